This is an optimization exercise on Yosys and OpenROAD, whose aim is small area, a short achievable clock period and few clock cycles per item, not a production implementation. Function was checked by simulation only, so behaviour that the tests miss may differ from the original. Runs are listed by start time; runs that overlapped did not see each other's results, and the first one shown may already differ from the original design. Some runs may be left out. An edit can pass the tests and still lose a function that they never use. Power is estimated from default activity; no workload was simulated.

**design/flow/config.mk**
```make
export PLATFORM = sky130hd
export DESIGN_NAME = le_lane
export DESIGN_NICKNAME = le_lane
export VERILOG_FILES = /design/flow/design.v
export SDC_FILE = /design/flow/constraint.sdc
export NUM_CORES = 4
export LEC_CHECK = 0
export CAP_MARGIN = 40
export CORE_MARGIN = 2
export CORE_UTILIZATION = 30
export PLACE_DENSITY = 0.45
export SETUP_SLACK_MARGIN = 0.6
export SLEW_MARGIN = 20
```
**design/flow/constraint.sdc**
```tcl
create_clock -name core_clock -period 18.0 [get_ports {clk}]
set_input_delay 3.6000 -clock core_clock [delete_from_list [all_inputs] [get_ports {clk}]]
set_output_delay 3.6000 -clock core_clock [all_outputs]
set_load 0.01 [all_outputs]
```
**design/flow/design.v**
```verilog
module le_lane (
    input  wire         clk,
    input  wire         rst,
    input  wire         in_valid,
    output wire         in_ready,
    input  wire [4:0]   in_type,
    input  wire [3:0]   in_opt,
    input  wire         in_run,
    input  wire         in_init,
    input  wire         in_link_hi,
    input  wire         in_link_lo,
    input  wire [31:0]  in_x0,
    input  wire [31:0]  in_x1,
    input  wire [255:0] in_bank,
    input  wire [255:0] in_state,
    output reg          out_valid,
    output reg  [31:0]  out_y,
    output reg  [255:0] out_state,
    output reg          out_sat
);
    localparam T_HYS2  = 5'h01, T_HYS3 = 5'h02, T_HYSI = 5'h03, T_INT = 5'h04;
    localparam T_FILT  = 5'h10, T_MODEL = 5'h11, T_LIMIT = 5'h12, T_RAMP = 5'h13;
    localparam T_SUM   = 5'h14, T_SCALE = 5'h15;
    localparam S_IDLE = 2'd0, S_MAC = 2'd1, S_RND = 2'd2, S_DONE = 2'd3;
    localparam signed [33:0] SMAX = 34'sd2147483647;
    localparam signed [33:0] SMIN = -34'sd2147483648;
    reg [1:0]   st;
    reg [4:0]   r_type;
    reg [3:0]   r_opt;
    reg         r_run, r_init, r_lhi, r_llo;
    reg [31:0]  r_x0, r_x1;
    reg [31:0]  w [0:7];
    reg [31:0]  s [0:7];
    reg [2:0]   k;           
    reg         phase;       
    reg         r_sat;
    reg [31:0]  r_acc0;      
    reg signed [99:0] acc;
    assign in_ready = (st == S_IDLE);
    integer i;
    wire signed [31:0] x0 = r_x0;
    wire signed [31:0] x1 = r_x1;
    wire signed [33:0] e  = {{2{x0[31]}}, x0} - {{2{x1[31]}}, x1};
    reg [2:0] nterms;
    always @(*) begin
        case (r_type)
            T_SCALE: nterms = 3'd1;
            T_MODEL: nterms = 3'd2;
            T_FILT:  nterms = 3'd5;
            T_INT:   nterms = 3'd1;
            default: nterms = 3'd0;
        endcase
    end
    wire uses_mac = (nterms != 3'd0);
    reg signed [32:0] op_a;
    always @(*) begin
        op_a = 33'sd0;
        case (r_type)
            T_SCALE: op_a = {x0[31], x0};
            T_MODEL: op_a = (k == 3'd0) ? {s[0][31], s[0]} : {x0[31], x0};
            T_FILT: begin
                case (k)
                    3'd0: op_a = {x0[31], x0};
                    3'd1: op_a = {s[0][31], s[0]};
                    3'd2: op_a = {s[1][31], s[1]};
                    3'd3: op_a = -{s[2][31], s[2]};
                    default: op_a = -{s[3][31], s[3]};
                endcase
            end
            T_INT: op_a = phase ? {r_acc0[31], r_acc0} : e[32:0];
            default: op_a = 33'sd0;
        endcase
    end
    wire [2:0] cidx = (r_type == T_INT && phase) ? 3'd1 : k;
    wire signed [31:0] op_b = w[cidx];
    reg  [4:0] shf;
    always @(*) begin
        case (cidx)
            3'd0: shf = w[7][4:0];
            3'd1: shf = w[7][9:5];
            3'd2: shf = w[7][14:10];
            3'd3: shf = w[7][19:15];
            default: shf = w[7][24:20];
        endcase
    end
    wire [4:0] lsh = shf ^ 5'b10000;
    wire signed [64:0] prod = op_a * op_b;
    wire signed [99:0] term = $signed({{35{prod[64]}}, prod}) <<< lsh;
    reg signed [31:0] addend;
    always @(*) begin
        case (r_type)
            T_SCALE, T_MODEL: addend = w[6];
            T_INT:            addend = phase ? x0 : 32'sd0;
            default:          addend = 32'sd0;
        endcase
    end
    wire signed [99:0] acc_init = $signed({{68{addend[31]}}, addend}) <<< 47;
    wire signed [52:0] q    = acc[99:47];
    wire [46:0]        rem  = acc[46:0];
    wire               rup  = rem[46] & ((|rem[45:0]) | q[0]);
    wire signed [52:0] qr   = q + {52'd0, rup};
    wire               r_hi = (qr > $signed({21'd0, 32'h7fffffff}));
    wire               r_lo = (qr < $signed({{21{1'b1}}, 32'h80000000}));
    wire [31:0]        rsat = r_hi ? 32'h7fffffff : r_lo ? 32'h80000000 : qr[31:0];
    wire               rovf = r_hi | r_lo;
    function [31:0] sat34;
        input signed [33:0] v;
        begin
            if (v > SMAX)      sat34 = 32'h7fffffff;
            else if (v < SMIN) sat34 = 32'h80000000;
            else               sat34 = v[31:0];
        end
    endfunction
    function ovf34;
        input signed [33:0] v;
        begin
            ovf34 = (v > SMAX) || (v < SMIN);
        end
    endfunction
    function [31:0] clamp32;
        input signed [31:0] v;
        input signed [31:0] lo;
        input signed [31:0] hi;
        begin
            if (v < lo)      clamp32 = lo;
            else if (v > hi) clamp32 = hi;
            else             clamp32 = v;
        end
    endfunction
    function stop_fn;
        input [3:0] opt;
        input       lhi;
        input       llo;
        input signed [33:0] inc;
        reg pos, neg;
        begin
            pos = (inc > 34'sd0);
            neg = (inc < 34'sd0);
            if (opt[1:0] != 2'd1)
                stop_fn = 1'b0;
            else if (opt[2])
                stop_fn = (lhi & neg) | (llo & pos);
            else
                stop_fn = (lhi & pos) | (llo & neg);
        end
    endfunction
    wire signed [33:0] h_w0  = {{2{w[0][31]}}, w[0]};
    wire signed [33:0] h_w1  = {{2{w[1][31]}}, w[1]};
    wire [31:0] hys2_lv = (e > h_w0) ? 32'd1 : (e < -h_w0) ? 32'd0 : s[0];
    wire [31:0] hys2_y  = (hys2_lv == 32'd1) ? w[2] : w[1];
    reg  [31:0] hys3_lv;
    always @(*) begin
        if (e > h_w0)                                   hys3_lv = 32'd1;
        else if (e < -h_w0)                             hys3_lv = 32'd2;
        else if ((s[0] == 32'd1 && e <= h_w1) ||
                 (s[0] == 32'd2 && e >= -h_w1))         hys3_lv = 32'd0;
        else                                            hys3_lv = s[0];
    end
    wire [31:0] hys3_y = (hys3_lv == 32'd1) ? w[4] : (hys3_lv == 32'd2) ? w[2] : w[3];
    wire signed [33:0] hysi_inc = (e > h_w0) ? h_w1 : (e < -h_w0) ? -h_w1 : 34'sd0;
    wire signed [33:0] hysi_sum = {{2{s[0][31]}}, s[0]} + hysi_inc;
    wire               hysi_upd = r_run & ~stop_fn(r_opt, r_lhi, r_llo, hysi_inc);
    wire [31:0]        hysi_sat = sat34(hysi_sum);
    wire [31:0]        hysi_a   = hysi_upd ? ((r_opt[1:0] == 2'd2) ? clamp32(hysi_sat, w[2], w[3]) : hysi_sat)
                                           : s[0];
    wire               hysi_ovf = hysi_upd & ovf34(hysi_sum);
    wire signed [31:0] lim_m   = x1[31] ? 32'sd0 : x1;
    wire signed [31:0] w0s = w[0];
    wire signed [31:0] w1s = w[1];
    wire signed [31:0] lim_hi  = (r_opt[3] && lim_m < w1s) ? lim_m : w1s;
    wire signed [31:0] lim_lo  = (r_opt[3] && -lim_m > w0s) ? -lim_m : w0s;
    wire signed [31:0] lim_mx  = (x0 > lim_lo) ? x0 : lim_lo;
    wire               lim_fhi = (lim_mx > lim_hi);
    wire               lim_flo = (x0 < lim_lo);
    wire [31:0]        lim_y   = lim_fhi ? lim_hi : lim_mx;
    wire [31:0]        lim_cnt = (lim_fhi | lim_flo) ? ((s[0] == 32'hffffffff) ? s[0] : s[0] + 32'd1) : s[0];
    wire signed [33:0] rmp_y1 = {{2{s[6][31]}}, s[6]};
    wire signed [33:0] rmp_d  = {{2{x0[31]}}, x0} - rmp_y1;
    wire signed [33:0] rmp_up = {{2{w[0][31]}}, w[0]};
    wire signed [33:0] rmp_dn = -{{2{w[1][31]}}, w[1]};
    wire signed [33:0] rmp_dm = (rmp_d < rmp_dn) ? rmp_dn : rmp_d;
    wire signed [33:0] rmp_dc = (rmp_dm > rmp_up) ? rmp_up : rmp_dm;
    wire signed [33:0] rmp_sum = rmp_y1 + rmp_dc;
    wire [31:0]        rmp_y  = (r_opt[0] & r_init & r_run) ? x0 : rmp_sum[31:0];
    wire signed [33:0] sum_a = r_opt[0] ? -{{2{x0[31]}}, x0} : {{2{x0[31]}}, x0};
    wire signed [33:0] sum_b = r_opt[1] ? -{{2{x1[31]}}, x1} : {{2{x1[31]}}, x1};
    wire signed [33:0] sum_v = sum_a + sum_b + {{2{w[6][31]}}, w[6]};
    wire signed [33:0] int_inc  = {{2{rsat[31]}}, rsat};
    wire signed [33:0] int_sum  = {{2{s[0][31]}}, s[0]} + int_inc;
    wire               int_upd  = ~stop_fn(r_opt, r_lhi, r_llo, int_inc);
    wire [31:0]        int_sat  = sat34(int_sum);
    wire [31:0]        int_i    = int_upd ? ((r_opt[1:0] == 2'd2) ? clamp32(int_sat, w[2], w[3]) : int_sat)
                                          : s[0];
    wire               int_ovf  = rovf | (int_upd & ovf34(int_sum));
    reg [31:0] y_n;
    reg [31:0] st_n [0:7];
    reg        sat_n;
    always @(*) begin
        for (i = 0; i < 8; i = i + 1) st_n[i] = s[i];
        y_n   = x0;
        sat_n = 1'b0;
        case (r_type)
            T_HYS2: begin
                st_n[0] = hys2_lv;
                y_n     = hys2_y;
            end
            T_HYS3: begin
                st_n[0] = hys3_lv;
                y_n     = hys3_y;
            end
            T_HYSI: begin
                st_n[0] = hysi_a;
                y_n     = hysi_a;
                sat_n   = hysi_ovf;
            end
            T_INT: begin
                st_n[0] = r_acc0;
                y_n     = rsat;
                sat_n   = r_sat | rovf;
            end
            T_FILT: begin
                y_n     = rsat;
                st_n[0] = x0;
                st_n[1] = s[0];
                st_n[2] = rsat;
                st_n[3] = s[2];
                sat_n   = rovf;
            end
            T_MODEL: begin
                y_n     = rsat;
                st_n[0] = rsat;
                sat_n   = rovf;
            end
            T_LIMIT: begin
                y_n      = lim_y;
                st_n[0]  = lim_cnt;
                st_n[7][17] = lim_fhi;
                st_n[7][18] = lim_flo;
            end
            T_RAMP:  y_n = rmp_y;
            T_SUM: begin
                y_n   = sat34(sum_v);
                sat_n = ovf34(sum_v);
            end
            T_SCALE: begin
                y_n   = rsat;
                sat_n = rovf;
            end
            default: y_n = x0;
        endcase
        st_n[6] = y_n;
        if (sat_n && st_n[7][15:0] != 16'hffff)
            st_n[7][15:0] = st_n[7][15:0] + 16'd1;
    end
    always @(posedge clk) begin
        if (rst) begin
            st        <= S_IDLE;
            out_valid <= 1'b0;
            k         <= 3'd0;
            phase     <= 1'b0;
            r_sat     <= 1'b0;
        end else begin
            out_valid <= 1'b0;
            case (st)
                S_IDLE: begin
                    if (in_valid) begin
                        r_type <= in_type;
                        r_opt  <= in_opt;
                        r_run  <= in_run;
                        r_init <= in_init;
                        r_lhi  <= in_link_hi;
                        r_llo  <= in_link_lo;
                        r_x0   <= in_x0;
                        r_x1   <= in_x1;
                        for (i = 0; i < 8; i = i + 1) begin
                            w[i] <= in_bank[32*i +: 32];
                            s[i] <= in_state[32*i +: 32];
                        end
                        k     <= 3'd0;
                        phase <= 1'b0;
                        r_sat <= 1'b0;
                        st    <= S_MAC;
                    end
                end
                S_MAC: begin
                    if (!uses_mac) begin
                        st <= S_DONE;
                    end else begin
                        if (k == 3'd0)
                            acc <= acc_init + term;
                        else
                            acc <= acc + term;
                        if (k == nterms - 3'd1)
                            st <= S_RND;
                        else
                            k <= k + 3'd1;
                    end
                end
                S_RND: begin
                    if (r_type == T_INT && !phase) begin
                        if (r_run) begin
                            r_acc0 <= int_i;
                            r_sat  <= int_ovf;
                        end else begin
                            r_acc0 <= s[0];
                            r_sat  <= 1'b0;
                        end
                        phase <= 1'b1;
                        k     <= 3'd0;
                        st    <= S_MAC;
                    end else begin
                        st <= S_DONE;
                    end
                end
                default: begin
                    out_valid <= 1'b1;
                    out_y     <= y_n;
                    out_sat   <= sat_n;
                    for (i = 0; i < 8; i = i + 1)
                        out_state[32*i +: 32] <= st_n[i];
                    st <= S_IDLE;
                end
            endcase
        end
    end
endmodule
```
**design/flow/run.sh**
```bash
#!/bin/bash
# synth_recipe.tcl (not shown) runs the flow's synth.tcl, then flattens the netlist and writes it again
# the make line also repeats each setting of config.mk as NAME=value (left out here)
make -C /OpenROAD-flow-scripts/flow DESIGN_CONFIG=/design/flow/config.mk WORK_HOME=/design/flow/orfs CLKGATE_MAP_FILE= SYNTH_SCRIPT=/design/flow/synth_recipe.tcl finish
```
==> results of run 1 <==
==> cells in the mapped netlist, types with 38 or more instances <==
master       n  share of area [%]
o31ai_1     71               0.43
nand4_1    168               0.85
mux2_2     113                1.0
ha_1       997                 10
a21o_1     316                1.9
and2_1      99               0.50
a222oi_1    96               0.78
a221oi_1    64               0.45
o221ai_1    45               0.32
or2_2       41               0.21
clkbuf_1   666                2.0
and3_1     104               0.53
o21ai_0    691                2.8
a21oi_1    832                3.4
o211ai_1    85               0.52
inv_1     1639                5.0
nor3_1     189               0.76
nand2_1   1430                4.3
a211oi_1   132               0.80
o21a_1     161               0.98
nand2b_1   237                1.2
buf_1       61               0.18
a221o_1     38               0.31
nor4_1      99               0.50
fa_1      1153                 19
xnor2_1    434                3.1
a22oi_1     55               0.33
xor2_1     190                1.3
a31oi_1    117               0.59
nand3_1    289                1.2
a22o_1      51               0.36
or3_1       85               0.43
nor2b_1    197                1.0
mux2i_1    213                1.7
o21bai_1    75               0.45
nor2_1    1157                3.5
edfxtp_1   978                 24
==> cells by family after synthesis <==
logic type	after synthesis
adders and majority gates	2157
and+or+nand+nor	4211
xor gates and xnor gates	624
buffers and inverters	2412
DFF	986
AOI/OAI and AO/OA	3206
muxes	327
==> layout make-up <==
type                       count  area, sq um  share of cell area [%]
antenna                      104        260.3                  0.1717
clock buffer                 161         3518                   2.321
clock inverter                80        862.1                  0.5686
inverter                    1641         6160                   4.063
multi-input combinational  10530        86180                   56.84
sequential                   986        29530                   19.48
tap                         5451         6820                   4.499
timing repair buffer        2052        18280                   12.06
==> where the power goes <==
part	total (mW)	leakage [nW]	switching [mW]	internal, mW
Sequential	3.01	9.02	0.175	2.83
Combinational	24.5	54.4	14.9	9.61
Clock	2.79	2.13	1.19	1.60
Total	30.3	65.5	16.2	14.0
==> worst paths after layout <==
path                                          from                        to  cells past startpoint
worst max-delay path             r_x0[0]$_DFFE_PP_         acc[91]$_DFFE_PP_                     66
worst min-delay path            s[5][10]$_DFFE_PP_  out_state[170]$_DFFE_PP_                      0
worst max register to register   r_x0[0]$_DFFE_PP_         acc[91]$_DFFE_PP_                     66
worst min register to register  s[5][10]$_DFFE_PP_  out_state[170]$_DFFE_PP_                      0
==> critical path: cells and delay by family (launching register included) <==
kind / cells / cell delay, ns
xor gates and xnor gates: 2 / 0.36
adders and majority gates: 12 / 5.62
and+or+nand+nor: 11 / 1.88
DFF: 1 / 0.33
buffers and inverters: 14 / 2.11
AOI/OAI and AO/OA: 27 / 6.02
==> state kept, by name, summed over array words and instances (netlist names), 2 cells and up <==
signal and count:
r_x1 32, st 2, r_acc0 32, r_x0 32, w 256, s 256
acc 100, k 3, out_state 225, out_y 31, r_type 5, r_opt 4
==> metal layers <==
metal / track usage (%) / share of wire [%]
met3: 12.55 / 11
met5: 0.6129 / 0.15
met4: 21.67 / 7.1
met1: 45.53 / 41
met2: 50.89 / 41
==> per-stage QoR <==
step | instance area [sq um] | setup WS, ns | util [%]
final | 151600 | 1.221 | 36.96
after CTS | 150900 | 0.6879 | 36.79
after global placement | 145900 | 0.7030 | 35.56
after floorplan | 123800 | 2.289 | -
after detailed placement | 146500 | 0.7293 | 35.73
after global routing | 151400 | 0.5695 | 36.91
==> what timing repair did <==
action	in CTS	in global routing
gates resized for setup	0	29
setup buffers	0	6
setup endpoints to repair	0	28
==> flow_summary.toml, run 1 <==
[layout]
final_common_cell = "inv_1"
nFillCells = 42610
final_cells = 21000
layout_common_cells = "inv_1 (1,638), nand2_1 (1,426), fa_1 (1,153)"
drive_gt1_share_pct = 10.97
syn_to_final_growth_pct = 22.45
final_net_count = 18080

[global_route]
grt-ovfl-total = 0
track_usage_pct = 35.54
grt_max_degree = 159
antenna_found_initial = 141
grt_pass1_wl_um = 1016000
grt_pass1_vias = 116800

[sta]
fmax_ghz = 0.05960
worst_slew_pin_slew_ns = 1.448
rsz0062_at_grt = "true"
finalSetupViolCount = 0
fin_tns_setup_ns = 0
relSlewSlack_pct = 3.434
hold_viol = 0
worst_hold_slack_ns = 0.4112
skew_ns = 0.08637
post-route-period-util_pct = 93.22
finalMaxSlewViolations = 0
fin_crit_ns = 16.78

[synth]
yosysUniqueCellTypes = 96
synth-async-reset-ratio_pct = 0
yosys.area_share.simple_pct = 15.77
synth_xor_area_share_pct = 4.414
syn_area_per_cell_sq_um = 8.892
ys_ff_latch = 986
synth-edff-count = 978
synth_comb_area_leader = "adder cells"
muxShareOfSynthArea_pct = 2.768
synthesis.nets = 16670
synth_compound_area_share_pct = 16.99
synthAdderAreaFrac_pct = 28.78
ys_warn_count = 4
synth_cells = 13920
yosysSeqAreaShare_pct = 23.85
synth-main-ff-cell = "edfxtp_1"
syn_area_sq_um = 123800

[clock_tree]
cts_tree = "done"
clkSinkCount = 986
insertion_delay_ns = 0.93
clk_pin_slew_ns = 0.07
clockBufferDepth = 4
cts_root_buffer = "clkbuf_16"
htree_levels = 4
ctsHoldBuffers = 0
numCtsBuffers = 136

[worst_setup_path]
crit_path_max_fanout = 24
slowest_stage = "o22ai_1"
slowest_delay_ns = 0.77
crit_path_frequent_cell = "fa_1"
startpoint_type = "flop"
worst-setup-path-type = "flop to flop"
required_ns = 18.58
cp-end-kind = "flop"
cp.arrival_ns = 17.36
regToRegSetupSlack_ns = 1.22

[detailed_routing]
dr_total_vias = 120700
wl_um = 759100
first_iter_violations = 15810
drtAntennaViolNets = 0
detail_route.first_pass.iterations = 9
drc = 0
wire_per_inst_um = 36.15
drt-vias-per-instance = 5.746

[placement]
portBuffers = 882
gp_congestion = 1.112
hpwl_um = 639900
placedCellCount = 20630

[die]
die_area_sq_um = 417800
initial_core_util_pct = 30.18
ioPinCount = 883
fp.dieW_um = 646.4
rows = 235
core_area_sq_um = 410200
fp.dieH_um = 646.4

[power_and_ir_drop]
leakage_nw = 65.50
p_per_area_nw_per_um2 = 199.7
ir_drop_mv = 0.2629
total_power_mw = 30.27

[run_status]
status = "finished clean"

[min_path]
hp-class = "flop to flop"

[run]
cap_violations = 0
Testbench counts, summed over its fixed seeds: cycles 19,525, items 4,000.
==> run 2, diff against run 1 <==
==> design/flow/design.v (replaced) <==
module le_lane (
    input  wire         clk,
    input  wire         rst,
    input  wire         in_valid,
    output wire         in_ready,
    input  wire [4:0]   in_type,
    input  wire [3:0]   in_opt,
    input  wire         in_run,
    input  wire         in_init,
    input  wire         in_link_hi,
    input  wire         in_link_lo,
    input  wire [31:0]  in_x0,
    input  wire [31:0]  in_x1,
    input  wire [255:0] in_bank,
    input  wire [255:0] in_state,
    output reg          out_valid,
    output wire [31:0]  out_y,
    output wire [255:0] out_state,
    output reg          out_sat
);
    localparam T_HYS2  = 5'h01, T_HYS3 = 5'h02, T_HYSI = 5'h03, T_INT = 5'h04;
    localparam T_FILT  = 5'h10, T_MODEL = 5'h11, T_LIMIT = 5'h12, T_RAMP = 5'h13;
    localparam T_SUM   = 5'h14, T_SCALE = 5'h15;
    integer i;
    wire [31:0] x0 = in_x0;
    wire [31:0] x1 = in_x1;
    wire [31:0] w0 = in_bank[31:0],    w1 = in_bank[63:32],   w2 = in_bank[95:64];
    wire [31:0] w3 = in_bank[127:96],  w4 = in_bank[159:128], w6 = in_bank[223:192];
    wire [31:0] w7 = in_bank[255:224];
    wire [31:0] s0 = in_state[31:0],   s1 = in_state[63:32],  s2 = in_state[95:64];
    wire [31:0] s3 = in_state[127:96], s6 = in_state[223:192], s7 = in_state[255:224];
    wire is_filt  = (in_type == T_FILT);
    wire is_model = (in_type == T_MODEL);
    wire is_scale = (in_type == T_SCALE);
    wire is_int   = (in_type == T_INT);
    wire is_hysi  = (in_type == T_HYSI);
    wire int_r    = is_int & in_run;           
    wire one_term = is_scale | (is_int & ~in_run);
    wire is_mac   = is_filt | is_model | is_scale | is_int;
    reg [31:0] r_x0, r_x1, r_s0, r_s6, r_w0, r_w1, r_w2, r_w3, r_w6;
    reg  [3:0] r_opt;
    reg        r_run, r_init, r_lhi, r_llo;
    always @(posedge clk) begin
        r_x0 <= x0; r_x1 <= x1; r_s0 <= s0; r_s6 <= s6;
        r_w0 <= w0; r_w1 <= w1; r_w2 <= w2; r_w3 <= w3; r_w6 <= w6;
        r_opt <= in_opt; r_run <= in_run; r_init <= in_init; r_lhi <= in_link_hi; r_llo <= in_link_lo;
    end
    reg r_filt, r_model, r_int, r_intr, r_hysi, r_hys2, r_hys3, r_limit, r_ramp, r_sum, r_mac, r_pass;
    always @(posedge clk) begin
        r_filt  <= is_filt;  r_model <= is_model; r_int  <= is_int;   r_intr  <= int_r;
        r_hysi  <= is_hysi;  r_hys2  <= (in_type == T_HYS2); r_hys3 <= (in_type == T_HYS3);
        r_limit <= (in_type == T_LIMIT); r_ramp <= (in_type == T_RAMP); r_sum <= (in_type == T_SUM);
        r_mac   <= is_mac;
        r_pass  <= ~is_mac & ~is_hysi & (in_type != T_HYS2) & (in_type != T_HYS3) &
                   (in_type != T_LIMIT) & (in_type != T_RAMP) & (in_type != T_SUM);
    end
    reg  [2:0] cc;        
    reg  [1:0] pv;        
    reg        rdy;       
    reg        fin_done;  
    reg  [1:0] fin_age;   
    reg  [1:0] res_typ;   
    assign in_ready = rdy;
    wire accept = in_valid & rdy;
    reg        iss;       
    reg        iss_fin;   
    reg  [2:0] kt;        
    always @(*) begin
        iss = 1'b0; iss_fin = 1'b0; kt = cc;
        if (in_valid) begin
            if (is_filt) begin
                iss = (cc <= 3'd4); iss_fin = (cc == 3'd4);
            end else if (is_model) begin
                iss = (cc <= 3'd1); iss_fin = (cc == 3'd1);
            end else if (one_term) begin
                iss = ~fin_done & (pv <= 2'd2); iss_fin = iss; kt = 3'd0;
            end else if (int_r) begin
                iss = (cc <= 3'd1) | (cc == 3'd5);
                iss_fin = (cc == 3'd5);
                kt = (cc == 3'd5) ? 3'd5 : cc;
            end
        end
    end
    reg  signed [31:0] op_a;
    reg         [15:0] op_bo, op_bt, op_bn;    
    reg         [4:0]  op_sh;
    reg                op_neg, op_first;
    reg  signed [32:0] e_r;
    always @(posedge clk) e_r <= {x0[31], x0} - {x1[31], x1};
    wire signed [33:0] e34   = {e_r[32], e_r};
    wire signed [33:0] w0_34 = {{2{r_w0[31]}}, r_w0};
    wire f_gt0 = e34 > w0_34;                           
    wire f_lt0 = (e34 + w0_34) < 34'sd0;                
    wire signed [33:0] w1_34 = {{2{r_w1[31]}}, r_w1};
    wire f_le1 = e34 <= w1_34;                          
    wire f_ge1 = (e34 + w1_34) >= 34'sd0;               
    wire [31:0] u_a;
    wire        u_sat;
    reg  signed [31:0] na;
    reg  signed [31:0] nb;
    reg         [4:0]  nsh;
    reg                nneg;
    always @(*) begin
        na = x0; nb = w0; nsh = w7[4:0]; nneg = 1'b0;
        if (is_filt) begin
            case (cc)
                3'd0: begin na = x0; nb = w0; nsh = w7[4:0]; end
                3'd1: begin na = s0; nb = w1; nsh = w7[9:5]; end
                3'd2: begin na = s1; nb = w2; nsh = w7[14:10]; end
                3'd3: begin na = s2; nb = w3; nsh = w7[19:15]; nneg = 1'b1; end
                default: begin na = s3; nb = w4; nsh = w7[24:20]; nneg = 1'b1; end
            endcase
        end else if (is_model) begin
            if (cc == 3'd0) begin na = s0; nb = w0; nsh = w7[4:0]; end
            else            begin na = x0; nb = w1; nsh = w7[9:5]; end
        end else if (is_int) begin
            if (kt == 3'd5)      begin na = u_a; nb = w1; nsh = w7[9:5]; end
            else if (~in_run)    begin na = s0; nb = w1; nsh = w7[9:5]; end
            else if (kt == 3'd0) begin na = x0; nb = w0; nsh = w7[4:0]; end
            else                 begin na = x1; nb = w0; nsh = w7[4:0]; nneg = 1'b1; end
        end
    end
    always @(posedge clk) begin
        op_a     <= na;
        for (i = 0; i < 16; i = i + 1) begin
            op_bo[i] <= nb[2*i] ^ ((i == 0) ? 1'b0 : nb[2*i-1]);
            op_bt[i] <= (nb[2*i+1] & ~nb[2*i] & ((i == 0) ? 1'b1 : ~nb[2*i-1])) |
                        (~nb[2*i+1] & nb[2*i] & ((i == 0) ? 1'b0 : nb[2*i-1]));
            op_bn[i] <= nb[2*i+1] & ~(nb[2*i] & ((i == 0) ? 1'b0 : nb[2*i-1]));
        end
        op_sh    <= nsh ^ 5'b10000;    
        op_neg   <= nneg;
        op_first <= ~(is_filt | is_model | (int_r & cc == 3'd1)) | (cc == 3'd0);
    end
    reg signed [63:0] pr;
    reg        [4:0]  pr_sh;
    reg               pr_neg, pr_first;
    wire       [63:0] prod;
    mul32x32e u_mul (.a(op_a), .bo(op_bo), .bt(op_bt), .bn(op_bn), .p(prod));
    always @(posedge clk) begin
        pr       <= prod;
        pr_sh    <= op_sh;
        pr_neg   <= op_neg;
        pr_first <= op_first;
    end
    reg  signed [97:0] acc;
    wire signed [97:0] term  = $signed({{34{pr[63]}}, pr}) <<< pr_sh;
    wire signed [97:0] base  = pr_first ? 98'sd0 : acc;
    always @(posedge clk)
        acc <= base + (term ^ {98{pr_neg}}) + {97'd0, pr_neg};
    reg  [255:0] ost;         
    assign out_state = ost;
    assign out_y     = ost[223:192];          
    wire [31:0] o_s0 = ost[31:0],    o_s6 = ost[223:192], o_s7 = ost[255:224];
    wire        rnd_res = (pv == 2'd1);              
    wire [31:0] addend  = rnd_res ? o_s6 : 32'd0;
    wire signed [50:0] q   = acc[97:47];
    wire        [46:0] rem = acc[46:0];
    wire        rup  = rem[46] & ((|rem[45:0]) | (q[0] ^ addend[0]));
    wire signed [51:0] qa  = {q[50], q} + {{20{addend[31]}}, addend} + {51'd0, rup};
    wire        r_hi = ~qa[51] & (|qa[50:31]);
    wire        r_lo =  qa[51] & ~(&qa[50:31]);
    wire        rovf = r_hi | r_lo;
    wire [31:0] rsat = r_hi ? 32'h7fffffff : r_lo ? 32'h80000000 : qa[31:0];
    reg  signed [33:0] u_inc;
    reg                u_rovf;
    wire signed [33:0] hy_neg = 34'sd0 - w1_34;       
    wire signed [33:0] hy_inc = f_gt0 ? w1_34 : f_lt0 ? hy_neg : 34'sd0;
    always @(posedge clk) begin
        u_inc  <= r_hysi ? hy_inc : {{2{rsat[31]}}, rsat};
        u_rovf <= rovf;
    end
    wire signed [33:0] u_sum = {{2{r_s0[31]}}, r_s0} + u_inc;
    wire        u_pos = ~u_inc[33] & (|u_inc[32:0]);
    wire        u_neg = u_inc[33];
    wire        u_stop = (r_opt[1:0] == 2'd1) &
                         (r_opt[2] ? ((r_lhi & u_neg) | (r_llo & u_pos))
                                    : ((r_lhi & u_pos) | (r_llo & u_neg)));
    wire        u_upd = r_run & ~u_stop;
    wire        u_ovh = ~u_sum[33] & (u_sum[32] | u_sum[31]);
    wire        u_ovl =  u_sum[33] & ~(u_sum[32] & u_sum[31]);
    wire [31:0] u_st  = u_ovh ? 32'h7fffffff : u_ovl ? 32'h80000000 : u_sum[31:0];
    wire signed [34:0] u_dlo = {r_s0[31], r_s0[31], r_s0[31], r_s0} + ({u_inc[33], u_inc} - {{3{r_w2[31]}}, r_w2});
    wire signed [34:0] u_dhi = {r_s0[31], r_s0[31], r_s0[31], r_s0} + ({u_inc[33], u_inc} - {{3{r_w3[31]}}, r_w3});
    wire        u_clo = u_dlo[34];
    wire        u_chi = ~u_dhi[34] & (|u_dhi[33:0]);
    wire [31:0] u_cl  = (r_opt[1:0] == 2'd2) ? (u_clo ? r_w2 : u_chi ? r_w3 : u_st) : u_st;
    assign u_a   = u_upd ? u_cl : r_s0;
    assign u_sat = (r_int & u_rovf) | (u_upd & (u_ovh | u_ovl));
    wire        [33:0] sum_a = {{2{r_x0[31]}}, r_x0} ^ {34{r_opt[0]}};
    wire        [33:0] sum_b = {{2{r_x1[31]}}, r_x1} ^ {34{r_opt[1]}};
    wire        [33:0] sum_v = sum_a + sum_b + {{2{r_w6[31]}}, r_w6} +
                               {32'd0, r_opt[0] & r_opt[1], r_opt[0] ^ r_opt[1]};
    wire        sum_ovh = ~sum_v[33] & (sum_v[32] | sum_v[31]);
    wire        sum_ovl =  sum_v[33] & ~(sum_v[32] & sum_v[31]);
    wire [31:0] sum_y   = sum_ovh ? 32'h7fffffff : sum_ovl ? 32'h80000000 : sum_v[31:0];
    wire [33:0] rmp_x  = {{2{r_x0[31]}}, r_x0}, rmp_s6 = {{2{r_s6[31]}}, r_s6};
    wire [33:0] rmp_w0 = {{2{r_w0[31]}}, r_w0}, rmp_w1 = {{2{r_w1[31]}}, r_w1};
    wire [33:0] rmp_t1 = rmp_x + ~rmp_s6 + rmp_w1 + 34'd1;
    wire [33:0] rmp_t2 = rmp_w0 + rmp_w1;
    wire [33:0] rmp_t3 = rmp_s6 + rmp_w0 + ~rmp_x + 34'd1;
    wire        f_r1 = rmp_t1[33];                    
    wire        f_r2 = rmp_t2[33];                    
    wire        f_r3 = rmp_t3[33];                    
    wire        rmp_sub = f_r1 & ~f_r2;               
    wire        rmp_add = f_r1 ? f_r2 : f_r3;         
    wire [31:0] rmp_pw0 = r_s6 + r_w0;
    wire [31:0] rmp_mw1 = r_s6 - r_w1;
    wire [31:0] rmp_y   = ((r_opt[0] & r_init & r_run) | ~(rmp_sub | rmp_add)) ? r_x0 :
                          rmp_sub ? rmp_mw1 : rmp_pw0;
    wire [31:0] lm_i = x1[31] ? 32'd0 : x1;
    reg         hi_m, lo_m;
    always @(posedge clk) begin
        hi_m <= in_opt[3] & ($signed({1'b0, lm_i}) < $signed({w1[31], w1}));       
        lo_m <= in_opt[3] & (($signed({1'b0, lm_i}) + $signed({w0[31], w0})) < 0);  
    end
    wire [31:0] lm  = r_x1[31] ? 32'd0 : r_x1;       
    wire [31:0] nlm = 32'd0 - lm;                     
    wire [31:0] lim_hi  = hi_m ? lm : r_w1;
    wire [31:0] lim_lo  = lo_m ? nlm : r_w0;
    wire [33:0] lim_t1  = {{2{r_x0[31]}}, r_x0} + (lo_m ? {2'b00, lm} : ~{{2{r_w0[31]}}, r_w0}) + {33'd0, ~lo_m};
    wire [33:0] lim_t2  = {{2{lim_hi[31] & ~hi_m}}, lim_hi} + ~{{2{r_x0[31]}}, r_x0} + 34'd1;
    wire [33:0] lim_t3  = {{2{lim_hi[31] & ~hi_m}}, lim_hi} + (lo_m ? {2'b00, lm} : ~{{2{r_w0[31]}}, r_w0}) + {33'd0, ~lo_m};
    wire        lim_ge  = ~lim_t1[33];
    wire        lim_fhi = lim_ge ? lim_t2[33] : lim_t3[33];    
    wire        lim_flo = ~lim_ge;
    wire [31:0] lim_mx  = lim_ge ? r_x0 : lim_lo;
    wire [31:0] lim_y   = lim_fhi ? lim_hi : lim_mx;
    wire [31:0] lim_cnt = (lim_fhi | lim_flo) ? ((&r_s0) ? r_s0 : r_s0 + 32'd1) : r_s0;
    wire        s0_is1 = (r_s0 == 32'd1), s0_is2 = (r_s0 == 32'd2);
    wire [31:0] hys2_l = f_gt0 ? 32'd1 : f_lt0 ? 32'd0 : r_s0;
    wire        hys2_1 = f_gt0 | (~f_lt0 & s0_is1);             
    wire [31:0] hys2_y = hys2_1 ? w2 : w1;
    wire        hys3_z = (s0_is1 & f_le1) | (s0_is2 & f_ge1);    
    wire [31:0] hys3_l = f_gt0 ? 32'd1 : f_lt0 ? 32'd2 : hys3_z ? 32'd0 : r_s0;
    wire        hys3_1 = f_gt0 | (~f_lt0 & ~hys3_z & s0_is1);    
    wire        hys3_2 = ~f_gt0 & (f_lt0 | (~hys3_z & s0_is2));  
    wire [31:0] hys3_y = hys3_1 ? w4 : hys3_2 ? w2 : w3;
    reg [31:0] d_y, d_s0;
    reg        d_sat;
    always @(*) begin
        d_y   = ({32{r_pass}}  & r_x0)   | ({32{r_hys2}}  & hys2_y) | ({32{r_hys3}} & hys3_y) |
                ({32{r_hysi}}  & u_a)    | ({32{r_limit}} & lim_y)  | ({32{r_ramp}} & rmp_y)  |
                ({32{r_sum}}   & sum_y);
        d_s0  = ({32{r_pass | r_ramp | r_sum}} & r_s0) | ({32{r_hys2}} & hys2_l) |
                ({32{r_hys3}}  & hys3_l) | ({32{r_hysi}} & u_a) | ({32{r_limit}} & lim_cnt);
        d_sat = (r_hysi & u_sat) | (r_sum & (sum_ovh | sum_ovl));
    end
    function [15:0] cnt_inc;
        input [15:0] c;
        input        sat;
        cnt_inc = (sat && c != 16'hffff) ? c + 16'd1 : c;
    endfunction
    wire mac_acc = r_mac;                   
    always @(posedge clk) begin
        if (accept) begin
            if (mac_acc) begin
                ost[31:0]    <= r_filt ? x0 : r_int ? u_a : s0;
                ost[63:32]   <= r_filt ? s0 : s1;
                ost[95:64]   <= s2;
                ost[127:96]  <= r_filt ? s2 : s3;
                ost[191:128] <= in_state[191:128];
                ost[223:192] <= r_filt ? 32'd0 : r_int ? x0 : w6;    
                ost[255:224] <= s7;
                out_sat      <= r_intr & u_sat;
            end else begin
                ost[31:0]    <= d_s0;
                ost[191:32]  <= in_state[191:32];
                ost[223:192] <= d_y;
                ost[255:224] <= {s7[31:19],
                                 r_limit ? lim_flo : s7[18],
                                 r_limit ? lim_fhi : s7[17],
                                 s7[16], cnt_inc(s7[15:0], d_sat)};
                out_sat      <= d_sat;
            end
        end else if (rnd_res) begin
            ost[223:192]   <= rsat;
            if (res_typ == 2'd2) ost[31:0]  <= rsat;
            if (res_typ == 2'd1) ost[95:64] <= rsat;
            ost[255:224]   <= {o_s7[31:16], cnt_inc(o_s7[15:0], out_sat | rovf)};
            out_sat        <= out_sat | rovf;
        end
    end
    always @(posedge clk) begin
        if (rst) begin
            cc <= 3'd0; pv <= 2'd0; rdy <= 1'b0; fin_done <= 1'b0; fin_age <= 2'd0;
            res_typ <= 2'd0; out_valid <= 1'b0;
        end else begin
            out_valid <= (accept & ~mac_acc) | (pv == 2'd1);
            if (accept) begin
                res_typ <= r_filt ? 2'd1 : r_model ? 2'd2 : 2'd0;
                pv      <= ~mac_acc ? 2'd0 : (iss_fin ? 2'd3 : 2'd3 - fin_age);
            end else if (pv != 2'd0) begin
                pv <= pv - 2'd1;
            end
            if (accept | ~in_valid) begin
                cc <= 3'd0; fin_done <= 1'b0; fin_age <= 2'd0;
            end else begin
                if (cc != 3'd7) cc <= cc + 3'd1;
                if (iss_fin) begin fin_done <= 1'b1; fin_age <= 2'd1; end
                else if (fin_done && fin_age != 2'd3) fin_age <= fin_age + 2'd1;
            end
            rdy <= rdy_n;
        end
    end
    reg  rdy_n;
    wire [1:0] pv_n  = (pv != 2'd0) ? pv - 2'd1 : 2'd0;
    wire [2:0] cc_n  = (cc == 3'd7) ? cc : cc + 3'd1;
    always @(*) begin
        rdy_n = 1'b0;
        if (in_valid & ~accept & (pv_n == 2'd0)) begin
            if (is_filt)        rdy_n = (cc_n == 3'd4);
            else if (is_model)  rdy_n = (cc_n >= 3'd1);
            else if (one_term)  rdy_n = 1'b1;      
            else if (int_r)     rdy_n = (cc_n == 3'd5);
            else if (is_hysi)   rdy_n = (cc_n >= 3'd2);
            else                rdy_n = 1'b1;
        end
    end
endmodule
module mul32x32e (
    input  wire [31:0] a,
    input  wire [15:0] bo,
    input  wire [15:0] bt,
    input  wire [15:0] bn,
    output wire [63:0] p
);
    wire [32:0] a34 = {a[31], a};
    wire [33:0] a35 = {a[31], a, 1'b0};   
    wire one0 = bo[0];
    wire two0 = bt[0];
    wire neg0 = bn[0];
    wire [32:0] pp0;
    assign pp0 = (({33{one0}} & a34) | ({33{two0}} & a35[32:0])) ^ {33{neg0}};
    wire one1 = bo[1];
    wire two1 = bt[1];
    wire neg1 = bn[1];
    wire [32:0] pp1;
    assign pp1 = (({33{one1}} & a34) | ({33{two1}} & a35[32:0])) ^ {33{neg1}};
    wire one2 = bo[2];
    wire two2 = bt[2];
    wire neg2 = bn[2];
    wire [32:0] pp2;
    assign pp2 = (({33{one2}} & a34) | ({33{two2}} & a35[32:0])) ^ {33{neg2}};
    wire one3 = bo[3];
    wire two3 = bt[3];
    wire neg3 = bn[3];
    wire [32:0] pp3;
    assign pp3 = (({33{one3}} & a34) | ({33{two3}} & a35[32:0])) ^ {33{neg3}};
    wire one4 = bo[4];
    wire two4 = bt[4];
    wire neg4 = bn[4];
    wire [32:0] pp4;
    assign pp4 = (({33{one4}} & a34) | ({33{two4}} & a35[32:0])) ^ {33{neg4}};
    wire one5 = bo[5];
    wire two5 = bt[5];
    wire neg5 = bn[5];
    wire [32:0] pp5;
    assign pp5 = (({33{one5}} & a34) | ({33{two5}} & a35[32:0])) ^ {33{neg5}};
    wire one6 = bo[6];
    wire two6 = bt[6];
    wire neg6 = bn[6];
    wire [32:0] pp6;
    assign pp6 = (({33{one6}} & a34) | ({33{two6}} & a35[32:0])) ^ {33{neg6}};
    wire one7 = bo[7];
    wire two7 = bt[7];
    wire neg7 = bn[7];
    wire [32:0] pp7;
    assign pp7 = (({33{one7}} & a34) | ({33{two7}} & a35[32:0])) ^ {33{neg7}};
    wire one8 = bo[8];
    wire two8 = bt[8];
    wire neg8 = bn[8];
    wire [32:0] pp8;
    assign pp8 = (({33{one8}} & a34) | ({33{two8}} & a35[32:0])) ^ {33{neg8}};
    wire one9 = bo[9];
    wire two9 = bt[9];
    wire neg9 = bn[9];
    wire [32:0] pp9;
    assign pp9 = (({33{one9}} & a34) | ({33{two9}} & a35[32:0])) ^ {33{neg9}};
    wire one10 = bo[10];
    wire two10 = bt[10];
    wire neg10 = bn[10];
    wire [32:0] pp10;
    assign pp10 = (({33{one10}} & a34) | ({33{two10}} & a35[32:0])) ^ {33{neg10}};
    wire one11 = bo[11];
    wire two11 = bt[11];
    wire neg11 = bn[11];
    wire [32:0] pp11;
    assign pp11 = (({33{one11}} & a34) | ({33{two11}} & a35[32:0])) ^ {33{neg11}};
    wire one12 = bo[12];
    wire two12 = bt[12];
    wire neg12 = bn[12];
    wire [32:0] pp12;
    assign pp12 = (({33{one12}} & a34) | ({33{two12}} & a35[32:0])) ^ {33{neg12}};
    wire one13 = bo[13];
    wire two13 = bt[13];
    wire neg13 = bn[13];
    wire [32:0] pp13;
    assign pp13 = (({33{one13}} & a34) | ({33{two13}} & a35[32:0])) ^ {33{neg13}};
    wire one14 = bo[14];
    wire two14 = bt[14];
    wire neg14 = bn[14];
    wire [32:0] pp14;
    assign pp14 = (({33{one14}} & a34) | ({33{two14}} & a35[32:0])) ^ {33{neg14}};
    wire one15 = bo[15];
    wire two15 = bt[15];
    wire neg15 = bn[15];
    wire [32:0] pp15;
    assign pp15 = (({33{one15}} & a34) | ({33{two15}} & a35[32:0])) ^ {33{neg15}};
    wire t1 = pp0[24] ^ pp1[22];
    wire t2 = pp0[24] & pp1[22];
    wire t3 = pp0[25] ^ pp1[23];
    wire t4 = pp0[25] & pp1[23];
    wire t5 = pp0[26] ^ pp1[24] ^ pp2[22];
    wire t6 = (pp0[26] & pp1[24]) | (pp0[26] & pp2[22]) | (pp1[24] & pp2[22]);
    wire t7 = pp3[20] ^ pp4[18];
    wire t8 = pp3[20] & pp4[18];
    wire t9 = pp0[27] ^ pp1[25] ^ pp2[23];
    wire t10 = (pp0[27] & pp1[25]) | (pp0[27] & pp2[23]) | (pp1[25] & pp2[23]);
    wire t11 = pp3[21] ^ pp4[19];
    wire t12 = pp3[21] & pp4[19];
    wire t13 = pp0[28] ^ pp1[26] ^ pp2[24];
    wire t14 = (pp0[28] & pp1[26]) | (pp0[28] & pp2[24]) | (pp1[26] & pp2[24]);
    wire t15 = pp3[22] ^ pp4[20] ^ pp5[18];
    wire t16 = (pp3[22] & pp4[20]) | (pp3[22] & pp5[18]) | (pp4[20] & pp5[18]);
    wire t17 = pp6[16] ^ pp7[14];
    wire t18 = pp6[16] & pp7[14];
    wire t19 = pp0[29] ^ pp1[27] ^ pp2[25];
    wire t20 = (pp0[29] & pp1[27]) | (pp0[29] & pp2[25]) | (pp1[27] & pp2[25]);
    wire t21 = pp3[23] ^ pp4[21] ^ pp5[19];
    wire t22 = (pp3[23] & pp4[21]) | (pp3[23] & pp5[19]) | (pp4[21] & pp5[19]);
    wire t23 = pp6[17] ^ pp7[15];
    wire t24 = pp6[17] & pp7[15];
    wire t25 = pp0[30] ^ pp1[28] ^ pp2[26];
    wire t26 = (pp0[30] & pp1[28]) | (pp0[30] & pp2[26]) | (pp1[28] & pp2[26]);
    wire t27 = pp3[24] ^ pp4[22] ^ pp5[20];
    wire t28 = (pp3[24] & pp4[22]) | (pp3[24] & pp5[20]) | (pp4[22] & pp5[20]);
    wire t29 = pp6[18] ^ pp7[16] ^ pp8[14];
    wire t30 = (pp6[18] & pp7[16]) | (pp6[18] & pp8[14]) | (pp7[16] & pp8[14]);
    wire t31 = pp9[12] ^ pp10[10];
    wire t32 = pp9[12] & pp10[10];
    wire t33 = pp0[31] ^ pp1[29] ^ pp2[27];
    wire t34 = (pp0[31] & pp1[29]) | (pp0[31] & pp2[27]) | (pp1[29] & pp2[27]);
    wire t35 = pp3[25] ^ pp4[23] ^ pp5[21];
    wire t36 = (pp3[25] & pp4[23]) | (pp3[25] & pp5[21]) | (pp4[23] & pp5[21]);
    wire t37 = pp6[19] ^ pp7[17] ^ pp8[15];
    wire t38 = (pp6[19] & pp7[17]) | (pp6[19] & pp8[15]) | (pp7[17] & pp8[15]);
    wire t39 = pp9[13] ^ pp10[11];
    wire t40 = pp9[13] & pp10[11];
    wire t41 = ~pp0[32] ^ pp1[30] ^ pp2[28];
    wire t42 = (~pp0[32] & pp1[30]) | (~pp0[32] & pp2[28]) | (pp1[30] & pp2[28]);
    wire t43 = pp3[26] ^ pp4[24] ^ pp5[22];
    wire t44 = (pp3[26] & pp4[24]) | (pp3[26] & pp5[22]) | (pp4[24] & pp5[22]);
    wire t45 = pp6[20] ^ pp7[18] ^ pp8[16];
    wire t46 = (pp6[20] & pp7[18]) | (pp6[20] & pp8[16]) | (pp7[18] & pp8[16]);
    wire t47 = pp9[14] ^ pp10[12] ^ pp11[10];
    wire t48 = (pp9[14] & pp10[12]) | (pp9[14] & pp11[10]) | (pp10[12] & pp11[10]);
    wire t49 = pp1[31] ^ pp2[29] ^ pp3[27];
    wire t50 = (pp1[31] & pp2[29]) | (pp1[31] & pp3[27]) | (pp2[29] & pp3[27]);
    wire t51 = pp4[25] ^ pp5[23] ^ pp6[21];
    wire t52 = (pp4[25] & pp5[23]) | (pp4[25] & pp6[21]) | (pp5[23] & pp6[21]);
    wire t53 = pp7[19] ^ pp8[17] ^ pp9[15];
    wire t54 = (pp7[19] & pp8[17]) | (pp7[19] & pp9[15]) | (pp8[17] & pp9[15]);
    wire t55 = pp10[13] ^ pp11[11];
    wire t56 = pp10[13] & pp11[11];
    wire t57 = ~pp1[32] ^ pp2[30] ^ pp3[28];
    wire t58 = (~pp1[32] & pp2[30]) | (~pp1[32] & pp3[28]) | (pp2[30] & pp3[28]);
    wire t59 = pp4[26] ^ pp5[24] ^ pp6[22];
    wire t60 = (pp4[26] & pp5[24]) | (pp4[26] & pp6[22]) | (pp5[24] & pp6[22]);
    wire t61 = pp7[20] ^ pp8[18] ^ pp9[16];
    wire t62 = (pp7[20] & pp8[18]) | (pp7[20] & pp9[16]) | (pp8[18] & pp9[16]);
    wire t63 = pp2[31] ^ pp3[29] ^ pp4[27];
    wire t64 = (pp2[31] & pp3[29]) | (pp2[31] & pp4[27]) | (pp3[29] & pp4[27]);
    wire t65 = pp5[25] ^ pp6[23] ^ pp7[21];
    wire t66 = (pp5[25] & pp6[23]) | (pp5[25] & pp7[21]) | (pp6[23] & pp7[21]);
    wire t67 = pp8[19] ^ pp9[17];
    wire t68 = pp8[19] & pp9[17];
    wire t69 = ~pp2[32] ^ pp3[30] ^ pp4[28];
    wire t70 = (~pp2[32] & pp3[30]) | (~pp2[32] & pp4[28]) | (pp3[30] & pp4[28]);
    wire t71 = pp5[26] ^ pp6[24] ^ pp7[22];
    wire t72 = (pp5[26] & pp6[24]) | (pp5[26] & pp7[22]) | (pp6[24] & pp7[22]);
    wire t73 = pp3[31] ^ pp4[29] ^ pp5[27];
    wire t74 = (pp3[31] & pp4[29]) | (pp3[31] & pp5[27]) | (pp4[29] & pp5[27]);
    wire t75 = pp6[25] ^ pp7[23];
    wire t76 = pp6[25] & pp7[23];
    wire t77 = ~pp3[32] ^ pp4[30] ^ pp5[28];
    wire t78 = (~pp3[32] & pp4[30]) | (~pp3[32] & pp5[28]) | (pp4[30] & pp5[28]);
    wire t79 = pp4[31] ^ pp5[29];
    wire t80 = pp4[31] & pp5[29];
    wire t81 = pp0[16] ^ pp1[14];
    wire t82 = pp0[16] & pp1[14];
    wire t83 = pp0[17] ^ pp1[15];
    wire t84 = pp0[17] & pp1[15];
    wire t85 = pp0[18] ^ pp1[16] ^ pp2[14];
    wire t86 = (pp0[18] & pp1[16]) | (pp0[18] & pp2[14]) | (pp1[16] & pp2[14]);
    wire t87 = pp3[12] ^ pp4[10];
    wire t88 = pp3[12] & pp4[10];
    wire t89 = pp0[19] ^ pp1[17] ^ pp2[15];
    wire t90 = (pp0[19] & pp1[17]) | (pp0[19] & pp2[15]) | (pp1[17] & pp2[15]);
    wire t91 = pp3[13] ^ pp4[11];
    wire t92 = pp3[13] & pp4[11];
    wire t93 = pp0[20] ^ pp1[18] ^ pp2[16];
    wire t94 = (pp0[20] & pp1[18]) | (pp0[20] & pp2[16]) | (pp1[18] & pp2[16]);
    wire t95 = pp3[14] ^ pp4[12] ^ pp5[10];
    wire t96 = (pp3[14] & pp4[12]) | (pp3[14] & pp5[10]) | (pp4[12] & pp5[10]);
    wire t97 = pp6[8] ^ pp7[6];
    wire t98 = pp6[8] & pp7[6];
    wire t99 = pp0[21] ^ pp1[19] ^ pp2[17];
    wire t100 = (pp0[21] & pp1[19]) | (pp0[21] & pp2[17]) | (pp1[19] & pp2[17]);
    wire t101 = pp3[15] ^ pp4[13] ^ pp5[11];
    wire t102 = (pp3[15] & pp4[13]) | (pp3[15] & pp5[11]) | (pp4[13] & pp5[11]);
    wire t103 = pp6[9] ^ pp7[7];
    wire t104 = pp6[9] & pp7[7];
    wire t105 = pp0[22] ^ pp1[20] ^ pp2[18];
    wire t106 = (pp0[22] & pp1[20]) | (pp0[22] & pp2[18]) | (pp1[20] & pp2[18]);
    wire t107 = pp3[16] ^ pp4[14] ^ pp5[12];
    wire t108 = (pp3[16] & pp4[14]) | (pp3[16] & pp5[12]) | (pp4[14] & pp5[12]);
    wire t109 = pp6[10] ^ pp7[8] ^ pp8[6];
    wire t110 = (pp6[10] & pp7[8]) | (pp6[10] & pp8[6]) | (pp7[8] & pp8[6]);
    wire t111 = pp9[4] ^ pp10[2];
    wire t112 = pp9[4] & pp10[2];
    wire t113 = pp0[23] ^ pp1[21] ^ pp2[19];
    wire t114 = (pp0[23] & pp1[21]) | (pp0[23] & pp2[19]) | (pp1[21] & pp2[19]);
    wire t115 = pp3[17] ^ pp4[15] ^ pp5[13];
    wire t116 = (pp3[17] & pp4[15]) | (pp3[17] & pp5[13]) | (pp4[15] & pp5[13]);
    wire t117 = pp6[11] ^ pp7[9] ^ pp8[7];
    wire t118 = (pp6[11] & pp7[9]) | (pp6[11] & pp8[7]) | (pp7[9] & pp8[7]);
    wire t119 = pp9[5] ^ pp10[3];
    wire t120 = pp9[5] & pp10[3];
    wire t121 = t1 ^ pp2[20] ^ pp3[18];
    wire t122 = (t1 & pp2[20]) | (t1 & pp3[18]) | (pp2[20] & pp3[18]);
    wire t123 = pp4[16] ^ pp5[14] ^ pp6[12];
    wire t124 = (pp4[16] & pp5[14]) | (pp4[16] & pp6[12]) | (pp5[14] & pp6[12]);
    wire t125 = pp7[10] ^ pp8[8] ^ pp9[6];
    wire t126 = (pp7[10] & pp8[8]) | (pp7[10] & pp9[6]) | (pp8[8] & pp9[6]);
    wire t127 = pp10[4] ^ pp11[2] ^ pp12[0];
    wire t128 = (pp10[4] & pp11[2]) | (pp10[4] & pp12[0]) | (pp11[2] & pp12[0]);
    wire t129 = t3 ^ pp2[21] ^ pp3[19];
    wire t130 = (t3 & pp2[21]) | (t3 & pp3[19]) | (pp2[21] & pp3[19]);
    wire t131 = pp4[17] ^ pp5[15] ^ pp6[13];
    wire t132 = (pp4[17] & pp5[15]) | (pp4[17] & pp6[13]) | (pp5[15] & pp6[13]);
    wire t133 = pp7[11] ^ pp8[9] ^ pp9[7];
    wire t134 = (pp7[11] & pp8[9]) | (pp7[11] & pp9[7]) | (pp8[9] & pp9[7]);
    wire t135 = pp10[5] ^ pp11[3] ^ pp12[1];
    wire t136 = (pp10[5] & pp11[3]) | (pp10[5] & pp12[1]) | (pp11[3] & pp12[1]);
    wire t137 = t5 ^ t7 ^ pp5[16];
    wire t138 = (t5 & t7) | (t5 & pp5[16]) | (t7 & pp5[16]);
    wire t139 = pp6[14] ^ pp7[12] ^ pp8[10];
    wire t140 = (pp6[14] & pp7[12]) | (pp6[14] & pp8[10]) | (pp7[12] & pp8[10]);
    wire t141 = pp9[8] ^ pp10[6] ^ pp11[4];
    wire t142 = (pp9[8] & pp10[6]) | (pp9[8] & pp11[4]) | (pp10[6] & pp11[4]);
    wire t143 = pp12[2] ^ pp13[0] ^ neg13;
    wire t144 = (pp12[2] & pp13[0]) | (pp12[2] & neg13) | (pp13[0] & neg13);
    wire t145 = t9 ^ t11 ^ pp5[17];
    wire t146 = (t9 & t11) | (t9 & pp5[17]) | (t11 & pp5[17]);
    wire t147 = pp6[15] ^ pp7[13] ^ pp8[11];
    wire t148 = (pp6[15] & pp7[13]) | (pp6[15] & pp8[11]) | (pp7[13] & pp8[11]);
    wire t149 = pp9[9] ^ pp10[7] ^ pp11[5];
    wire t150 = (pp9[9] & pp10[7]) | (pp9[9] & pp11[5]) | (pp10[7] & pp11[5]);
    wire t151 = pp12[3] ^ pp13[1] ^ t6;
    wire t152 = (pp12[3] & pp13[1]) | (pp12[3] & t6) | (pp13[1] & t6);
    wire t153 = t13 ^ t15 ^ t17;
    wire t154 = (t13 & t15) | (t13 & t17) | (t15 & t17);
    wire t155 = pp8[12] ^ pp9[10] ^ pp10[8];
    wire t156 = (pp8[12] & pp9[10]) | (pp8[12] & pp10[8]) | (pp9[10] & pp10[8]);
    wire t157 = pp11[6] ^ pp12[4] ^ pp13[2];
    wire t158 = (pp11[6] & pp12[4]) | (pp11[6] & pp13[2]) | (pp12[4] & pp13[2]);
    wire t159 = pp14[0] ^ neg14 ^ t10;
    wire t160 = (pp14[0] & neg14) | (pp14[0] & t10) | (neg14 & t10);
    wire t161 = t19 ^ t21 ^ t23;
    wire t162 = (t19 & t21) | (t19 & t23) | (t21 & t23);
    wire t163 = pp8[13] ^ pp9[11] ^ pp10[9];
    wire t164 = (pp8[13] & pp9[11]) | (pp8[13] & pp10[9]) | (pp9[11] & pp10[9]);
    wire t165 = pp11[7] ^ pp12[5] ^ pp13[3];
    wire t166 = (pp11[7] & pp12[5]) | (pp11[7] & pp13[3]) | (pp12[5] & pp13[3]);
    wire t167 = pp14[1] ^ t14 ^ t16;
    wire t168 = (pp14[1] & t14) | (pp14[1] & t16) | (t14 & t16);
    wire t169 = t25 ^ t27 ^ t29;
    wire t170 = (t25 & t27) | (t25 & t29) | (t27 & t29);
    wire t171 = t31 ^ pp11[8] ^ pp12[6];
    wire t172 = (t31 & pp11[8]) | (t31 & pp12[6]) | (pp11[8] & pp12[6]);
    wire t173 = pp13[4] ^ pp14[2] ^ pp15[0];
    wire t174 = (pp13[4] & pp14[2]) | (pp13[4] & pp15[0]) | (pp14[2] & pp15[0]);
    wire t175 = neg15 ^ t20 ^ t22;
    wire t176 = (neg15 & t20) | (neg15 & t22) | (t20 & t22);
    wire t177 = t33 ^ t35 ^ t37;
    wire t178 = (t33 & t35) | (t33 & t37) | (t35 & t37);
    wire t179 = t39 ^ pp11[9] ^ pp12[7];
    wire t180 = (t39 & pp11[9]) | (t39 & pp12[7]) | (pp11[9] & pp12[7]);
    wire t181 = pp13[5] ^ pp14[3] ^ pp15[1];
    wire t182 = (pp13[5] & pp14[3]) | (pp13[5] & pp15[1]) | (pp14[3] & pp15[1]);
    wire t183 = t26 ^ t28 ^ t30;
    wire t184 = (t26 & t28) | (t26 & t30) | (t28 & t30);
    wire t185 = t41 ^ t43 ^ t45;
    wire t186 = (t41 & t43) | (t41 & t45) | (t43 & t45);
    wire t187 = t47 ^ pp12[8] ^ pp13[6];
    wire t188 = (t47 & pp12[8]) | (t47 & pp13[6]) | (pp12[8] & pp13[6]);
    wire t189 = pp14[4] ^ pp15[2] ^ 1'b1;
    wire t190 = (pp14[4] & pp15[2]) | (pp14[4] & 1'b1) | (pp15[2] & 1'b1);
    wire t191 = t34 ^ t36 ^ t38;
    wire t192 = (t34 & t36) | (t34 & t38) | (t36 & t38);
    wire t193 = t49 ^ t51 ^ t53;
    wire t194 = (t49 & t51) | (t49 & t53) | (t51 & t53);
    wire t195 = t55 ^ pp12[9] ^ pp13[7];
    wire t196 = (t55 & pp12[9]) | (t55 & pp13[7]) | (pp12[9] & pp13[7]);
    wire t197 = pp14[5] ^ pp15[3] ^ 1'b1;
    wire t198 = (pp14[5] & pp15[3]) | (pp14[5] & 1'b1) | (pp15[3] & 1'b1);
    wire t199 = t42 ^ t44 ^ t46;
    wire t200 = (t42 & t44) | (t42 & t46) | (t44 & t46);
    wire t201 = t57 ^ t59 ^ t61;
    wire t202 = (t57 & t59) | (t57 & t61) | (t59 & t61);
    wire t203 = pp10[14] ^ pp11[12] ^ pp12[10];
    wire t204 = (pp10[14] & pp11[12]) | (pp10[14] & pp12[10]) | (pp11[12] & pp12[10]);
    wire t205 = pp13[8] ^ pp14[6] ^ pp15[4];
    wire t206 = (pp13[8] & pp14[6]) | (pp13[8] & pp15[4]) | (pp14[6] & pp15[4]);
    wire t207 = t50 ^ t52 ^ t54;
    wire t208 = (t50 & t52) | (t50 & t54) | (t52 & t54);
    wire t209 = t63 ^ t65 ^ t67;
    wire t210 = (t63 & t65) | (t63 & t67) | (t65 & t67);
    wire t211 = pp10[15] ^ pp11[13] ^ pp12[11];
    wire t212 = (pp10[15] & pp11[13]) | (pp10[15] & pp12[11]) | (pp11[13] & pp12[11]);
    wire t213 = pp13[9] ^ pp14[7] ^ pp15[5];
    wire t214 = (pp13[9] & pp14[7]) | (pp13[9] & pp15[5]) | (pp14[7] & pp15[5]);
    wire t215 = 1'b1 ^ t58 ^ t60;
    wire t216 = (1'b1 & t58) | (1'b1 & t60) | (t58 & t60);
    wire t217 = t69 ^ t71 ^ pp8[20];
    wire t218 = (t69 & t71) | (t69 & pp8[20]) | (t71 & pp8[20]);
    wire t219 = pp9[18] ^ pp10[16] ^ pp11[14];
    wire t220 = (pp9[18] & pp10[16]) | (pp9[18] & pp11[14]) | (pp10[16] & pp11[14]);
    wire t221 = pp12[12] ^ pp13[10] ^ pp14[8];
    wire t222 = (pp12[12] & pp13[10]) | (pp12[12] & pp14[8]) | (pp13[10] & pp14[8]);
    wire t223 = pp15[6] ^ t64 ^ t66;
    wire t224 = (pp15[6] & t64) | (pp15[6] & t66) | (t64 & t66);
    wire t225 = t73 ^ t75 ^ pp8[21];
    wire t226 = (t73 & t75) | (t73 & pp8[21]) | (t75 & pp8[21]);
    wire t227 = pp9[19] ^ pp10[17] ^ pp11[15];
    wire t228 = (pp9[19] & pp10[17]) | (pp9[19] & pp11[15]) | (pp10[17] & pp11[15]);
    wire t229 = pp12[13] ^ pp13[11] ^ pp14[9];
    wire t230 = (pp12[13] & pp13[11]) | (pp12[13] & pp14[9]) | (pp13[11] & pp14[9]);
    wire t231 = pp15[7] ^ 1'b1 ^ t70;
    wire t232 = (pp15[7] & 1'b1) | (pp15[7] & t70) | (1'b1 & t70);
    wire t233 = t77 ^ pp6[26] ^ pp7[24];
    wire t234 = (t77 & pp6[26]) | (t77 & pp7[24]) | (pp6[26] & pp7[24]);
    wire t235 = pp8[22] ^ pp9[20] ^ pp10[18];
    wire t236 = (pp8[22] & pp9[20]) | (pp8[22] & pp10[18]) | (pp9[20] & pp10[18]);
    wire t237 = pp11[16] ^ pp12[14] ^ pp13[12];
    wire t238 = (pp11[16] & pp12[14]) | (pp11[16] & pp13[12]) | (pp12[14] & pp13[12]);
    wire t239 = pp14[10] ^ pp15[8] ^ t74;
    wire t240 = (pp14[10] & pp15[8]) | (pp14[10] & t74) | (pp15[8] & t74);
    wire t241 = t79 ^ pp6[27] ^ pp7[25];
    wire t242 = (t79 & pp6[27]) | (t79 & pp7[25]) | (pp6[27] & pp7[25]);
    wire t243 = pp8[23] ^ pp9[21] ^ pp10[19];
    wire t244 = (pp8[23] & pp9[21]) | (pp8[23] & pp10[19]) | (pp9[21] & pp10[19]);
    wire t245 = pp11[17] ^ pp12[15] ^ pp13[13];
    wire t246 = (pp11[17] & pp12[15]) | (pp11[17] & pp13[13]) | (pp12[15] & pp13[13]);
    wire t247 = pp14[11] ^ pp15[9] ^ 1'b1;
    wire t248 = (pp14[11] & pp15[9]) | (pp14[11] & 1'b1) | (pp15[9] & 1'b1);
    wire t249 = ~pp4[32] ^ pp5[30] ^ pp6[28];
    wire t250 = (~pp4[32] & pp5[30]) | (~pp4[32] & pp6[28]) | (pp5[30] & pp6[28]);
    wire t251 = pp7[26] ^ pp8[24] ^ pp9[22];
    wire t252 = (pp7[26] & pp8[24]) | (pp7[26] & pp9[22]) | (pp8[24] & pp9[22]);
    wire t253 = pp10[20] ^ pp11[18] ^ pp12[16];
    wire t254 = (pp10[20] & pp11[18]) | (pp10[20] & pp12[16]) | (pp11[18] & pp12[16]);
    wire t255 = pp13[14] ^ pp14[12] ^ pp15[10];
    wire t256 = (pp13[14] & pp14[12]) | (pp13[14] & pp15[10]) | (pp14[12] & pp15[10]);
    wire t257 = pp5[31] ^ pp6[29] ^ pp7[27];
    wire t258 = (pp5[31] & pp6[29]) | (pp5[31] & pp7[27]) | (pp6[29] & pp7[27]);
    wire t259 = pp8[25] ^ pp9[23] ^ pp10[21];
    wire t260 = (pp8[25] & pp9[23]) | (pp8[25] & pp10[21]) | (pp9[23] & pp10[21]);
    wire t261 = pp11[19] ^ pp12[17] ^ pp13[15];
    wire t262 = (pp11[19] & pp12[17]) | (pp11[19] & pp13[15]) | (pp12[17] & pp13[15]);
    wire t263 = pp14[13] ^ pp15[11];
    wire t264 = pp14[13] & pp15[11];
    wire t265 = ~pp5[32] ^ pp6[30] ^ pp7[28];
    wire t266 = (~pp5[32] & pp6[30]) | (~pp5[32] & pp7[28]) | (pp6[30] & pp7[28]);
    wire t267 = pp8[26] ^ pp9[24] ^ pp10[22];
    wire t268 = (pp8[26] & pp9[24]) | (pp8[26] & pp10[22]) | (pp9[24] & pp10[22]);
    wire t269 = pp11[20] ^ pp12[18] ^ pp13[16];
    wire t270 = (pp11[20] & pp12[18]) | (pp11[20] & pp13[16]) | (pp12[18] & pp13[16]);
    wire t271 = pp6[31] ^ pp7[29] ^ pp8[27];
    wire t272 = (pp6[31] & pp7[29]) | (pp6[31] & pp8[27]) | (pp7[29] & pp8[27]);
    wire t273 = pp9[25] ^ pp10[23] ^ pp11[21];
    wire t274 = (pp9[25] & pp10[23]) | (pp9[25] & pp11[21]) | (pp10[23] & pp11[21]);
    wire t275 = pp12[19] ^ pp13[17];
    wire t276 = pp12[19] & pp13[17];
    wire t277 = ~pp6[32] ^ pp7[30] ^ pp8[28];
    wire t278 = (~pp6[32] & pp7[30]) | (~pp6[32] & pp8[28]) | (pp7[30] & pp8[28]);
    wire t279 = pp9[26] ^ pp10[24] ^ pp11[22];
    wire t280 = (pp9[26] & pp10[24]) | (pp9[26] & pp11[22]) | (pp10[24] & pp11[22]);
    wire t281 = pp7[31] ^ pp8[29] ^ pp9[27];
    wire t282 = (pp7[31] & pp8[29]) | (pp7[31] & pp9[27]) | (pp8[29] & pp9[27]);
    wire t283 = pp10[25] ^ pp11[23];
    wire t284 = pp10[25] & pp11[23];
    wire t285 = ~pp7[32] ^ pp8[30] ^ pp9[28];
    wire t286 = (~pp7[32] & pp8[30]) | (~pp7[32] & pp9[28]) | (pp8[30] & pp9[28]);
    wire t287 = pp8[31] ^ pp9[29];
    wire t288 = pp8[31] & pp9[29];
    wire t289 = pp0[10] ^ pp1[8];
    wire t290 = pp0[10] & pp1[8];
    wire t291 = pp0[11] ^ pp1[9];
    wire t292 = pp0[11] & pp1[9];
    wire t293 = pp0[12] ^ pp1[10] ^ pp2[8];
    wire t294 = (pp0[12] & pp1[10]) | (pp0[12] & pp2[8]) | (pp1[10] & pp2[8]);
    wire t295 = pp3[6] ^ pp4[4];
    wire t296 = pp3[6] & pp4[4];
    wire t297 = pp0[13] ^ pp1[11] ^ pp2[9];
    wire t298 = (pp0[13] & pp1[11]) | (pp0[13] & pp2[9]) | (pp1[11] & pp2[9]);
    wire t299 = pp3[7] ^ pp4[5];
    wire t300 = pp3[7] & pp4[5];
    wire t301 = pp0[14] ^ pp1[12] ^ pp2[10];
    wire t302 = (pp0[14] & pp1[12]) | (pp0[14] & pp2[10]) | (pp1[12] & pp2[10]);
    wire t303 = pp3[8] ^ pp4[6] ^ pp5[4];
    wire t304 = (pp3[8] & pp4[6]) | (pp3[8] & pp5[4]) | (pp4[6] & pp5[4]);
    wire t305 = pp6[2] ^ pp7[0];
    wire t306 = pp6[2] & pp7[0];
    wire t307 = pp0[15] ^ pp1[13] ^ pp2[11];
    wire t308 = (pp0[15] & pp1[13]) | (pp0[15] & pp2[11]) | (pp1[13] & pp2[11]);
    wire t309 = pp3[9] ^ pp4[7] ^ pp5[5];
    wire t310 = (pp3[9] & pp4[7]) | (pp3[9] & pp5[5]) | (pp4[7] & pp5[5]);
    wire t311 = pp6[3] ^ pp7[1];
    wire t312 = pp6[3] & pp7[1];
    wire t313 = t81 ^ pp2[12] ^ pp3[10];
    wire t314 = (t81 & pp2[12]) | (t81 & pp3[10]) | (pp2[12] & pp3[10]);
    wire t315 = pp4[8] ^ pp5[6] ^ pp6[4];
    wire t316 = (pp4[8] & pp5[6]) | (pp4[8] & pp6[4]) | (pp5[6] & pp6[4]);
    wire t317 = pp7[2] ^ pp8[0] ^ neg8;
    wire t318 = (pp7[2] & pp8[0]) | (pp7[2] & neg8) | (pp8[0] & neg8);
    wire t319 = t83 ^ pp2[13] ^ pp3[11];
    wire t320 = (t83 & pp2[13]) | (t83 & pp3[11]) | (pp2[13] & pp3[11]);
    wire t321 = pp4[9] ^ pp5[7] ^ pp6[5];
    wire t322 = (pp4[9] & pp5[7]) | (pp4[9] & pp6[5]) | (pp5[7] & pp6[5]);
    wire t323 = pp7[3] ^ pp8[1] ^ t82;
    wire t324 = (pp7[3] & pp8[1]) | (pp7[3] & t82) | (pp8[1] & t82);
    wire t325 = t85 ^ t87 ^ pp5[8];
    wire t326 = (t85 & t87) | (t85 & pp5[8]) | (t87 & pp5[8]);
    wire t327 = pp6[6] ^ pp7[4] ^ pp8[2];
    wire t328 = (pp6[6] & pp7[4]) | (pp6[6] & pp8[2]) | (pp7[4] & pp8[2]);
    wire t329 = pp9[0] ^ neg9 ^ t84;
    wire t330 = (pp9[0] & neg9) | (pp9[0] & t84) | (neg9 & t84);
    wire t331 = t89 ^ t91 ^ pp5[9];
    wire t332 = (t89 & t91) | (t89 & pp5[9]) | (t91 & pp5[9]);
    wire t333 = pp6[7] ^ pp7[5] ^ pp8[3];
    wire t334 = (pp6[7] & pp7[5]) | (pp6[7] & pp8[3]) | (pp7[5] & pp8[3]);
    wire t335 = pp9[1] ^ t86 ^ t88;
    wire t336 = (pp9[1] & t86) | (pp9[1] & t88) | (t86 & t88);
    wire t337 = t93 ^ t95 ^ t97;
    wire t338 = (t93 & t95) | (t93 & t97) | (t95 & t97);
    wire t339 = pp8[4] ^ pp9[2] ^ pp10[0];
    wire t340 = (pp8[4] & pp9[2]) | (pp8[4] & pp10[0]) | (pp9[2] & pp10[0]);
    wire t341 = neg10 ^ t90 ^ t92;
    wire t342 = (neg10 & t90) | (neg10 & t92) | (t90 & t92);
    wire t343 = t99 ^ t101 ^ t103;
    wire t344 = (t99 & t101) | (t99 & t103) | (t101 & t103);
    wire t345 = pp8[5] ^ pp9[3] ^ pp10[1];
    wire t346 = (pp8[5] & pp9[3]) | (pp8[5] & pp10[1]) | (pp9[3] & pp10[1]);
    wire t347 = t94 ^ t96 ^ t98;
    wire t348 = (t94 & t96) | (t94 & t98) | (t96 & t98);
    wire t349 = t105 ^ t107 ^ t109;
    wire t350 = (t105 & t107) | (t105 & t109) | (t107 & t109);
    wire t351 = t111 ^ pp11[0] ^ neg11;
    wire t352 = (t111 & pp11[0]) | (t111 & neg11) | (pp11[0] & neg11);
    wire t353 = t100 ^ t102 ^ t104;
    wire t354 = (t100 & t102) | (t100 & t104) | (t102 & t104);
    wire t355 = t113 ^ t115 ^ t117;
    wire t356 = (t113 & t115) | (t113 & t117) | (t115 & t117);
    wire t357 = t119 ^ pp11[1] ^ t106;
    wire t358 = (t119 & pp11[1]) | (t119 & t106) | (pp11[1] & t106);
    wire t359 = t108 ^ t110 ^ t112;
    wire t360 = (t108 & t110) | (t108 & t112) | (t110 & t112);
    wire t361 = t121 ^ t123 ^ t125;
    wire t362 = (t121 & t123) | (t121 & t125) | (t123 & t125);
    wire t363 = t127 ^ neg12 ^ t114;
    wire t364 = (t127 & neg12) | (t127 & t114) | (neg12 & t114);
    wire t365 = t116 ^ t118 ^ t120;
    wire t366 = (t116 & t118) | (t116 & t120) | (t118 & t120);
    wire t367 = t129 ^ t131 ^ t133;
    wire t368 = (t129 & t131) | (t129 & t133) | (t131 & t133);
    wire t369 = t135 ^ t2 ^ t122;
    wire t370 = (t135 & t2) | (t135 & t122) | (t2 & t122);
    wire t371 = t124 ^ t126 ^ t128;
    wire t372 = (t124 & t126) | (t124 & t128) | (t126 & t128);
    wire t373 = t137 ^ t139 ^ t141;
    wire t374 = (t137 & t139) | (t137 & t141) | (t139 & t141);
    wire t375 = t143 ^ t4 ^ t130;
    wire t376 = (t143 & t4) | (t143 & t130) | (t4 & t130);
    wire t377 = t132 ^ t134 ^ t136;
    wire t378 = (t132 & t134) | (t132 & t136) | (t134 & t136);
    wire t379 = t145 ^ t147 ^ t149;
    wire t380 = (t145 & t147) | (t145 & t149) | (t147 & t149);
    wire t381 = t151 ^ t8 ^ t138;
    wire t382 = (t151 & t8) | (t151 & t138) | (t8 & t138);
    wire t383 = t140 ^ t142 ^ t144;
    wire t384 = (t140 & t142) | (t140 & t144) | (t142 & t144);
    wire t385 = t153 ^ t155 ^ t157;
    wire t386 = (t153 & t155) | (t153 & t157) | (t155 & t157);
    wire t387 = t159 ^ t12 ^ t146;
    wire t388 = (t159 & t12) | (t159 & t146) | (t12 & t146);
    wire t389 = t148 ^ t150 ^ t152;
    wire t390 = (t148 & t150) | (t148 & t152) | (t150 & t152);
    wire t391 = t161 ^ t163 ^ t165;
    wire t392 = (t161 & t163) | (t161 & t165) | (t163 & t165);
    wire t393 = t167 ^ t18 ^ t154;
    wire t394 = (t167 & t18) | (t167 & t154) | (t18 & t154);
    wire t395 = t156 ^ t158 ^ t160;
    wire t396 = (t156 & t158) | (t156 & t160) | (t158 & t160);
    wire t397 = t169 ^ t171 ^ t173;
    wire t398 = (t169 & t171) | (t169 & t173) | (t171 & t173);
    wire t399 = t175 ^ t24 ^ t162;
    wire t400 = (t175 & t24) | (t175 & t162) | (t24 & t162);
    wire t401 = t164 ^ t166 ^ t168;
    wire t402 = (t164 & t166) | (t164 & t168) | (t166 & t168);
    wire t403 = t177 ^ t179 ^ t181;
    wire t404 = (t177 & t179) | (t177 & t181) | (t179 & t181);
    wire t405 = t183 ^ t32 ^ t170;
    wire t406 = (t183 & t32) | (t183 & t170) | (t32 & t170);
    wire t407 = t172 ^ t174 ^ t176;
    wire t408 = (t172 & t174) | (t172 & t176) | (t174 & t176);
    wire t409 = t185 ^ t187 ^ t189;
    wire t410 = (t185 & t187) | (t185 & t189) | (t187 & t189);
    wire t411 = t191 ^ t40 ^ t178;
    wire t412 = (t191 & t40) | (t191 & t178) | (t40 & t178);
    wire t413 = t180 ^ t182 ^ t184;
    wire t414 = (t180 & t182) | (t180 & t184) | (t182 & t184);
    wire t415 = t193 ^ t195 ^ t197;
    wire t416 = (t193 & t195) | (t193 & t197) | (t195 & t197);
    wire t417 = t199 ^ t48 ^ t186;
    wire t418 = (t199 & t48) | (t199 & t186) | (t48 & t186);
    wire t419 = t188 ^ t190 ^ t192;
    wire t420 = (t188 & t190) | (t188 & t192) | (t190 & t192);
    wire t421 = t201 ^ t203 ^ t205;
    wire t422 = (t201 & t203) | (t201 & t205) | (t203 & t205);
    wire t423 = t207 ^ t56 ^ t194;
    wire t424 = (t207 & t56) | (t207 & t194) | (t56 & t194);
    wire t425 = t196 ^ t198 ^ t200;
    wire t426 = (t196 & t198) | (t196 & t200) | (t198 & t200);
    wire t427 = t209 ^ t211 ^ t213;
    wire t428 = (t209 & t211) | (t209 & t213) | (t211 & t213);
    wire t429 = t215 ^ t62 ^ t202;
    wire t430 = (t215 & t62) | (t215 & t202) | (t62 & t202);
    wire t431 = t204 ^ t206 ^ t208;
    wire t432 = (t204 & t206) | (t204 & t208) | (t206 & t208);
    wire t433 = t217 ^ t219 ^ t221;
    wire t434 = (t217 & t219) | (t217 & t221) | (t219 & t221);
    wire t435 = t223 ^ t68 ^ t210;
    wire t436 = (t223 & t68) | (t223 & t210) | (t68 & t210);
    wire t437 = t212 ^ t214 ^ t216;
    wire t438 = (t212 & t214) | (t212 & t216) | (t214 & t216);
    wire t439 = t225 ^ t227 ^ t229;
    wire t440 = (t225 & t227) | (t225 & t229) | (t227 & t229);
    wire t441 = t231 ^ t72 ^ t218;
    wire t442 = (t231 & t72) | (t231 & t218) | (t72 & t218);
    wire t443 = t220 ^ t222 ^ t224;
    wire t444 = (t220 & t222) | (t220 & t224) | (t222 & t224);
    wire t445 = t233 ^ t235 ^ t237;
    wire t446 = (t233 & t235) | (t233 & t237) | (t235 & t237);
    wire t447 = t239 ^ t76 ^ t226;
    wire t448 = (t239 & t76) | (t239 & t226) | (t76 & t226);
    wire t449 = t228 ^ t230 ^ t232;
    wire t450 = (t228 & t230) | (t228 & t232) | (t230 & t232);
    wire t451 = t241 ^ t243 ^ t245;
    wire t452 = (t241 & t243) | (t241 & t245) | (t243 & t245);
    wire t453 = t247 ^ t78 ^ t234;
    wire t454 = (t247 & t78) | (t247 & t234) | (t78 & t234);
    wire t455 = t236 ^ t238 ^ t240;
    wire t456 = (t236 & t238) | (t236 & t240) | (t238 & t240);
    wire t457 = t249 ^ t251 ^ t253;
    wire t458 = (t249 & t251) | (t249 & t253) | (t251 & t253);
    wire t459 = t255 ^ t80 ^ t242;
    wire t460 = (t255 & t80) | (t255 & t242) | (t80 & t242);
    wire t461 = t244 ^ t246 ^ t248;
    wire t462 = (t244 & t246) | (t244 & t248) | (t246 & t248);
    wire t463 = t257 ^ t259 ^ t261;
    wire t464 = (t257 & t259) | (t257 & t261) | (t259 & t261);
    wire t465 = t263 ^ 1'b1 ^ t250;
    wire t466 = (t263 & 1'b1) | (t263 & t250) | (1'b1 & t250);
    wire t467 = t252 ^ t254 ^ t256;
    wire t468 = (t252 & t254) | (t252 & t256) | (t254 & t256);
    wire t469 = t265 ^ t267 ^ t269;
    wire t470 = (t265 & t267) | (t265 & t269) | (t267 & t269);
    wire t471 = pp14[14] ^ pp15[12] ^ t258;
    wire t472 = (pp14[14] & pp15[12]) | (pp14[14] & t258) | (pp15[12] & t258);
    wire t473 = t260 ^ t262 ^ t264;
    wire t474 = (t260 & t262) | (t260 & t264) | (t262 & t264);
    wire t475 = t271 ^ t273 ^ t275;
    wire t476 = (t271 & t273) | (t271 & t275) | (t273 & t275);
    wire t477 = pp14[15] ^ pp15[13] ^ 1'b1;
    wire t478 = (pp14[15] & pp15[13]) | (pp14[15] & 1'b1) | (pp15[13] & 1'b1);
    wire t479 = t266 ^ t268 ^ t270;
    wire t480 = (t266 & t268) | (t266 & t270) | (t268 & t270);
    wire t481 = t277 ^ t279 ^ pp12[20];
    wire t482 = (t277 & t279) | (t277 & pp12[20]) | (t279 & pp12[20]);
    wire t483 = pp13[18] ^ pp14[16] ^ pp15[14];
    wire t484 = (pp13[18] & pp14[16]) | (pp13[18] & pp15[14]) | (pp14[16] & pp15[14]);
    wire t485 = t272 ^ t274 ^ t276;
    wire t486 = (t272 & t274) | (t272 & t276) | (t274 & t276);
    wire t487 = t281 ^ t283 ^ pp12[21];
    wire t488 = (t281 & t283) | (t281 & pp12[21]) | (t283 & pp12[21]);
    wire t489 = pp13[19] ^ pp14[17] ^ pp15[15];
    wire t490 = (pp13[19] & pp14[17]) | (pp13[19] & pp15[15]) | (pp14[17] & pp15[15]);
    wire t491 = 1'b1 ^ t278 ^ t280;
    wire t492 = (1'b1 & t278) | (1'b1 & t280) | (t278 & t280);
    wire t493 = t285 ^ pp10[26] ^ pp11[24];
    wire t494 = (t285 & pp10[26]) | (t285 & pp11[24]) | (pp10[26] & pp11[24]);
    wire t495 = pp12[22] ^ pp13[20] ^ pp14[18];
    wire t496 = (pp12[22] & pp13[20]) | (pp12[22] & pp14[18]) | (pp13[20] & pp14[18]);
    wire t497 = pp15[16] ^ t282 ^ t284;
    wire t498 = (pp15[16] & t282) | (pp15[16] & t284) | (t282 & t284);
    wire t499 = t287 ^ pp10[27] ^ pp11[25];
    wire t500 = (t287 & pp10[27]) | (t287 & pp11[25]) | (pp10[27] & pp11[25]);
    wire t501 = pp12[23] ^ pp13[21] ^ pp14[19];
    wire t502 = (pp12[23] & pp13[21]) | (pp12[23] & pp14[19]) | (pp13[21] & pp14[19]);
    wire t503 = pp15[17] ^ 1'b1 ^ t286;
    wire t504 = (pp15[17] & 1'b1) | (pp15[17] & t286) | (1'b1 & t286);
    wire t505 = ~pp8[32] ^ pp9[30] ^ pp10[28];
    wire t506 = (~pp8[32] & pp9[30]) | (~pp8[32] & pp10[28]) | (pp9[30] & pp10[28]);
    wire t507 = pp11[26] ^ pp12[24] ^ pp13[22];
    wire t508 = (pp11[26] & pp12[24]) | (pp11[26] & pp13[22]) | (pp12[24] & pp13[22]);
    wire t509 = pp14[20] ^ pp15[18] ^ t288;
    wire t510 = (pp14[20] & pp15[18]) | (pp14[20] & t288) | (pp15[18] & t288);
    wire t511 = pp9[31] ^ pp10[29] ^ pp11[27];
    wire t512 = (pp9[31] & pp10[29]) | (pp9[31] & pp11[27]) | (pp10[29] & pp11[27]);
    wire t513 = pp12[25] ^ pp13[23] ^ pp14[21];
    wire t514 = (pp12[25] & pp13[23]) | (pp12[25] & pp14[21]) | (pp13[23] & pp14[21]);
    wire t515 = pp15[19] ^ 1'b1;
    wire t516 = pp15[19] & 1'b1;
    wire t517 = ~pp9[32] ^ pp10[30] ^ pp11[28];
    wire t518 = (~pp9[32] & pp10[30]) | (~pp9[32] & pp11[28]) | (pp10[30] & pp11[28]);
    wire t519 = pp12[26] ^ pp13[24] ^ pp14[22];
    wire t520 = (pp12[26] & pp13[24]) | (pp12[26] & pp14[22]) | (pp13[24] & pp14[22]);
    wire t521 = pp10[31] ^ pp11[29] ^ pp12[27];
    wire t522 = (pp10[31] & pp11[29]) | (pp10[31] & pp12[27]) | (pp11[29] & pp12[27]);
    wire t523 = pp13[25] ^ pp14[23];
    wire t524 = pp13[25] & pp14[23];
    wire t525 = ~pp10[32] ^ pp11[30] ^ pp12[28];
    wire t526 = (~pp10[32] & pp11[30]) | (~pp10[32] & pp12[28]) | (pp11[30] & pp12[28]);
    wire t527 = pp11[31] ^ pp12[29];
    wire t528 = pp11[31] & pp12[29];
    wire t529 = pp0[6] ^ pp1[4];
    wire t530 = pp0[6] & pp1[4];
    wire t531 = pp0[7] ^ pp1[5];
    wire t532 = pp0[7] & pp1[5];
    wire t533 = pp0[8] ^ pp1[6] ^ pp2[4];
    wire t534 = (pp0[8] & pp1[6]) | (pp0[8] & pp2[4]) | (pp1[6] & pp2[4]);
    wire t535 = pp3[2] ^ pp4[0];
    wire t536 = pp3[2] & pp4[0];
    wire t537 = pp0[9] ^ pp1[7] ^ pp2[5];
    wire t538 = (pp0[9] & pp1[7]) | (pp0[9] & pp2[5]) | (pp1[7] & pp2[5]);
    wire t539 = pp3[3] ^ pp4[1];
    wire t540 = pp3[3] & pp4[1];
    wire t541 = t289 ^ pp2[6] ^ pp3[4];
    wire t542 = (t289 & pp2[6]) | (t289 & pp3[4]) | (pp2[6] & pp3[4]);
    wire t543 = pp4[2] ^ pp5[0] ^ neg5;
    wire t544 = (pp4[2] & pp5[0]) | (pp4[2] & neg5) | (pp5[0] & neg5);
    wire t545 = t291 ^ pp2[7] ^ pp3[5];
    wire t546 = (t291 & pp2[7]) | (t291 & pp3[5]) | (pp2[7] & pp3[5]);
    wire t547 = pp4[3] ^ pp5[1] ^ t290;
    wire t548 = (pp4[3] & pp5[1]) | (pp4[3] & t290) | (pp5[1] & t290);
    wire t549 = t293 ^ t295 ^ pp5[2];
    wire t550 = (t293 & t295) | (t293 & pp5[2]) | (t295 & pp5[2]);
    wire t551 = pp6[0] ^ neg6 ^ t292;
    wire t552 = (pp6[0] & neg6) | (pp6[0] & t292) | (neg6 & t292);
    wire t553 = t297 ^ t299 ^ pp5[3];
    wire t554 = (t297 & t299) | (t297 & pp5[3]) | (t299 & pp5[3]);
    wire t555 = pp6[1] ^ t294 ^ t296;
    wire t556 = (pp6[1] & t294) | (pp6[1] & t296) | (t294 & t296);
    wire t557 = t301 ^ t303 ^ t305;
    wire t558 = (t301 & t303) | (t301 & t305) | (t303 & t305);
    wire t559 = neg7 ^ t298 ^ t300;
    wire t560 = (neg7 & t298) | (neg7 & t300) | (t298 & t300);
    wire t561 = t307 ^ t309 ^ t311;
    wire t562 = (t307 & t309) | (t307 & t311) | (t309 & t311);
    wire t563 = t302 ^ t304 ^ t306;
    wire t564 = (t302 & t304) | (t302 & t306) | (t304 & t306);
    wire t565 = t313 ^ t315 ^ t317;
    wire t566 = (t313 & t315) | (t313 & t317) | (t315 & t317);
    wire t567 = t308 ^ t310 ^ t312;
    wire t568 = (t308 & t310) | (t308 & t312) | (t310 & t312);
    wire t569 = t319 ^ t321 ^ t323;
    wire t570 = (t319 & t321) | (t319 & t323) | (t321 & t323);
    wire t571 = t314 ^ t316 ^ t318;
    wire t572 = (t314 & t316) | (t314 & t318) | (t316 & t318);
    wire t573 = t325 ^ t327 ^ t329;
    wire t574 = (t325 & t327) | (t325 & t329) | (t327 & t329);
    wire t575 = t320 ^ t322 ^ t324;
    wire t576 = (t320 & t322) | (t320 & t324) | (t322 & t324);
    wire t577 = t331 ^ t333 ^ t335;
    wire t578 = (t331 & t333) | (t331 & t335) | (t333 & t335);
    wire t579 = t326 ^ t328 ^ t330;
    wire t580 = (t326 & t328) | (t326 & t330) | (t328 & t330);
    wire t581 = t337 ^ t339 ^ t341;
    wire t582 = (t337 & t339) | (t337 & t341) | (t339 & t341);
    wire t583 = t332 ^ t334 ^ t336;
    wire t584 = (t332 & t334) | (t332 & t336) | (t334 & t336);
    wire t585 = t343 ^ t345 ^ t347;
    wire t586 = (t343 & t345) | (t343 & t347) | (t345 & t347);
    wire t587 = t338 ^ t340 ^ t342;
    wire t588 = (t338 & t340) | (t338 & t342) | (t340 & t342);
    wire t589 = t349 ^ t351 ^ t353;
    wire t590 = (t349 & t351) | (t349 & t353) | (t351 & t353);
    wire t591 = t344 ^ t346 ^ t348;
    wire t592 = (t344 & t346) | (t344 & t348) | (t346 & t348);
    wire t593 = t355 ^ t357 ^ t359;
    wire t594 = (t355 & t357) | (t355 & t359) | (t357 & t359);
    wire t595 = t350 ^ t352 ^ t354;
    wire t596 = (t350 & t352) | (t350 & t354) | (t352 & t354);
    wire t597 = t361 ^ t363 ^ t365;
    wire t598 = (t361 & t363) | (t361 & t365) | (t363 & t365);
    wire t599 = t356 ^ t358 ^ t360;
    wire t600 = (t356 & t358) | (t356 & t360) | (t358 & t360);
    wire t601 = t367 ^ t369 ^ t371;
    wire t602 = (t367 & t369) | (t367 & t371) | (t369 & t371);
    wire t603 = t362 ^ t364 ^ t366;
    wire t604 = (t362 & t364) | (t362 & t366) | (t364 & t366);
    wire t605 = t373 ^ t375 ^ t377;
    wire t606 = (t373 & t375) | (t373 & t377) | (t375 & t377);
    wire t607 = t368 ^ t370 ^ t372;
    wire t608 = (t368 & t370) | (t368 & t372) | (t370 & t372);
    wire t609 = t379 ^ t381 ^ t383;
    wire t610 = (t379 & t381) | (t379 & t383) | (t381 & t383);
    wire t611 = t374 ^ t376 ^ t378;
    wire t612 = (t374 & t376) | (t374 & t378) | (t376 & t378);
    wire t613 = t385 ^ t387 ^ t389;
    wire t614 = (t385 & t387) | (t385 & t389) | (t387 & t389);
    wire t615 = t380 ^ t382 ^ t384;
    wire t616 = (t380 & t382) | (t380 & t384) | (t382 & t384);
    wire t617 = t391 ^ t393 ^ t395;
    wire t618 = (t391 & t393) | (t391 & t395) | (t393 & t395);
    wire t619 = t386 ^ t388 ^ t390;
    wire t620 = (t386 & t388) | (t386 & t390) | (t388 & t390);
    wire t621 = t397 ^ t399 ^ t401;
    wire t622 = (t397 & t399) | (t397 & t401) | (t399 & t401);
    wire t623 = t392 ^ t394 ^ t396;
    wire t624 = (t392 & t394) | (t392 & t396) | (t394 & t396);
    wire t625 = t403 ^ t405 ^ t407;
    wire t626 = (t403 & t405) | (t403 & t407) | (t405 & t407);
    wire t627 = t398 ^ t400 ^ t402;
    wire t628 = (t398 & t400) | (t398 & t402) | (t400 & t402);
    wire t629 = t409 ^ t411 ^ t413;
    wire t630 = (t409 & t411) | (t409 & t413) | (t411 & t413);
    wire t631 = t404 ^ t406 ^ t408;
    wire t632 = (t404 & t406) | (t404 & t408) | (t406 & t408);
    wire t633 = t415 ^ t417 ^ t419;
    wire t634 = (t415 & t417) | (t415 & t419) | (t417 & t419);
    wire t635 = t410 ^ t412 ^ t414;
    wire t636 = (t410 & t412) | (t410 & t414) | (t412 & t414);
    wire t637 = t421 ^ t423 ^ t425;
    wire t638 = (t421 & t423) | (t421 & t425) | (t423 & t425);
    wire t639 = t416 ^ t418 ^ t420;
    wire t640 = (t416 & t418) | (t416 & t420) | (t418 & t420);
    wire t641 = t427 ^ t429 ^ t431;
    wire t642 = (t427 & t429) | (t427 & t431) | (t429 & t431);
    wire t643 = t422 ^ t424 ^ t426;
    wire t644 = (t422 & t424) | (t422 & t426) | (t424 & t426);
    wire t645 = t433 ^ t435 ^ t437;
    wire t646 = (t433 & t435) | (t433 & t437) | (t435 & t437);
    wire t647 = t428 ^ t430 ^ t432;
    wire t648 = (t428 & t430) | (t428 & t432) | (t430 & t432);
    wire t649 = t439 ^ t441 ^ t443;
    wire t650 = (t439 & t441) | (t439 & t443) | (t441 & t443);
    wire t651 = t434 ^ t436 ^ t438;
    wire t652 = (t434 & t436) | (t434 & t438) | (t436 & t438);
    wire t653 = t445 ^ t447 ^ t449;
    wire t654 = (t445 & t447) | (t445 & t449) | (t447 & t449);
    wire t655 = t440 ^ t442 ^ t444;
    wire t656 = (t440 & t442) | (t440 & t444) | (t442 & t444);
    wire t657 = t451 ^ t453 ^ t455;
    wire t658 = (t451 & t453) | (t451 & t455) | (t453 & t455);
    wire t659 = t446 ^ t448 ^ t450;
    wire t660 = (t446 & t448) | (t446 & t450) | (t448 & t450);
    wire t661 = t457 ^ t459 ^ t461;
    wire t662 = (t457 & t459) | (t457 & t461) | (t459 & t461);
    wire t663 = t452 ^ t454 ^ t456;
    wire t664 = (t452 & t454) | (t452 & t456) | (t454 & t456);
    wire t665 = t463 ^ t465 ^ t467;
    wire t666 = (t463 & t465) | (t463 & t467) | (t465 & t467);
    wire t667 = t458 ^ t460 ^ t462;
    wire t668 = (t458 & t460) | (t458 & t462) | (t460 & t462);
    wire t669 = t469 ^ t471 ^ t473;
    wire t670 = (t469 & t471) | (t469 & t473) | (t471 & t473);
    wire t671 = t464 ^ t466 ^ t468;
    wire t672 = (t464 & t466) | (t464 & t468) | (t466 & t468);
    wire t673 = t475 ^ t477 ^ t479;
    wire t674 = (t475 & t477) | (t475 & t479) | (t477 & t479);
    wire t675 = t470 ^ t472 ^ t474;
    wire t676 = (t470 & t472) | (t470 & t474) | (t472 & t474);
    wire t677 = t481 ^ t483 ^ t485;
    wire t678 = (t481 & t483) | (t481 & t485) | (t483 & t485);
    wire t679 = t476 ^ t478 ^ t480;
    wire t680 = (t476 & t478) | (t476 & t480) | (t478 & t480);
    wire t681 = t487 ^ t489 ^ t491;
    wire t682 = (t487 & t489) | (t487 & t491) | (t489 & t491);
    wire t683 = t482 ^ t484 ^ t486;
    wire t684 = (t482 & t484) | (t482 & t486) | (t484 & t486);
    wire t685 = t493 ^ t495 ^ t497;
    wire t686 = (t493 & t495) | (t493 & t497) | (t495 & t497);
    wire t687 = t488 ^ t490 ^ t492;
    wire t688 = (t488 & t490) | (t488 & t492) | (t490 & t492);
    wire t689 = t499 ^ t501 ^ t503;
    wire t690 = (t499 & t501) | (t499 & t503) | (t501 & t503);
    wire t691 = t494 ^ t496 ^ t498;
    wire t692 = (t494 & t496) | (t494 & t498) | (t496 & t498);
    wire t693 = t505 ^ t507 ^ t509;
    wire t694 = (t505 & t507) | (t505 & t509) | (t507 & t509);
    wire t695 = t500 ^ t502 ^ t504;
    wire t696 = (t500 & t502) | (t500 & t504) | (t502 & t504);
    wire t697 = t511 ^ t513 ^ t515;
    wire t698 = (t511 & t513) | (t511 & t515) | (t513 & t515);
    wire t699 = t506 ^ t508 ^ t510;
    wire t700 = (t506 & t508) | (t506 & t510) | (t508 & t510);
    wire t701 = t517 ^ t519 ^ pp15[20];
    wire t702 = (t517 & t519) | (t517 & pp15[20]) | (t519 & pp15[20]);
    wire t703 = t512 ^ t514 ^ t516;
    wire t704 = (t512 & t514) | (t512 & t516) | (t514 & t516);
    wire t705 = t521 ^ t523 ^ pp15[21];
    wire t706 = (t521 & t523) | (t521 & pp15[21]) | (t523 & pp15[21]);
    wire t707 = 1'b1 ^ t518 ^ t520;
    wire t708 = (1'b1 & t518) | (1'b1 & t520) | (t518 & t520);
    wire t709 = t525 ^ pp13[26] ^ pp14[24];
    wire t710 = (t525 & pp13[26]) | (t525 & pp14[24]) | (pp13[26] & pp14[24]);
    wire t711 = pp15[22] ^ t522 ^ t524;
    wire t712 = (pp15[22] & t522) | (pp15[22] & t524) | (t522 & t524);
    wire t713 = t527 ^ pp13[27] ^ pp14[25];
    wire t714 = (t527 & pp13[27]) | (t527 & pp14[25]) | (pp13[27] & pp14[25]);
    wire t715 = pp15[23] ^ 1'b1 ^ t526;
    wire t716 = (pp15[23] & 1'b1) | (pp15[23] & t526) | (1'b1 & t526);
    wire t717 = ~pp11[32] ^ pp12[30] ^ pp13[28];
    wire t718 = (~pp11[32] & pp12[30]) | (~pp11[32] & pp13[28]) | (pp12[30] & pp13[28]);
    wire t719 = pp14[26] ^ pp15[24] ^ t528;
    wire t720 = (pp14[26] & pp15[24]) | (pp14[26] & t528) | (pp15[24] & t528);
    wire t721 = pp12[31] ^ pp13[29] ^ pp14[27];
    wire t722 = (pp12[31] & pp13[29]) | (pp12[31] & pp14[27]) | (pp13[29] & pp14[27]);
    wire t723 = pp15[25] ^ 1'b1;
    wire t724 = pp15[25] & 1'b1;
    wire t725 = ~pp12[32] ^ pp13[30] ^ pp14[28];
    wire t726 = (~pp12[32] & pp13[30]) | (~pp12[32] & pp14[28]) | (pp13[30] & pp14[28]);
    wire t727 = pp13[31] ^ pp14[29];
    wire t728 = pp13[31] & pp14[29];
    wire t729 = pp0[4] ^ pp1[2];
    wire t730 = pp0[4] & pp1[2];
    wire t731 = pp0[5] ^ pp1[3];
    wire t732 = pp0[5] & pp1[3];
    wire t733 = t529 ^ pp2[2] ^ pp3[0];
    wire t734 = (t529 & pp2[2]) | (t529 & pp3[0]) | (pp2[2] & pp3[0]);
    wire t735 = t531 ^ pp2[3] ^ pp3[1];
    wire t736 = (t531 & pp2[3]) | (t531 & pp3[1]) | (pp2[3] & pp3[1]);
    wire t737 = t533 ^ t535 ^ neg4;
    wire t738 = (t533 & t535) | (t533 & neg4) | (t535 & neg4);
    wire t739 = t537 ^ t539 ^ t534;
    wire t740 = (t537 & t539) | (t537 & t534) | (t539 & t534);
    wire t741 = t541 ^ t543 ^ t538;
    wire t742 = (t541 & t543) | (t541 & t538) | (t543 & t538);
    wire t743 = t545 ^ t547 ^ t542;
    wire t744 = (t545 & t547) | (t545 & t542) | (t547 & t542);
    wire t745 = t549 ^ t551 ^ t546;
    wire t746 = (t549 & t551) | (t549 & t546) | (t551 & t546);
    wire t747 = t553 ^ t555 ^ t550;
    wire t748 = (t553 & t555) | (t553 & t550) | (t555 & t550);
    wire t749 = t557 ^ t559 ^ t554;
    wire t750 = (t557 & t559) | (t557 & t554) | (t559 & t554);
    wire t751 = t561 ^ t563 ^ t558;
    wire t752 = (t561 & t563) | (t561 & t558) | (t563 & t558);
    wire t753 = t565 ^ t567 ^ t562;
    wire t754 = (t565 & t567) | (t565 & t562) | (t567 & t562);
    wire t755 = t569 ^ t571 ^ t566;
    wire t756 = (t569 & t571) | (t569 & t566) | (t571 & t566);
    wire t757 = t573 ^ t575 ^ t570;
    wire t758 = (t573 & t575) | (t573 & t570) | (t575 & t570);
    wire t759 = t577 ^ t579 ^ t574;
    wire t760 = (t577 & t579) | (t577 & t574) | (t579 & t574);
    wire t761 = t581 ^ t583 ^ t578;
    wire t762 = (t581 & t583) | (t581 & t578) | (t583 & t578);
    wire t763 = t585 ^ t587 ^ t582;
    wire t764 = (t585 & t587) | (t585 & t582) | (t587 & t582);
    wire t765 = t589 ^ t591 ^ t586;
    wire t766 = (t589 & t591) | (t589 & t586) | (t591 & t586);
    wire t767 = t593 ^ t595 ^ t590;
    wire t768 = (t593 & t595) | (t593 & t590) | (t595 & t590);
    wire t769 = t597 ^ t599 ^ t594;
    wire t770 = (t597 & t599) | (t597 & t594) | (t599 & t594);
    wire t771 = t601 ^ t603 ^ t598;
    wire t772 = (t601 & t603) | (t601 & t598) | (t603 & t598);
    wire t773 = t605 ^ t607 ^ t602;
    wire t774 = (t605 & t607) | (t605 & t602) | (t607 & t602);
    wire t775 = t609 ^ t611 ^ t606;
    wire t776 = (t609 & t611) | (t609 & t606) | (t611 & t606);
    wire t777 = t613 ^ t615 ^ t610;
    wire t778 = (t613 & t615) | (t613 & t610) | (t615 & t610);
    wire t779 = t617 ^ t619 ^ t614;
    wire t780 = (t617 & t619) | (t617 & t614) | (t619 & t614);
    wire t781 = t621 ^ t623 ^ t618;
    wire t782 = (t621 & t623) | (t621 & t618) | (t623 & t618);
    wire t783 = t625 ^ t627 ^ t622;
    wire t784 = (t625 & t627) | (t625 & t622) | (t627 & t622);
    wire t785 = t629 ^ t631 ^ t626;
    wire t786 = (t629 & t631) | (t629 & t626) | (t631 & t626);
    wire t787 = t633 ^ t635 ^ t630;
    wire t788 = (t633 & t635) | (t633 & t630) | (t635 & t630);
    wire t789 = t637 ^ t639 ^ t634;
    wire t790 = (t637 & t639) | (t637 & t634) | (t639 & t634);
    wire t791 = t641 ^ t643 ^ t638;
    wire t792 = (t641 & t643) | (t641 & t638) | (t643 & t638);
    wire t793 = t645 ^ t647 ^ t642;
    wire t794 = (t645 & t647) | (t645 & t642) | (t647 & t642);
    wire t795 = t649 ^ t651 ^ t646;
    wire t796 = (t649 & t651) | (t649 & t646) | (t651 & t646);
    wire t797 = t653 ^ t655 ^ t650;
    wire t798 = (t653 & t655) | (t653 & t650) | (t655 & t650);
    wire t799 = t657 ^ t659 ^ t654;
    wire t800 = (t657 & t659) | (t657 & t654) | (t659 & t654);
    wire t801 = t661 ^ t663 ^ t658;
    wire t802 = (t661 & t663) | (t661 & t658) | (t663 & t658);
    wire t803 = t665 ^ t667 ^ t662;
    wire t804 = (t665 & t667) | (t665 & t662) | (t667 & t662);
    wire t805 = t669 ^ t671 ^ t666;
    wire t806 = (t669 & t671) | (t669 & t666) | (t671 & t666);
    wire t807 = t673 ^ t675 ^ t670;
    wire t808 = (t673 & t675) | (t673 & t670) | (t675 & t670);
    wire t809 = t677 ^ t679 ^ t674;
    wire t810 = (t677 & t679) | (t677 & t674) | (t679 & t674);
    wire t811 = t681 ^ t683 ^ t678;
    wire t812 = (t681 & t683) | (t681 & t678) | (t683 & t678);
    wire t813 = t685 ^ t687 ^ t682;
    wire t814 = (t685 & t687) | (t685 & t682) | (t687 & t682);
    wire t815 = t689 ^ t691 ^ t686;
    wire t816 = (t689 & t691) | (t689 & t686) | (t691 & t686);
    wire t817 = t693 ^ t695 ^ t690;
    wire t818 = (t693 & t695) | (t693 & t690) | (t695 & t690);
    wire t819 = t697 ^ t699 ^ t694;
    wire t820 = (t697 & t699) | (t697 & t694) | (t699 & t694);
    wire t821 = t701 ^ t703 ^ t698;
    wire t822 = (t701 & t703) | (t701 & t698) | (t703 & t698);
    wire t823 = t705 ^ t707 ^ t702;
    wire t824 = (t705 & t707) | (t705 & t702) | (t707 & t702);
    wire t825 = t709 ^ t711 ^ t706;
    wire t826 = (t709 & t711) | (t709 & t706) | (t711 & t706);
    wire t827 = t713 ^ t715 ^ t710;
    wire t828 = (t713 & t715) | (t713 & t710) | (t715 & t710);
    wire t829 = t717 ^ t719 ^ t714;
    wire t830 = (t717 & t719) | (t717 & t714) | (t719 & t714);
    wire t831 = t721 ^ t723 ^ t718;
    wire t832 = (t721 & t723) | (t721 & t718) | (t723 & t718);
    wire t833 = t725 ^ pp15[26] ^ t722;
    wire t834 = (t725 & pp15[26]) | (t725 & t722) | (pp15[26] & t722);
    wire t835 = t727 ^ pp15[27] ^ 1'b1;
    wire t836 = (t727 & pp15[27]) | (t727 & 1'b1) | (pp15[27] & 1'b1);
    wire t837 = ~pp13[32] ^ pp14[30] ^ pp15[28];
    wire t838 = (~pp13[32] & pp14[30]) | (~pp13[32] & pp15[28]) | (pp14[30] & pp15[28]);
    wire t839 = pp14[31] ^ pp15[29];
    wire t840 = pp14[31] & pp15[29];
    wire t841 = pp0[2] ^ pp1[0];
    wire t842 = pp0[2] & pp1[0];
    wire t843 = pp0[3] ^ pp1[1];
    wire t844 = pp0[3] & pp1[1];
    wire t845 = t729 ^ pp2[0] ^ neg2;
    wire t846 = (t729 & pp2[0]) | (t729 & neg2) | (pp2[0] & neg2);
    wire t847 = t731 ^ pp2[1] ^ t730;
    wire t848 = (t731 & pp2[1]) | (t731 & t730) | (pp2[1] & t730);
    wire t849 = t733 ^ neg3 ^ t732;
    wire t850 = (t733 & neg3) | (t733 & t732) | (neg3 & t732);
    wire t851 = t735 ^ t530 ^ t734;
    wire t852 = (t735 & t530) | (t735 & t734) | (t530 & t734);
    wire t853 = t737 ^ t532 ^ t736;
    wire t854 = (t737 & t532) | (t737 & t736) | (t532 & t736);
    wire t855 = t739 ^ t536 ^ t738;
    wire t856 = (t739 & t536) | (t739 & t738) | (t536 & t738);
    wire t857 = t741 ^ t540 ^ t740;
    wire t858 = (t741 & t540) | (t741 & t740) | (t540 & t740);
    wire t859 = t743 ^ t544 ^ t742;
    wire t860 = (t743 & t544) | (t743 & t742) | (t544 & t742);
    wire t861 = t745 ^ t548 ^ t744;
    wire t862 = (t745 & t548) | (t745 & t744) | (t548 & t744);
    wire t863 = t747 ^ t552 ^ t746;
    wire t864 = (t747 & t552) | (t747 & t746) | (t552 & t746);
    wire t865 = t749 ^ t556 ^ t748;
    wire t866 = (t749 & t556) | (t749 & t748) | (t556 & t748);
    wire t867 = t751 ^ t560 ^ t750;
    wire t868 = (t751 & t560) | (t751 & t750) | (t560 & t750);
    wire t869 = t753 ^ t564 ^ t752;
    wire t870 = (t753 & t564) | (t753 & t752) | (t564 & t752);
    wire t871 = t755 ^ t568 ^ t754;
    wire t872 = (t755 & t568) | (t755 & t754) | (t568 & t754);
    wire t873 = t757 ^ t572 ^ t756;
    wire t874 = (t757 & t572) | (t757 & t756) | (t572 & t756);
    wire t875 = t759 ^ t576 ^ t758;
    wire t876 = (t759 & t576) | (t759 & t758) | (t576 & t758);
    wire t877 = t761 ^ t580 ^ t760;
    wire t878 = (t761 & t580) | (t761 & t760) | (t580 & t760);
    wire t879 = t763 ^ t584 ^ t762;
    wire t880 = (t763 & t584) | (t763 & t762) | (t584 & t762);
    wire t881 = t765 ^ t588 ^ t764;
    wire t882 = (t765 & t588) | (t765 & t764) | (t588 & t764);
    wire t883 = t767 ^ t592 ^ t766;
    wire t884 = (t767 & t592) | (t767 & t766) | (t592 & t766);
    wire t885 = t769 ^ t596 ^ t768;
    wire t886 = (t769 & t596) | (t769 & t768) | (t596 & t768);
    wire t887 = t771 ^ t600 ^ t770;
    wire t888 = (t771 & t600) | (t771 & t770) | (t600 & t770);
    wire t889 = t773 ^ t604 ^ t772;
    wire t890 = (t773 & t604) | (t773 & t772) | (t604 & t772);
    wire t891 = t775 ^ t608 ^ t774;
    wire t892 = (t775 & t608) | (t775 & t774) | (t608 & t774);
    wire t893 = t777 ^ t612 ^ t776;
    wire t894 = (t777 & t612) | (t777 & t776) | (t612 & t776);
    wire t895 = t779 ^ t616 ^ t778;
    wire t896 = (t779 & t616) | (t779 & t778) | (t616 & t778);
    wire t897 = t781 ^ t620 ^ t780;
    wire t898 = (t781 & t620) | (t781 & t780) | (t620 & t780);
    wire t899 = t783 ^ t624 ^ t782;
    wire t900 = (t783 & t624) | (t783 & t782) | (t624 & t782);
    wire t901 = t785 ^ t628 ^ t784;
    wire t902 = (t785 & t628) | (t785 & t784) | (t628 & t784);
    wire t903 = t787 ^ t632 ^ t786;
    wire t904 = (t787 & t632) | (t787 & t786) | (t632 & t786);
    wire t905 = t789 ^ t636 ^ t788;
    wire t906 = (t789 & t636) | (t789 & t788) | (t636 & t788);
    wire t907 = t791 ^ t640 ^ t790;
    wire t908 = (t791 & t640) | (t791 & t790) | (t640 & t790);
    wire t909 = t793 ^ t644 ^ t792;
    wire t910 = (t793 & t644) | (t793 & t792) | (t644 & t792);
    wire t911 = t795 ^ t648 ^ t794;
    wire t912 = (t795 & t648) | (t795 & t794) | (t648 & t794);
    wire t913 = t797 ^ t652 ^ t796;
    wire t914 = (t797 & t652) | (t797 & t796) | (t652 & t796);
    wire t915 = t799 ^ t656 ^ t798;
    wire t916 = (t799 & t656) | (t799 & t798) | (t656 & t798);
    wire t917 = t801 ^ t660 ^ t800;
    wire t918 = (t801 & t660) | (t801 & t800) | (t660 & t800);
    wire t919 = t803 ^ t664 ^ t802;
    wire t920 = (t803 & t664) | (t803 & t802) | (t664 & t802);
    wire t921 = t805 ^ t668 ^ t804;
    wire t922 = (t805 & t668) | (t805 & t804) | (t668 & t804);
    wire t923 = t807 ^ t672 ^ t806;
    wire t924 = (t807 & t672) | (t807 & t806) | (t672 & t806);
    wire t925 = t809 ^ t676 ^ t808;
    wire t926 = (t809 & t676) | (t809 & t808) | (t676 & t808);
    wire t927 = t811 ^ t680 ^ t810;
    wire t928 = (t811 & t680) | (t811 & t810) | (t680 & t810);
    wire t929 = t813 ^ t684 ^ t812;
    wire t930 = (t813 & t684) | (t813 & t812) | (t684 & t812);
    wire t931 = t815 ^ t688 ^ t814;
    wire t932 = (t815 & t688) | (t815 & t814) | (t688 & t814);
    wire t933 = t817 ^ t692 ^ t816;
    wire t934 = (t817 & t692) | (t817 & t816) | (t692 & t816);
    wire t935 = t819 ^ t696 ^ t818;
    wire t936 = (t819 & t696) | (t819 & t818) | (t696 & t818);
    wire t937 = t821 ^ t700 ^ t820;
    wire t938 = (t821 & t700) | (t821 & t820) | (t700 & t820);
    wire t939 = t823 ^ t704 ^ t822;
    wire t940 = (t823 & t704) | (t823 & t822) | (t704 & t822);
    wire t941 = t825 ^ t708 ^ t824;
    wire t942 = (t825 & t708) | (t825 & t824) | (t708 & t824);
    wire t943 = t827 ^ t712 ^ t826;
    wire t944 = (t827 & t712) | (t827 & t826) | (t712 & t826);
    wire t945 = t829 ^ t716 ^ t828;
    wire t946 = (t829 & t716) | (t829 & t828) | (t716 & t828);
    wire t947 = t831 ^ t720 ^ t830;
    wire t948 = (t831 & t720) | (t831 & t830) | (t720 & t830);
    wire t949 = t833 ^ t724 ^ t832;
    wire t950 = (t833 & t724) | (t833 & t832) | (t724 & t832);
    wire t951 = t835 ^ t726 ^ t834;
    wire t952 = (t835 & t726) | (t835 & t834) | (t726 & t834);
    wire t953 = t837 ^ t728 ^ t836;
    wire t954 = (t837 & t728) | (t837 & t836) | (t728 & t836);
    wire t955 = t839 ^ 1'b1 ^ t838;
    wire t956 = (t839 & 1'b1) | (t839 & t838) | (1'b1 & t838);
    wire t957 = ~pp14[32] ^ pp15[30] ^ t840;
    wire t958 = (~pp14[32] & pp15[30]) | (~pp14[32] & t840) | (pp15[30] & t840);
    wire t959 = pp15[31] ^ 1'b1;
    wire t960 = pp15[31] & 1'b1;
    wire [63:0] ra = {1'b1, ~pp15[32], t959, t957, t955, t953, t951, t949, t947, t945, t943, t941, t939, t937, t935, t933, t931, t929, t927, t925, t923, t921, t919, t917, t915, t913, t911, t909, t907, t905, t903, t901, t899, t897, t895, t893, t891, t889, t887, t885, t883, t881, t879, t877, t875, t873, t871, t869, t867, t865, t863, t861, t859, t857, t855, t853, t851, t849, t847, t845, t843, t841, pp0[1], pp0[0]};
    wire [63:0] rb = {1'b0, t960, t958, t956, t954, t952, t950, t948, t946, t944, t942, t940, t938, t936, t934, t932, t930, t928, t926, t924, t922, t920, t918, t916, t914, t912, t910, t908, t906, t904, t902, t900, t898, t896, t894, t892, t890, t888, t886, t884, t882, t880, t878, t876, t874, t872, t870, t868, t866, t864, t862, t860, t858, t856, t854, t852, t850, t848, t846, t844, t842, neg1, 1'b0, neg0};
    assign p = ra + rb;
endmodule
--- a/design/flow/config.mk
+++ b/design/flow/config.mk
@@ -7,7 +7,7 @@
 export LEC_CHECK = 0
 export CAP_MARGIN = 40
 export CORE_MARGIN = 2
-export CORE_UTILIZATION = 30
+export CORE_UTILIZATION = 35
 export PLACE_DENSITY = 0.45
 export SETUP_SLACK_MARGIN = 0.6
 export SLEW_MARGIN = 20
==> run 2 against run 1 <==
Still clean. Setup slack better by 6.8 ns. Final cell count is 18% lower. Synthesized area down 17%. Fmax rose by 68%. Critical path depth down 36. Via count is 11% lower. Non-clock buffer count is 695 lower. Register-to-register slack gained 6.8 ns. Global-route usage rose by 6.4 points. Die area is 28% lower. Synthesized cell count down 11%. First-iteration DRC count decreased by 12%.
==> flow_summary.toml, run 2 <==
[sta]
hold_viol = 0
fmax_ghz = 0.1003
rsz0062_at_grt = "false"
relSlewSlack_pct = 21.63
post-route-period-util_pct = 55.40
finalMaxSlewViolations = 0
fin_crit_ns = 9.972
skew_ns = 0.05512
worst_slew_pin_slew_ns = 1.176
setup_ws_ns = 8.028
finalSetupViolCount = 0
fin_tns_setup_ns = 0

[detailed_routing]
drtAntennaViolNets = 0
drt-vias-per-instance = 6.236
wl_um = 651000
routedLengthMet1_um = 248000
detail_route.first_pass.iterations = 9
dr_total_vias = 107100
routed.top_layer = "met5"
wire_per_inst_um = 37.90
met3WireLength_um = 68810
first_iter_violations = 13880
wl_met2_um = 270600
drc = 0

[synth]
synthMostInstantiatedCell = "inv_1"
synth_top_area_share_pct = 12.50
yosysSeqAreaShare_pct = 19.98
synth-main-ff-cell = "dfxtp_1"
synth_cells = 12390
synth-async-reset-ratio_pct = 0
ys_ff_latch = 901
netlist_top_cells_area = "dfxtp_1 (13%), ha_1 (12%), fa_1 (11%)"
syn_area_sq_um = 103100
ys_warn_count = 1
syn_area_per_cell_sq_um = 8.324
synthTopCellsByCount = "inv_1 (1,121), nand2_1 (1,075), ha_1 (949), a21oi_1 (799), o21ai_0 (700)"
synthesis.nets = 14480
synth_top_area_cell = "dfxtp_1"
synth-edff-count = 257
yosysUniqueCellTypes = 103

[worst_setup_path]
slowest_delay_ns = 0.66
reg2reg_to = "ost[220]$_DFFE_PP_"
rr_worst_depth = 30
worst-setup-path-type = "flop to flop"
cp-end-kind = "flop"
reg2reg_from = "r_x0[31]$_DFF_P_"
crit_path_frequent_cell = "o21ai_0"
startpoint_type = "flop"
cp.arrival_ns = 10.63
critPathBufInv = 4
slowest_stage = "fa_1"
crit_path_max_fanout = 23
crit_family = "compound AO/OA/AOI/OAI gates"
regToRegSetupSlack_ns = 8.03
required_ns = 18.66

[die]
ioPinCount = 883
core_area_sq_um = 293600
fp.dieW_um = 546.8
die_area_sq_um = 299000
rows = 199
fp.dieH_um = 546.8
initial_core_util_pct = 35.13

[layout]
final_net_count = 15190
top_register = "ost"
final_common_cell = "inv_1"
drive_gt1_share_pct = 7.714
design_area_sq_um = 122100
reg_top3 = "ost: 256 flops, acc: 98 flops, pr: 64 flops"
syn_to_final_growth_pct = 18.36
layout_common_cells = "inv_1 (1,118), nand2_1 (1,071), ha_1 (948)"
final_cells = 17180
largest_reg_flops = 256

[min_path]
whs_endpoint = "pr_sh[0]$_DFF_P_"
min_path_cells = 0
hp-class = "flop to flop"
hp-start = "op_sh[0]$_DFF_P_"

[clock_tree]
clk_pin_slew_ns = 0.06
clockBufferDepth = 4
ctsHoldBuffers = 0
clkSinkCount = 901
cts_tree = "done"
htree_levels = 3
numCtsBuffers = 121
insertion_delay_ns = 0.94
cts-resized-gates = 0
post_cts_buffers = 0
cts_root_buffer = "clkbuf_16"

[placement]
dpl-instance-area_sq_um = 117600
hpwl_um = 515800
gp_congestion = 1.116
placedCellCount = 16870
portBuffers = 843
pre_cts_ws_ns = 8.224

[run]
cap_violations = 0

[global_route]
track_usage_pct = 41.93
antenna_found_initial = 102
grt-ovfl-total = 0
grt_pass1_vias = 101900
grt_max_degree = 75
grt_pass1_wl_um = 869700

[run_status]
status = "finished clean"
[run 2: cell count changes after synthesis, sizes merged, moves of 181 or more]
cell,change
edfxtp,-721
nand2,-355
fa,-602
xnor2,+181
inv,-516
dfxtp,+636
nor2,-479
a22oi,+573
xor2,+285
[run 2: worst reg2reg max path, delay by kind of cell, from the launching register on]
kind / cells / cell delay [ns]
AOI/OAI and AO/OA: 17 / 5.57
adders and majority gates: 4 / 1.59
buffers and inverters: 4 / 0.88
and+or+nand+nor: 4 / 0.74
DFF: 1 / 0.62
xor gates and xnor gates: 1 / 0.33
[run 2: logic make-up after synthesis]
family,Yosys count,synth area share (%)
XOR/XNOR,1090,9.257
flip-flops,901,19.98
multiplexers,366,4.240
AND/OR/NAND/NOR,3043,14.10
buffers and inverters,1899,7.072
AO/OA/AOI/OAI,3590,23.14
adder cells (fa/ha/maj),1500,22.21
[run 2: through the flow]
| step | util (%) | hold slack [ns] |
|---|---|---|
| 2_1_floorplan | - | 0.3096 |
| 3_3_place_gp | 39.71 | 0.3178 |
| 3_5_place_dp | 40.05 | 0.3120 |
| 4_1_cts | 41.43 | 0.3312 |
| 5_1_grt | 41.53 | 0.3319 |
| 6_report | 41.58 | 0.3272 |
[run 2: cell type report]
| type | instances | area, sq um |
|---|---|---|
| multi-input cells | 9589 | 75530 |
| clock inverters | 66 | 676.9 |
| fillers | 29470 | 171500 |
| diodes | 64 | 160.2 |
| repair buffers | 1357 | 12510 |
| clock buffers | 157 | 3377 |
| flip-flops and latches | 901 | 20670 |
| inverters | 1126 | 4234 |
| well taps | 3919 | 4903 |
[run 2: how the worst max path moves through the flow]
stage / start / to / slack [ns] / cells past startpoint
floorplan: in_valid / ost[230]$_DFFE_PP_ / 8.67 / 7
global placement: r_x0[31]$_DFF_P_ / ost[220]$_DFFE_PP_ / 7.81 / 29
detailed placement: r_x0[31]$_DFF_P_ / ost[220]$_DFFE_PP_ / 8.22 / 30
CTS: r_x0[31]$_DFF_P_ / ost[220]$_DFFE_PP_ / 8.22 / 30
global route: r_x0[31]$_DFF_P_ / ost[220]$_DFFE_PP_ / 7.74 / 30
finish: r_x0[31]$_DFF_P_ / ost[220]$_DFFE_PP_ / 8.03 / 30
[run 2: per-layer routing]
| metal | vias up | GRT usage, % |
|---|---|---|
| li1 | 45450 | - |
| met1 | 52550 | 50.87 |
| met2 | 7188 | 61.75 |
| met3 | 1899 | 12.52 |
| met4 | 46 | 33.04 |
| met5 | - | 0 |
Testbench counts for the RTL of run 2, summed over its fixed seeds: cycles 15,202, items 4,000.
Power of run 2 is not shown: default switching activity piles up to over one toggle a cycle in this logic, so the estimate is an artifact.
==> run 3, diff against run 2 <==
--- a/design/flow/config.mk
+++ b/design/flow/config.mk
@@ -7,7 +7,7 @@
 export LEC_CHECK = 0
 export CAP_MARGIN = 40
 export CORE_MARGIN = 2
-export CORE_UTILIZATION = 35
-export PLACE_DENSITY = 0.45
+export CORE_UTILIZATION = 40
+export PLACE_DENSITY = 0.5
 export SETUP_SLACK_MARGIN = 0.6
 export SLEW_MARGIN = 20
==> run 3 against run 2 <==
First-iteration DRC count grew 13%. Worst hold slack lost 0.012 ns. Register-to-register slack gained 0.05 ns. Die area shrank 12%. Synthesized cell count is the same. Non-clock buffer count shrank 49. Synthesized area is the same. Sequential cell count is the same. Via count grew 1.5%. Largest cell class unchanged. Clock skew grew 0.016 ns.
==> flow_summary.toml, run 3 <==
[run_status]
status = "finished clean"

[global_route]
grt_max_degree = 83
track_usage_pct = 46.60
antenna_found_initial = 100
grt_pass1_vias = 101800
grt-ovfl-total = 0
grt_pass1_wl_um = 849500

[clock_tree]
cts_tree = "done"
clk_pin_slew_ns = 0.07
cts_root_buffer = "clkbuf_16"
htree_levels = 3
insertion_delay_ns = 0.83
ctsHoldBuffers = 0
cts-resized-gates = 0
clkSinkCount = 901
clockBufferDepth = 3
numCtsBuffers = 113
post_cts_buffers = 0

[layout]
final_util_pct = 47.22
design_area_sq_um = 121200
reg_top3 = "ost: 256 flops, acc: 98 flops, pr: 64 flops"
largest_reg_flops = 256
layout_common_cells = "inv_1 (1,118), nand2_1 (1,070), ha_1 (948)"
final_common_cell = "inv_1"
syn_to_final_growth_pct = 17.53
final_net_count = 15130
drive_gt1_share_pct = 7.306
top_register = "ost"

[die]
initial_core_util_pct = 40.18
ioPinCount = 883
fp.dieW_um = 511.8
rows = 186
die_area_sq_um = 261900
fp.dieH_um = 511.8
core_area_sq_um = 256700

[detailed_routing]
routed.top_layer = "met5"
drtAntennaViolNets = 0
wl_um = 634000
first_iter_violations = 15720
met3WireLength_um = 72700
detail_route.first_pass.iterations = 9
routedLengthMet1_um = 232400
dr_total_vias = 108800
drt-vias-per-instance = 6.550
wire_per_inst_um = 38.18
wl_met2_um = 263500
drc = 0

[worst_setup_path]
startpoint_type = "flop"
slowest_stage = "dfxtp_1"
worst-setup-path-type = "flop to flop"
regToRegSetupSlack_ns = 8.07
slowest_delay_ns = 0.82
crit_family = "compound AO/OA/AOI/OAI gates"
rr_worst_depth = 26
cp-end-kind = "flop"
reg2reg_from = "r_x0[7]$_DFF_P_"
reg2reg_to = "ost[207]$_DFFE_PP_"
required_ns = 18.54
crit_path_max_fanout = 63
critPathBufInv = 2
crit_path_frequent_cell = "a21oi_1"
cp.arrival_ns = 10.46

[synth]
yosysUniqueCellTypes = 103
synth_top_area_cell = "dfxtp_1"
netlist_top_cells_area = "dfxtp_1 (13%), ha_1 (12%), fa_1 (11%)"
synth_cells = 12390
synth_top_area_share_pct = 12.50
syn_area_sq_um = 103100
synthesis.nets = 14480
ys_ff_latch = 901
yosysSeqAreaShare_pct = 19.98
synth-async-reset-ratio_pct = 0
synth-edff-count = 257
ys_warn_count = 1
synthTopCellsByCount = "inv_1 (1,121), nand2_1 (1,075), ha_1 (949), a21oi_1 (799), o21ai_0 (700)"
synthMostInstantiatedCell = "inv_1"
syn_area_per_cell_sq_um = 8.324
synth-main-ff-cell = "dfxtp_1"

[sta]
rsz0062_at_grt = "false"
skew_ns = 0.07144
post-route-period-util_pct = 55.14
fin_tns_setup_ns = 0
worst_slew_pin_slew_ns = 1.252
finalSetupViolCount = 0
fin_crit_ns = 9.925
finalMaxSlewViolations = 0
fmax_ghz = 0.1008
hold_viol = 0
relSlewSlack_pct = 16.54

[placement]
dpl-instance-area_sq_um = 116500
gp_congestion = 1.130
portBuffers = 843
hpwl_um = 496800

[min_path]
hp-class = "flop to flop"
hp-start = "op_first$_DFF_P_"
min_path_cells = 0
whs_endpoint = "pr_first$_DFF_P_"

[run]
cap_violations = 0
[run 3: cell counts after synthesis]
No cell type changed its count.
[run 3: kinds of logic (layout without fill, tap and decap cells)]
group | after synthesis | in the layout | share of synthesized area (%)
AOI/OAI and AO/OA | 3590 | 3590 | 23.14
and+or+nand+nor | 3043 | 3043 | 14.10
other | 0 | 84 | 0
adders and majority gates | 1500 | 1500 | 22.21
xor gates and xnor gates | 1090 | 1090 | 9.257
DFF | 901 | 901 | 19.98
muxes | 366 | 366 | 4.240
buffers and inverters | 1899 | 2650 | 7.072
[run 3: how the worst max path moves through the flow]
stage                                 from                 end  slack (ns)  depth (start not counted)
after floorplan                   in_valid  ost[230]$_DFFE_PP_        8.67                          7
after CTS                  r_x0[7]$_DFF_P_  ost[207]$_DFFE_PP_        8.51                         26
after global placement     r_x0[7]$_DFF_P_  ost[215]$_DFFE_PP_        7.72                         25
final                      r_x0[7]$_DFF_P_  ost[207]$_DFFE_PP_        8.07                         26
after detailed placement        in_type[3]    op_bn[5]$_DFF_P_        8.57                         17
after global routing      r_w1[31]$_DFF_P_  ost[207]$_DFFE_PP_        8.14                         28
[run 3: cell type report]
| type | instances | area (sq um) |
|---|---|---|
| fill | 25030 | 135500 |
| multi-input combinational | 9589 | 75500 |
| sequential | 901 | 20670 |
| timing repair buffer | 1308 | 12180 |
| inverter | 1126 | 4234 |
| tap | 3384 | 4234 |
| clock buffer | 142 | 3113 |
| clock inverter | 74 | 1070 |
| antenna | 84 | 210.2 |
[run 3: worst register-to-register path: stages (launching register included)]
cell and delay (ns):
dfxtp_1 0.82, fa_1 0.54, ha_1 0.27, or3_1 0.43, a2111oi_1 0.62, clkdlybuf4s15_2 0.35, o32ai_1 0.15, o21ai_0 0.50
o22ai_1 0.18, a31o_2 0.24, buf_4 0.32, a21oi_1 0.38, ha_1 0.27, nor2b_1 0.13, o21a_1 0.18, o21a_1 0.21
or4_1 0.49, a21oi_1 0.33, a21oi_1 0.27, a21oi_1 0.21, nor2b_1 0.07, nor2_1 0.11, xor2_1 0.54, o221ai_1 0.37
a21oi_1 0.65, a31oi_1 0.44, or4_1 0.60
[run 3: per-stage QoR]
| step | hold slack (ns) | instances | worst slack [ns] |
|---|---|---|---|
| floorplan | 0.3096 | 12390 | 8.672 |
| global placement | 0.3171 | 16170 | 7.724 |
| detailed placement | 0.3196 | 16270 | 8.565 |
| CTS | 0.3191 | 16490 | 8.513 |
| global route | 0.3209 | 16540 | 8.144 |
| finish | 0.3156 | 16610 | 8.075 |
[run 3: routing by layer]
metal,up-vias,GRT usage [%]
li1,45360,-
met1,53190,55.38
met2,8043,68.53
met3,2146,14.48
met4,40,39.11
met5,-,0
Power of run 3 is not shown: the default activity estimate is doubtful for this run.

## afterwards: timing with drivers on the ports
The flow's constraints put no driver on any port. The routed layouts listed below were extracted and timed again, unchanged, in two steps.
Step 1 (the two cells are an assumption about what drives the block):
set clk [get_ports {clk}]
set_driving_cell -lib_cell sky130_fd_sc_hd__clkbuf_16 $clk
set_driving_cell -lib_cell sky130_fd_sc_hd__buf_2 [delete_from_list [all_inputs] $clk]
Step 2 moves the port delays by t, midway between the first and last clock arrival at a register: inputs arrive t later, outputs are due t later. That takes back most of the time a late clock gives input paths.
Three values: ideal ports, drivers, drivers and shift; two values: the first two.
| run | shift t [ns] | slack for setup (ns) | worst hold slack (ns) | clock arrival spread, ns | pins driven straight from the clock port |
|---|---|---|---|---|---|
| run 1 | 0.994 | 1.221 / 1.221 / 1.221 | 0.411 / 0.411 / 0.411 | 0.094 / 0.094 | 1 |
| run 2 | 1.024 | 8.028 / 8.028 / 8.028 | 0.327 / 0.327 / 0.327 | 0.056 / 0.055 | 1 |
| run 3 | 0.912 | 8.075 / 8.075 / 8.075 | 0.316 / 0.316 / 0.316 | 0.072 / 0.072 | 1 |
After both steps setup and hold are still met in every run listed.
